This is an optimization exercise on Yosys and OpenROAD, whose aim is small area, a short achievable clock period and few clock cycles per item, not a production implementation. RTL that was checked went through simulation tests only; none was proved equivalent to the original. Runs are listed by start time; runs that overlapped did not see each other's results, and the first one shown may already differ from the original design. Some runs may be left out. An edit can pass the tests and still lose a function that they never use. Function not checked in runs 1, 6 and 7: the RTL went through the layout flow alone. Power is estimated from default activity; no workload was simulated.

==> flow/design.v <==
module stripe_parity (
    input  wire         clk,
    input  wire         rst,
    input  wire         in_valid,
    output wire         in_ready,
    input  wire [127:0] in_data,
    input  wire         in_last,
    output reg          out_valid,
    input  wire         out_ready,
    output reg  [127:0] out_p0,
    output reg  [127:0] out_p1,
    output reg  [127:0] out_p2
);
    localparam BYTES = 16;
    function [7:0] gf_mul;
        input [7:0] a;
        input [7:0] b;
        reg   [7:0] p;
        reg   [7:0] t;
        integer     n;
        begin
            p = 8'h00;
            t = a;
            for (n = 0; n < 8; n = n + 1) begin
                if (b[n])
                    p = p ^ t;
                t = t[7] ? ({t[6:0], 1'b0} ^ 8'h1D) : {t[6:0], 1'b0};
            end
            gf_mul = p;
        end
    endfunction
    function [7:0] coef1;
        input [4:0] i;
        begin
            case (i)
                5'd0:  coef1 = 8'h8f;  5'd1:  coef1 = 8'ha6;
                5'd2:  coef1 = 8'h46;  5'd3:  coef1 = 8'hbb;
                5'd4:  coef1 = 8'h7b;  5'd5:  coef1 = 8'h9c;
                5'd6:  coef1 = 8'hac;  5'd7:  coef1 = 8'h99;
                5'd8:  coef1 = 8'hdc;  5'd9:  coef1 = 8'hab;
                5'd10: coef1 = 8'h3c;  5'd11: coef1 = 8'h97;
                5'd12: coef1 = 8'h5c;  5'd13: coef1 = 8'h73;
                5'd14: coef1 = 8'hd9;  5'd15: coef1 = 8'h59;
                5'd16: coef1 = 8'hc1;  5'd17: coef1 = 8'h3f;
                5'd18: coef1 = 8'he1;  5'd19: coef1 = 8'h67;
                5'd20: coef1 = 8'h4d;  5'd21: coef1 = 8'hdf;
                5'd22: coef1 = 8'h91;  5'd23: coef1 = 8'h81;
                5'd24: coef1 = 8'h54;  5'd25: coef1 = 8'h82;
                5'd26: coef1 = 8'ha1;  default: coef1 = 8'h2b;
            endcase
        end
    endfunction
    function [7:0] coef2;
        input [4:0] i;
        begin
            case (i)
                5'd0:  coef2 = 8'h03;  5'd1:  coef2 = 8'hf5;
                5'd2:  coef2 = 8'h68;  5'd3:  coef2 = 8'h8f;
                5'd4:  coef2 = 8'h52;  5'd5:  coef2 = 8'ha6;
                5'd6:  coef2 = 8'h2c;  5'd7:  coef2 = 8'h46;
                5'd8:  coef2 = 8'h26;  5'd9:  coef2 = 8'hbb;
                5'd10: coef2 = 8'h30;  5'd11: coef2 = 8'h7b;
                5'd12: coef2 = 8'h48;  5'd13: coef2 = 8'h9c;
                5'd14: coef2 = 8'hb1;  5'd15: coef2 = 8'hac;
                5'd16: coef2 = 8'he5;  5'd17: coef2 = 8'h99;
                5'd18: coef2 = 8'hcd;  5'd19: coef2 = 8'hdc;
                5'd20: coef2 = 8'h7d;  5'd21: coef2 = 8'hab;
                5'd22: coef2 = 8'h1c;  5'd23: coef2 = 8'h3c;
                5'd24: coef2 = 8'ha0;  5'd25: coef2 = 8'h97;
                5'd26: coef2 = 8'h55;  default: coef2 = 8'h5c;
            endcase
        end
    endfunction
    reg  [4:0]   idx;        
    reg  [127:0] acc0;       
    reg  [127:0] acc1;
    reg  [127:0] acc2;
    wire         take = in_valid && in_ready;
    wire [7:0]   c1   = coef1(idx);
    wire [7:0]   c2   = coef2(idx);
    assign in_ready = !out_valid || out_ready;
    reg  [127:0] nxt0;
    reg  [127:0] nxt1;
    reg  [127:0] nxt2;
    integer      b;
    always @(*) begin
        nxt0 = acc0 ^ in_data;
        for (b = 0; b < BYTES; b = b + 1) begin
            nxt1[8*b +: 8] = acc1[8*b +: 8] ^ gf_mul(c1, in_data[8*b +: 8]);
            nxt2[8*b +: 8] = acc2[8*b +: 8] ^ gf_mul(c2, in_data[8*b +: 8]);
        end
    end
    always @(posedge clk) begin
        if (rst) begin
            idx       <= 5'd0;
            acc0      <= 128'd0;
            acc1      <= 128'd0;
            acc2      <= 128'd0;
            out_valid <= 1'b0;
            out_p0    <= 128'd0;
            out_p1    <= 128'd0;
            out_p2    <= 128'd0;
        end else begin
            if (out_valid && out_ready)
                out_valid <= 1'b0;
            if (take) begin
                if (in_last) begin
                    idx       <= 5'd0;
                    acc0      <= 128'd0;
                    acc1      <= 128'd0;
                    acc2      <= 128'd0;
                    out_valid <= 1'b1;
                    out_p0    <= nxt0;
                    out_p1    <= nxt1;
                    out_p2    <= nxt2;
                end else begin
                    if (idx != 5'd27)
                        idx <= idx + 5'd1;
                    acc0 <= nxt0;
                    acc1 <= nxt1;
                    acc2 <= nxt2;
                end
            end
        end
    end
endmodule
==> flow/run.sh <==
#!/bin/bash
# synth_recipe.tcl (not shown) runs the flow's synth.tcl, then flattens the netlist and writes it again
# the make line also repeats each setting of config.mk as NAME=value (left out here)
make -C /OpenROAD-flow-scripts/flow DESIGN_CONFIG=/design/flow/config.mk WORK_HOME=/design/flow/orfs CLKGATE_MAP_FILE= SYNTH_SCRIPT=/design/flow/synth_recipe.tcl finish
==> flow/config.mk <==
export PLATFORM = sky130hd
export DESIGN_NAME = stripe_parity
export DESIGN_NICKNAME = stripe_parity
export VERILOG_FILES = /design/flow/design.v
export SDC_FILE = /design/flow/constraint.sdc
export NUM_CORES = 4
export LEC_CHECK = 0
export CAP_MARGIN = 20
export CORE_MARGIN = 2
export CORE_UTILIZATION = 40
export SLEW_MARGIN = 20
==> flow/constraint.sdc <==
create_clock -name core_clock -period 4.0 [get_ports {clk}]
set_input_delay 0.8000 -clock core_clock [delete_from_list [all_inputs] [get_ports {clk}]]
set_output_delay 0.8000 -clock core_clock [all_outputs]
set_load 0.01 [all_outputs]
==> results_dict.tcl, run 1 <==
set metrics [dict create \
    slowest_delay_ns 0.80 \
    gr-total-overflow 0 \
    first_pass_iters 8 \
    fin_nets 8100 \
    setup-tns-final_ns 0 \
    final_cell_mix "2431 x nand2_1, 1572 x xnor2_1, 774 x dfxtp_1, 669 x o21ai_0, 535 x xor2_1" \
    finalMaxSlewViolations 0 \
    drive_above_1_share 0.0780 \
    core_um2 139000 \
    clk_latency_ns 0.76 \
    netlist_instances 7684 \
    critPathTopFamily "flip-flops" \
    h-tree-depth 3 \
    postRouteAntennaNets 0 \
    slowest_stage "dfxtp_2" \
    path_cells "xor2_4, buf_4, nand2b_1, o21ai_0, a22oi_1, xnor2_1, a22o_1" \
    clock_path_buffers 3 \
    routed-via-count 54900 \
    cts_hold_buf 0 \
    cts_tree "done" \
    fin_cells 9922 \
    drc 0 \
    synth_edf_count 0 \
    p_per_area_nw_per_um2 484 \
    grt_max_degree 150 \
    final_common_cell "nand2_1" \
    ys_warn_count 1 \
    grt_usage 0.329 \
    start_util 0.402 \
    peakVddDrop_v 0.000363 \
    p_leak_uw 0.0241 \
    hold_viol_final 0 \
    synth-seq-area-share 0.283 \
    cts_root_buffer "clkbuf_16" \
    clk_pin_slew_ns 0.06 \
    crit_path_max_fanout 13 \
    skew_ns 0.0493 \
    critPathCaptureType "flop" \
    dpl_cell_area_um2 64500 \
    cts_resized 0 \
    gp_congestion 0.934 \
    syn_area_per_cell_um2 7.28 \
    status "complete, no violations" \
    io_buffers 518 \
    finalInstanceArea_um2 67900 \
    die-area_um2 143000 \
    syn_to_final_growth_pct 21.3 \
    fin_util 0.488 \
    path_buf_inv 1 \
    critPathArrivalTime_ns 4.13 \
    hp-class "flop to flop" \
    fmax_ghz 0.287 \
    crit_type "flop to flop" \
    drt-initial-drc-count 5865 \
    die_x_um 378 \
    cts.sinks 790 \
    die_height_um 378 \
    grt_pass1_wl_um 351000 \
    post-cts-setup-buffer-count 0 \
    grt_pass1_vias 51500 \
    synth_seq_cells 790 \
    setup_viol 0 \
    place_inst 9736 \
    finalCriticalPeriod_ns 3.48 \
    layout_worst_path_cycle_share 0.871 \
    max-cap-violations 0 \
    cp-start-kind "flop" \
    synth_ff_type "dfxtp_1" \
    rsz0062_at_grt "no" \
    tightest_slew_ns 1.26 \
    netlist_area_um2 56000 \
    dp_hpwl_um 156000 \
    antenna_found_initial 16 \
    wl_um 243000 \
    rows 137 \
    num_io_pins 519 \
    syn_nets 7826 \
    viasPerCell 5.53 \
    async_reset_ff_frac 0 \
    cp.required_ns 4.65 \
    yosysUniqueCellTypes 53 \
    slew_headroom 0.162 \
    wl_per_cell_um 24.5 \
    cts_made_buffers 96 \
]
[path summary, 6_finish.rpt]
kind,from,endpoint,slack (ns),cells past startpoint
setup / recovery,c2[2],out_p2[15],0.52,7
hold reg to reg,out_p1[86],out_p1[86],0.45,2
setup reg to reg,c2[2],out_p2[15],0.52,7
hold / removal,out_p1[86],out_p1[86],0.45,2
[tightest hold or removal path: stages, from the launching register on]
cell and delay (ns):
dfxtp_1 0.32, nand2_1 0.04, o21ai_0 0.05
[routing by layer]
layer | track usage | vias up | part of all wire
li1 | - | 24800 | -
met1 | 0.431 | 26300 | 0.40
met2 | 0.506 | 3066 | 0.43
met3 | 0.0835 | 628 | 0.11
met4 | 0.154 | 14 | 0.048
met5 | 0 | - | 0.00037
[cell usage after synthesis, drive strengths merged (4+ instances only)]
| library cell | number | share of area |
|---|---|---|
| xnor2 | 1596 | 0.25 |
| nor2 | 224 | 0.015 |
| o22a | 5 | 0.00078 |
| or3 | 16 | 0.0018 |
| nand2 | 2435 | 0.16 |
| a21oi | 180 | 0.016 |
| o21ai | 675 | 0.060 |
| o22ai | 5 | 0.00056 |
| nor3 | 5 | 0.00045 |
| a22oi | 87 | 0.012 |
| nor2b | 4 | 0.00045 |
| dfxtp | 790 | 0.28 |
| mux2 | 25 | 0.0050 |
| o211ai | 25 | 0.0034 |
| xor2 | 557 | 0.088 |
| buf | 162 | 0.012 |
| nand3 | 7 | 0.00063 |
| nand3b | 95 | 0.013 |
| inv | 15 | 0.0010 |
| a22o | 169 | 0.026 |
| o2111ai | 4 | 0.00063 |
| a211oi | 4 | 0.00054 |
| mux2i | 13 | 0.0023 |
| clkbuf | 531 | 0.036 |
| ha | 9 | 0.0020 |
| nand2b | 11 | 0.0012 |
[through the flow]
step | hold slack, ns | power, uW | setup WS, ns
3_3_place_gp | 0.435 | 23200 | 0.360
5_1_grt | 0.467 | 34200 | 0.522
4_1_cts | 0.432 | 32800 | 0.606
3_5_place_dp | 0.441 | 23300 | 0.379
6_report | 0.446 | 32900 | 0.517
2_1_floorplan | 0.438 | 18400 | 0.773
[report_power, final]
| group | internal, uW | switching (uW) |
|---|---|---|
| registers | 8860 | 763 |
| logic | 5890 | 7960 |
| clock network | 5410 | 3960 |
| total | 20200 | 12700 |
[cell type report]
type                    count  area (um2)
fillers                 13600       71300
multi-input cells        6185       38000
flip-flops and latches    790       15900
repair buffers            869        8270
clock buffers             121        2690
well taps                1876        2350
clock inverters            53         619
inverters                  16        60.1
diodes                     12        30.0
[cells by family (layout without fill, tap and decap cells)]
kind of cell | after synthesis | count (layout) | synth area share
AND/OR/NAND/NOR | 2808 | 2808 | 0.197
XOR/XNOR | 2153 | 2153 | 0.338
AO/OA/AOI/OAI | 1177 | 1177 | 0.124
flip-flops | 790 | 790 | 0.283
buffers and inverters | 709 | 1059 | 0.0491
multiplexers | 38 | 38 | 0.00735
adder cells (fa/ha/maj) | 9 | 9 | 0.00201
other | 0 | 12 | 0
[state kept, by name, indices dropped and copies added, names as in the netlist]
| signal | count |
|---|---|
| acc0 | 128 |
| acc1 | 128 |
| acc2 | 128 |
| out_p0 | 128 |
| out_p1 | 128 |
| out_p2 | 128 |
| c1 | 8 |
| c2 | 8 |
| idx | 5 |
| out_valid | 1 |
==> inputs of run 2 (changes only) <==
--- a/flow/design.v
+++ b/flow/design.v
@@ -8,24 +8,24 @@
     output reg          out_valid,
     input  wire         out_ready,
-    output reg  [127:0] out_p0,
-    output reg  [127:0] out_p1,
-    output reg  [127:0] out_p2
+    output wire [127:0] out_p0,
+    output wire [127:0] out_p1,
+    output wire [127:0] out_p2
 );
-    localparam BYTES = 16;
-    function [7:0] gf_mul;
+    function [7:0] xtime;
         input [7:0] a;
-        input [7:0] b;
-        reg   [7:0] p;
+        begin
+            xtime = a[7] ? ({a[6:0], 1'b0} ^ 8'h1D) : {a[6:0], 1'b0};
+        end
+    endfunction
+    function [63:0] mulmat;
+        input [7:0] c;
         reg   [7:0] t;
         integer     n;
         begin
-            p = 8'h00;
-            t = a;
+            t = c;
             for (n = 0; n < 8; n = n + 1) begin
-                if (b[n])
-                    p = p ^ t;
-                t = t[7] ? ({t[6:0], 1'b0} ^ 8'h1D) : {t[6:0], 1'b0};
+                mulmat[8*n +: 8] = t;
+                t = xtime(t);
             end
-            gf_mul = p;
         end
     endfunction
@@ -73,52 +73,52 @@
     endfunction
     reg  [4:0]   idx;        
+    reg          fresh;      
+    reg  [63:0]  m1;         
+    reg  [63:0]  m2;         
     reg  [127:0] acc0;       
     reg  [127:0] acc1;
     reg  [127:0] acc2;
-    wire         take = in_valid && in_ready;
-    wire [7:0]   c1   = coef1(idx);
-    wire [7:0]   c2   = coef2(idx);
     assign in_ready = !out_valid || out_ready;
-    reg  [127:0] nxt0;
-    reg  [127:0] nxt1;
-    reg  [127:0] nxt2;
-    integer      b;
+    wire   take     = in_valid && in_ready;
+    wire   clr      = fresh && in_ready;
+    assign out_p0 = acc0;
+    assign out_p1 = acc1;
+    assign out_p2 = acc2;
+    wire [4:0] idx_nxt = rst ? 5'd0 :
+                         !take ? idx :
+                         in_last ? 5'd0 :
+                         (idx == 5'd27) ? idx : idx + 5'd1;
+    wire [127:0] d = in_data & {128{take}};
+    reg  [127:0] t1;
+    reg  [127:0] t2;
+    integer      b, k, n;
     always @(*) begin
-        nxt0 = acc0 ^ in_data;
-        for (b = 0; b < BYTES; b = b + 1) begin
-            nxt1[8*b +: 8] = acc1[8*b +: 8] ^ gf_mul(c1, in_data[8*b +: 8]);
-            nxt2[8*b +: 8] = acc2[8*b +: 8] ^ gf_mul(c2, in_data[8*b +: 8]);
-        end
+        for (b = 0; b < 16; b = b + 1)
+            for (k = 0; k < 8; k = k + 1) begin
+                t1[8*b+k] = 1'b0;
+                t2[8*b+k] = 1'b0;
+                for (n = 0; n < 8; n = n + 1) begin
+                    t1[8*b+k] = t1[8*b+k] ^ (m1[8*n+k] & d[8*b+n]);
+                    t2[8*b+k] = t2[8*b+k] ^ (m2[8*n+k] & d[8*b+n]);
+                end
+            end
     end
     always @(posedge clk) begin
+        idx <= idx_nxt;
+        m1  <= mulmat(coef1(idx_nxt));
+        m2  <= mulmat(coef2(idx_nxt));
+        acc0 <= (acc0 & {128{!clr}}) ^ d;
+        acc1 <= (acc1 & {128{!clr}}) ^ t1;
+        acc2 <= (acc2 & {128{!clr}}) ^ t2;
         if (rst) begin
-            idx       <= 5'd0;
-            acc0      <= 128'd0;
-            acc1      <= 128'd0;
-            acc2      <= 128'd0;
+            fresh     <= 1'b1;
             out_valid <= 1'b0;
-            out_p0    <= 128'd0;
-            out_p1    <= 128'd0;
-            out_p2    <= 128'd0;
         end else begin
             if (out_valid && out_ready)
                 out_valid <= 1'b0;
             if (take) begin
-                if (in_last) begin
-                    idx       <= 5'd0;
-                    acc0      <= 128'd0;
-                    acc1      <= 128'd0;
-                    acc2      <= 128'd0;
+                fresh <= in_last;
+                if (in_last)
                     out_valid <= 1'b1;
-                    out_p0    <= nxt0;
-                    out_p1    <= nxt1;
-                    out_p2    <= nxt2;
-                end else begin
-                    if (idx != 5'd27)
-                        idx <= idx + 5'd1;
-                    acc0 <= nxt0;
-                    acc1 <= nxt1;
-                    acc2 <= nxt2;
-                end
             end
         end
==> results_dict.tcl, run 2 <==
set metrics [dict create \
    status "complete, no violations" \
    peakVddDrop_v 0.000354 \
    syn_to_final_growth_pct 20.3 \
    drive_above_1_share 0.0590 \
    p_leak_uw 0.0169 \
    cts_hold_buf 0 \
    hp-class "flop to flop" \
    die_x_um 329 \
    ys_warn_count 1 \
    synth_edf_count 0 \
    r2r-end "m2[51]" \
    finalMaxSlewViolations 0 \
    p_int_uw 16300 \
    seqPwrFrac 0.317 \
    hold_viol_final 0 \
    gp_congestion 0.898 \
    ys_top_cells_by_count "2452 x nand2_1, 1945 x xnor2_1, 451 x dfxtp_1" \
    netlist_instances 5983 \
    final_common_cell "nand2_1" \
    cts_root_buffer "clkbuf_16" \
    fmax_ghz 0.297 \
    dp_hpwl_um 112000 \
    hold_path_depth 2 \
    grt_usage 0.309 \
    pwr-share-comb 0.462 \
    yosysMostFrequentCell "nand2_1" \
    synth-simple-area-share 0.244 \
    num_io_pins 519 \
    r2r_slack_ns 0.63 \
    drt-initial-drc-count 3730 \
    p_switching_uw 10700 \
    synth_seq_cells 451 \
    fin_nets 6333 \
    p_per_area_nw_per_um2 534 \
    slowest_stage "dfxtp_1" \
    gr-total-overflow 0 \
    grt_max_degree 125 \
    die-area_um2 108000 \
    h-tree-depth 2 \
    critPathCaptureType "flop" \
    syn_nets 6126 \
    tightest_slew_ns 1.18 \
    cts_resized 0 \
    wl_per_cell_um 22.4 \
    min_to "acc0[73]" \
    die_height_um 329 \
    routed-via-count 39000 \
    post-cts-setup-buffer-count 0 \
    wl_um 171000 \
    synth-seq-area-share 0.214 \
    synth-compound-area-share 0.0139 \
    skew_ns 0.0260 \
    synthTopCellsByArea "xnor2_1 40%, nand2_1 22%, dfxtp_1 21%" \
    layout_worst_path_cycle_share 0.842 \
    cts_made_buffers 58 \
    async_reset_ff_frac 0 \
    finalCriticalPeriod_ns 3.37 \
    synth_fa_ha_area_frac 0.00297 \
    synth_top_area_cell "xnor2_1" \
    netlist_area_um2 42100 \
    antenna_found_initial 9 \
    viasPerCell 5.11 \
    crit_path_max_fanout 6 \
    critPathArrivalTime_ns 3.96 \
    io_buffers 518 \
    yosysUniqueCellTypes 75 \
    synth_top_area_frac 0.404 \
    reg2regPathDepth 13 \
    reg_top3 "acc0: 128 flops, acc1: 128 flops, acc2: 128 flops" \
    grt_pass1_wl_um 252000 \
    synthMuxAreaShare 0.000950 \
    first_pass_iters 6 \
    sw_frac_of_total 0.397 \
    start_util 0.402 \
    synth_comb_area_leader "XOR/XNOR gates" \
    setup-tns-final_ns 0 \
    slew_headroom 0.210 \
    slowest_delay_ns 0.37 \
    drc 0 \
    cp-start-kind "flop" \
    setup_viol 0 \
    max-cap-violations 0 \
    grt_pass1_vias 38100 \
    clk_latency_ns 0.68 \
    dp_slack_ns 0.0551 \
    syn_area_per_cell_um2 7.04 \
    rsz0062_at_grt "no" \
    final_cell_mix "2451 x nand2_1, 1945 x xnor2_1, 517 x clkdlybuf4s50_1, 427 x dfxtp_1, 274 x xor2_1" \
    postRouteAntennaNets 0 \
    cts.sinks 451 \
    hold_path.startpoint "acc0[73]" \
    cp_common_cell "ha_1" \
    synth-xor-area-share 0.465 \
    finalWorstSetupSlack_ns 0.630 \
    rows 119 \
    cts_tree "done" \
    synth_ff_type "dfxtp_1" \
    cp.required_ns 4.59 \
    clk_pin_slew_ns 0.06 \
    crit_type "flop to flop" \
    r2r-start "idx[0]" \
    path_cells "ha_1, and4b_1, o31a_1, o21ai_2, buf_4, ha_1, inv_1, nor3_2, nand2_1, and4_1, xnor2_4, xor2_2, xor2_1" \
    clock_path_buffers 3 \
    clkPwrFrac 0.221 \
    core_um2 105000 \
]
## run 2: cell types whose count changed after synthesis, sizes merged, moves of 94 or more
cell,before,now
a22o,169,0
xor2,557,279
dfxtp,790,451
nor2,224,20
a21oi,180,10
nand3b,95,1
xnor2,1596,1948
and3,2,131
clkbuf,531,323
o21ai,675,18
## run 2: worst max path at each step
stage | start | slack, ns | end | depth (start not counted)
2_1_floorplan | out_ready | 0.53 | m1[61] | 13
3_3_place_gp | out_ready | 0.07 | m2[58] | 11
3_5_place_dp | out_ready | 0.06 | m2[58] | 11
4_1_cts | idx[0] | 0.63 | m2[58] | 13
5_1_grt | idx[0] | 0.42 | m2[58] | 13
6_report | idx[0] | 0.63 | m2[51] | 13
## run 2: area by class of cell
class	count	area [um2]
fill	10300	54100
multi-input combinational	4938	30600
sequential	451	9090
timing repair buffer	725	7000
tap	1391	1740
clock buffer	77	1630
clock inverter	31	492
inverter	16	72.6
antenna	8	20.0
## run 2: worst max-delay path: cells and delay by family (launching register included)
kind,cells,cell delay [ns]
adder cells (fa/ha/maj),2,0.44
buffers and inverters,2,0.28
AO/OA/AOI/OAI,2,0.50
XOR/XNOR,3,0.68
AND/OR/NAND/NOR,4,1.01
flip-flops,1,0.37
## run 2: stage by stage
step	instance area, um2	utilization	cells	hold WS, ns	total power (uW)
finish	50700	0.484	7637	0.468	27100
global route	50700	0.484	7637	0.478	28300
CTS	50700	0.483	7629	0.472	27100
detailed placement	48500	0.463	7521	0.461	21100
global placement	48500	0.463	7521	0.458	20900
floorplan	42100	-	5983	0.440	15100
## run 2: logic make-up after synthesis
group | count (synthesis)
fa+ha+maj | 10
simple gates | 2629
xor+xnor | 2227
mux | 4
flops | 451
buf+inv | 594
compound gates | 68
## run 2: routing by layer
layer	GRT usage	vias to the layer above	part of all wire
met2	0.515	1708	0.46
met4	0.154	2	0.052
li1	-	18200	-
met1	0.382	18700	0.40
met3	0.0571	427	0.079
met5	0	-	0.000076
## run 2: power by group through the flow
stage / clock [uW] / sequential, uW / combinational (uW)
after floorplan: 0 / 7700 / 7400
after global placement: 0 / 8600 / 12300
after detailed placement: 0 / 8580 / 12500
after CTS: 6070 / 8520 / 12500
after global routing: 6240 / 8720 / 13400
final: 5970 / 8580 / 12500
Testbench counts for the RTL of run 2, summed over its fixed seeds: cycles 25,705, items 25,697.
==> inputs of run 3 (changes only) <==
==> flow/design.v (replaced) <==
module stripe_parity (
    input  wire         clk,
    input  wire         rst,
    input  wire         in_valid,
    output wire         in_ready,
    input  wire [127:0] in_data,
    input  wire         in_last,
    output reg          out_valid,
    input  wire         out_ready,
    output wire [127:0] out_p0,
    output wire [127:0] out_p1,
    output wire [127:0] out_p2
);
    localparam NU = 58;
    localparam [NU-1:0] MU_0 = 58'h3813320604cc88f;
    localparam [31:0] NXT_0 = 32'hfe7ff54c;
    localparam [31:0] NXT_1 = 32'hfd15150f;
    localparam [31:0] NXT_2 = 32'h009d0eb3;
    localparam [31:0] NXT_3 = 32'hfc196bfc;
    localparam [31:0] NXT_4 = 32'h00b17edc;
    localparam [31:0] NXT_5 = 32'hfe07132d;
    localparam [31:0] NXT_6 = 32'h009ef88a;
    localparam [31:0] NXT_7 = 32'h0372a5f5;
    localparam [31:0] NXT_8 = 32'hfe67b0fa;
    localparam [31:0] NXT_9 = 32'h03efab46;
    localparam [31:0] NXT_10 = 32'hff6bce09;
    localparam [31:0] NXT_11 = 32'hfee10dc6;
    localparam [31:0] NXT_12 = 32'hfef94870;
    localparam [31:0] NXT_13 = 32'h037153cc;
    localparam [31:0] NXT_14 = 32'hfd75b6d8;
    localparam [31:0] NXT_15 = 32'h00e61eeb;
    localparam [31:0] NXT_16 = 32'h00fe5b5d;
    localparam [31:0] NXT_17 = 32'h002f8656;
    localparam [31:0] NXT_18 = 32'hfdc4c804;
    localparam [31:0] NXT_19 = 32'h00576037;
    localparam [31:0] NXT_20 = 32'h016cdd24;
    localparam [31:0] NXT_21 = 32'hff44485f;
    localparam [31:0] NXT_22 = 32'h02af060d;
    localparam [31:0] NXT_23 = 32'h03c02d10;
    localparam [31:0] NXT_24 = 32'h021d8ee8;
    localparam [31:0] NXT_25 = 32'hfc351b93;
    localparam [31:0] NXT_26 = 32'hff959554;
    localparam [31:0] NXT_27 = 32'h033e764d;
    localparam [31:0] NXT_28 = 32'h02e3d5b5;
    localparam [31:0] NXT_29 = 32'h031ba505;
    localparam [31:0] NXT_30 = 32'h011005dc;
    localparam [31:0] NXT_31 = 32'hff6ed0f5;
    localparam [31:0] NXT_32 = 32'hfc7f5d26;
    localparam [31:0] NXT_33 = 32'hff6d3709;
    localparam [31:0] NXT_34 = 32'h00d8e7b3;
    localparam [31:0] NXT_35 = 32'hfe0e8c4b;
    localparam [31:0] NXT_36 = 32'h0197f115;
    localparam [31:0] NXT_37 = 32'h0087f4c9;
    localparam [31:0] NXT_38 = 32'hfef921e0;
    localparam [31:0] NXT_39 = 32'hfde8ac33;
    localparam [31:0] NXT_40 = 32'hfd15294e;
    localparam [31:0] NXT_41 = 32'hfe897882;
    localparam [31:0] NXT_42 = 32'h00f7adab;
    localparam [31:0] NXT_43 = 32'h014f16a6;
    localparam [31:0] NXT_44 = 32'hfdcdcefd;
    localparam [31:0] NXT_45 = 32'hfe519f31;
    localparam [31:0] NXT_46 = 32'h0163bb42;
    localparam [31:0] NXT_47 = 32'hfe2221af;
    localparam [31:0] NXT_48 = 32'h02a0f9f4;
    localparam [31:0] NXT_49 = 32'hfd304b80;
    localparam [31:0] NXT_50 = 32'hfc8b1771;
    localparam [31:0] NXT_51 = 32'h03ca8d9c;
    localparam [31:0] NXT_52 = 32'hff9a9aa2;
    localparam [31:0] NXT_53 = 32'hfdc7e62b;
    localparam [31:0] NXT_54 = 32'hfc7cbada;
    localparam [31:0] NXT_55 = 32'h03b93302;
    localparam [31:0] NXT_56 = 32'h01cb0593;
    localparam [31:0] NXT_57 = 32'h0396791a;
    function [NU-1:0] mu_next;
        input [4:0] i;
        begin
            mu_next[0] = NXT_0[i];
            mu_next[1] = NXT_1[i];
            mu_next[2] = NXT_2[i];
            mu_next[3] = NXT_3[i];
            mu_next[4] = NXT_4[i];
            mu_next[5] = NXT_5[i];
            mu_next[6] = NXT_6[i];
            mu_next[7] = NXT_7[i];
            mu_next[8] = NXT_8[i];
            mu_next[9] = NXT_9[i];
            mu_next[10] = NXT_10[i];
            mu_next[11] = NXT_11[i];
            mu_next[12] = NXT_12[i];
            mu_next[13] = NXT_13[i];
            mu_next[14] = NXT_14[i];
            mu_next[15] = NXT_15[i];
            mu_next[16] = NXT_16[i];
            mu_next[17] = NXT_17[i];
            mu_next[18] = NXT_18[i];
            mu_next[19] = NXT_19[i];
            mu_next[20] = NXT_20[i];
            mu_next[21] = NXT_21[i];
            mu_next[22] = NXT_22[i];
            mu_next[23] = NXT_23[i];
            mu_next[24] = NXT_24[i];
            mu_next[25] = NXT_25[i];
            mu_next[26] = NXT_26[i];
            mu_next[27] = NXT_27[i];
            mu_next[28] = NXT_28[i];
            mu_next[29] = NXT_29[i];
            mu_next[30] = NXT_30[i];
            mu_next[31] = NXT_31[i];
            mu_next[32] = NXT_32[i];
            mu_next[33] = NXT_33[i];
            mu_next[34] = NXT_34[i];
            mu_next[35] = NXT_35[i];
            mu_next[36] = NXT_36[i];
            mu_next[37] = NXT_37[i];
            mu_next[38] = NXT_38[i];
            mu_next[39] = NXT_39[i];
            mu_next[40] = NXT_40[i];
            mu_next[41] = NXT_41[i];
            mu_next[42] = NXT_42[i];
            mu_next[43] = NXT_43[i];
            mu_next[44] = NXT_44[i];
            mu_next[45] = NXT_45[i];
            mu_next[46] = NXT_46[i];
            mu_next[47] = NXT_47[i];
            mu_next[48] = NXT_48[i];
            mu_next[49] = NXT_49[i];
            mu_next[50] = NXT_50[i];
            mu_next[51] = NXT_51[i];
            mu_next[52] = NXT_52[i];
            mu_next[53] = NXT_53[i];
            mu_next[54] = NXT_54[i];
            mu_next[55] = NXT_55[i];
            mu_next[56] = NXT_56[i];
            mu_next[57] = NXT_57[i];
        end
    endfunction
    function [63:0] mat1;
        input [NU-1:0] u;
        begin
            mat1[0] = u[0];
            mat1[1] = u[1];
            mat1[2] = u[2];
            mat1[3] = u[3];
            mat1[4] = u[4];
            mat1[5] = u[5];
            mat1[6] = u[6];
            mat1[7] = u[7];
            mat1[8] = u[7];
            mat1[9] = u[0];
            mat1[10] = u[8];
            mat1[11] = u[9];
            mat1[12] = u[10];
            mat1[13] = u[4];
            mat1[14] = u[5];
            mat1[15] = u[6];
            mat1[16] = u[6];
            mat1[17] = u[7];
            mat1[18] = u[11];
            mat1[19] = u[12];
            mat1[20] = u[13];
            mat1[21] = u[10];
            mat1[22] = u[4];
            mat1[23] = u[5];
            mat1[24] = u[5];
            mat1[25] = u[6];
            mat1[26] = u[14];
            mat1[27] = u[15];
            mat1[28] = u[16];
            mat1[29] = u[13];
            mat1[30] = u[10];
            mat1[31] = u[4];
            mat1[32] = u[4];
            mat1[33] = u[5];
            mat1[34] = u[17];
            mat1[35] = u[18];
            mat1[36] = u[19];
            mat1[37] = u[16];
            mat1[38] = u[13];
            mat1[39] = u[10];
            mat1[40] = u[10];
            mat1[41] = u[4];
            mat1[42] = u[20];
            mat1[43] = u[21];
            mat1[44] = u[22];
            mat1[45] = u[19];
            mat1[46] = u[16];
            mat1[47] = u[13];
            mat1[48] = u[13];
            mat1[49] = u[10];
            mat1[50] = u[23];
            mat1[51] = u[24];
            mat1[52] = u[25];
            mat1[53] = u[22];
            mat1[54] = u[19];
            mat1[55] = u[16];
            mat1[56] = u[16];
            mat1[57] = u[13];
            mat1[58] = u[26];
            mat1[59] = u[27];
            mat1[60] = u[28];
            mat1[61] = u[25];
            mat1[62] = u[22];
            mat1[63] = u[19];
        end
    endfunction
    function [63:0] mat2;
        input [NU-1:0] u;
        begin
            mat2[0] = u[29];
            mat2[1] = u[30];
            mat2[2] = u[31];
            mat2[3] = u[32];
            mat2[4] = u[33];
            mat2[5] = u[34];
            mat2[6] = u[35];
            mat2[7] = u[36];
            mat2[8] = u[36];
            mat2[9] = u[29];
            mat2[10] = u[37];
            mat2[11] = u[38];
            mat2[12] = u[39];
            mat2[13] = u[33];
            mat2[14] = u[34];
            mat2[15] = u[35];
            mat2[16] = u[35];
            mat2[17] = u[36];
            mat2[18] = u[40];
            mat2[19] = u[41];
            mat2[20] = u[42];
            mat2[21] = u[39];
            mat2[22] = u[33];
            mat2[23] = u[34];
            mat2[24] = u[34];
            mat2[25] = u[35];
            mat2[26] = u[43];
            mat2[27] = u[44];
            mat2[28] = u[45];
            mat2[29] = u[42];
            mat2[30] = u[39];
            mat2[31] = u[33];
            mat2[32] = u[33];
            mat2[33] = u[34];
            mat2[34] = u[46];
            mat2[35] = u[47];
            mat2[36] = u[48];
            mat2[37] = u[45];
            mat2[38] = u[42];
            mat2[39] = u[39];
            mat2[40] = u[39];
            mat2[41] = u[33];
            mat2[42] = u[49];
            mat2[43] = u[50];
            mat2[44] = u[51];
            mat2[45] = u[48];
            mat2[46] = u[45];
            mat2[47] = u[42];
            mat2[48] = u[42];
            mat2[49] = u[39];
            mat2[50] = u[52];
            mat2[51] = u[53];
            mat2[52] = u[54];
            mat2[53] = u[51];
            mat2[54] = u[48];
            mat2[55] = u[45];
            mat2[56] = u[45];
            mat2[57] = u[42];
            mat2[58] = u[55];
            mat2[59] = u[56];
            mat2[60] = u[57];
            mat2[61] = u[54];
            mat2[62] = u[51];
            mat2[63] = u[48];
        end
    endfunction
    reg  [4:0]    idx;       
    reg           fresh;     
    reg  [NU-1:0] mu;        
    reg  [127:0]  acc0;      
    reg  [127:0]  acc1;
    reg  [127:0]  acc2;
    assign in_ready = !out_valid || out_ready;
    wire   take     = in_valid && in_ready;
    wire   clr      = fresh && in_ready;
    assign out_p0 = acc0;
    assign out_p1 = acc1;
    assign out_p2 = acc2;
    wire [63:0] m1  = mat1(mu);
    wire [63:0] m2  = mat2(mu);
    reg  [127:0] t0;
    reg  [127:0] t1;
    reg  [127:0] t2;
    integer      b, k, n;
    always @(*) begin
        for (b = 0; b < 16; b = b + 1)
            for (k = 0; k < 8; k = k + 1) begin
                t1[8*b+k] = 1'b0;
                t2[8*b+k] = 1'b0;
                for (n = 0; n < 8; n = n + 1) begin
                    t1[8*b+k] = t1[8*b+k] ^ (m1[8*n+k] & in_data[8*b+n]);
                    t2[8*b+k] = t2[8*b+k] ^ (m2[8*n+k] & in_data[8*b+n]);
                end
            end
        t0 = in_data & {128{take}};
        t1 = t1 & {128{take}};
        t2 = t2 & {128{take}};
    end
    wire [NU-1:0] mu_inc  = mu_next(idx);
    wire [4:0]    idx_inc = (idx == 5'd27) ? idx : idx + 5'd1;
    always @(posedge clk) begin
        acc0 <= (acc0 & {128{!clr}}) ^ t0;
        acc1 <= (acc1 & {128{!clr}}) ^ t1;
        acc2 <= (acc2 & {128{!clr}}) ^ t2;
        if (rst) begin
            idx       <= 5'd0;
            mu        <= MU_0;
            fresh     <= 1'b1;
            out_valid <= 1'b0;
        end else begin
            if (out_valid && out_ready)
                out_valid <= 1'b0;
            if (take) begin
                fresh <= in_last;
                if (in_last) begin
                    idx       <= 5'd0;
                    mu        <= MU_0;
                    out_valid <= 1'b1;
                end else begin
                    idx <= idx_inc;
                    mu  <= mu_inc;
                end
            end
        end
    end
endmodule
==> flow/flow/run.sh (new file) <==
#!/bin/bash
# Standard layout, with plain buffers on the ports and timing repair aimed
# below the clock period. make's output goes to standard.log; each ORFS step
# keeps its own log under orfs/logs/.
bash standard.sh \
    BUFFER_PORTS_ARGS="-buffer_cell sky130_fd_sc_hd__buf_2" \
    SETUP_SLACK_MARGIN=1.4 \
    finish > standard.log 2>&1
==> flow/standard.sh (new file) <==
#!/bin/bash
# synth_recipe.tcl (not shown) runs the flow's synth.tcl, then flattens the netlist and writes it again
# the make line also repeats each setting of config.mk as NAME=value (left out here)
make -C /OpenROAD-flow-scripts/flow DESIGN_CONFIG=/design/flow/config.mk WORK_HOME=/design/flow/orfs CLKGATE_MAP_FILE= SYNTH_SCRIPT=/design/flow/synth_recipe.tcl "${@:-finish}"
removed: flow/run.sh
==> results_dict.tcl, run 3 <==
set metrics [dict create \
    synth_edf_count 0 \
    cts_made_buffers 56 \
    postRouteAntennaNets 0 \
    p_per_area_nw_per_um2 384 \
    drive_above_1_share 0.112 \
    crit_type "flop to flop" \
    peakVddDrop_v 0.000346 \
    critPathCaptureType "flop" \
    syn_nets 6738 \
    total_power_uw 18800 \
    gr-total-overflow 0 \
    layout_worst_path_cycle_share 0.632 \
    met1_length_um 67400 \
    grt_max_degree 127 \
    wl_met3_um 13300 \
    clock_path_buffers 3 \
    rows 122 \
    grt_usage 0.292 \
    cp-start-kind "flop" \
    synth-seq-area-share 0.200 \
    fin_nets 6736 \
    status "complete, no violations" \
    p_leak_uw 0.0179 \
    cp_common_cell "nand2_1" \
    synthTopCellsByArea "xnor2_1 30%, nand2_1 22%, dfxtp_1 20%" \
    tightest_slew_ns 1.12 \
    finalMaxSlewViolations 0 \
    routed-via-count 42400 \
    max-cap-violations 0 \
    fin_cells 8134 \
    yosysMostFrequentCell "nand2_1" \
    io_buffers 518 \
    setup_viol 0 \
    cts_root_buffer "clkbuf_16" \
    ys_warn_count 1 \
    slowest_delay_ns 0.62 \
    hold_viol_final 0 \
    finalCriticalPeriod_ns 2.53 \
    synth_top_area_cell "xnor2_1" \
    h-tree-depth 2 \
    cts_tree "done" \
    slew_headroom 0.250 \
    grt_pass1_vias 40600 \
    cts.sinks 449 \
    syn_area_per_cell_um2 6.82 \
    rsz0062_at_grt "no" \
    final_cell_mix "2618 x nand2_1, 1529 x xnor2_1, 640 x xor2_1, 518 x buf_2, 425 x dfxtp_1" \
    route.met2.wl_um 82900 \
    ys_top_cells_by_count "2620 x nand2_1, 1529 x xnor2_1, 640 x xor2_1" \
    cp.required_ns 4.58 \
    synth_seq_cells 449 \
    critPathArrivalTime_ns 3.11 \
    synth_ff_type "dfxtp_1" \
    antenna_found_initial 32 \
    clk_pin_slew_ns 0.06 \
    first_pass_iters 6 \
    place_inst 8019 \
    reg_top3 "acc0: 128 flops, acc1: 128 flops, acc2: 128 flops" \
    netlist_area_um2 45000 \
    fillCellCount 11600 \
    wl_um 175000 \
    die_height_um 339 \
    slowest_stage "a2111oi_1" \
    fmax_ghz 0.395 \
    start_util 0.405 \
    finalWorstSetupSlack_ns 1.47 \
    hp-class "flop to flop" \
    cts_hold_buf 0 \
    synth_top_area_frac 0.298 \
    dp_slack_ns 1.18 \
    die_x_um 339 \
    grt_pass1_wl_um 259000 \
    seq_area_um2 9040 \
    drt-initial-drc-count 3797 \
    viasPerCell 5.21 \
    routed.top_layer "met5" \
    skew_ns 0.0383 \
    final_common_cell "nand2_1" \
    dp_hpwl_um 119000 \
    core_um2 111000 \
    syn_to_final_growth_pct 8.85 \
    cts_resized 0 \
    netlist_instances 6591 \
    path_cells "buf_12, nor2b_1, nand2_1, o21ai_1, a2111oi_1, nand2_1, a21oi_1" \
    drc 0 \
    die-area_um2 115000 \
    num_io_pins 519 \
    post-cts-setup-buffer-count 0 \
    clk_latency_ns 0.69 \
    crit_path_max_fanout 86 \
    gp_congestion 0.934 \
    async_reset_ff_frac 0 \
    wl_per_cell_um 21.5 \
    multiInputGateArea_um2 32600 \
    setup-tns-final_ns 0 \
    yosysUniqueCellTypes 59 \
]
-- run 3: changes by cell type after synthesis, moves of 93 or more --
cell and delta:
xor2_1 +366, nand2_1 +168, buf_2 +368, and3_1 -130, nor2_1 +308, clkbuf_1 -238
buf_1 -93, xnor2_1 -416
-- run 3: cells by family after synthesis --
kind of cell,after synthesis,synth area share
DFF,449,0.200
AOI/OAI and AO/OA,241,0.0333
xor gates and xnor gates,2180,0.427
and+or+nand+nor,3045,0.261
muxes,1,0.000250
adders and majority gates,14,0.00390
buffers and inverters,661,0.0755
-- run 3: through the flow --
step	hold slack, ns	utilization	area [um2]
floorplan	0.423	-	45000
global placement	0.456	0.422	46900
detailed placement	0.459	0.422	46900
CTS	0.470	0.440	48900
global route	0.483	0.440	48900
finish	0.464	0.440	48900
-- run 3: worst max-delay path, delay by kind of cell, from the launching register on --
kind / cells / cell delay [ns]
AOI/OAI and AO/OA: 3 / 0.87
buffers and inverters: 1 / 0.36
DFF: 1 / 0.58
and+or+nand+nor: 3 / 0.59
-- run 3: final timing paths --
| check | startpoint | endpoint | slack [ns] | cells after the start |
|---|---|---|---|---|
| worst min register to register | acc2[44] | acc2[44] | 0.46 | 2 |
| worst min-delay path | acc2[44] | acc2[44] | 0.46 | 2 |
| worst max-delay path | idx[2] | mu[5] | 1.47 | 7 |
| worst max register to register | idx[2] | mu[5] | 1.47 | 7 |
-- run 3: cell type report --
class	instances	share of cell area
multi-input cells	5481	0.666
flip-flops and latches	449	0.185
repair buffers	590	0.0684
well taps	1488	0.0380
clock buffers	74	0.0329
clock inverters	24	0.00795
diodes	17	0.000869
inverters	11	0.000844
-- run 3: power by group --
| group | total (uW) | internal [uW] | leakage, uW | switching, uW |
|---|---|---|---|---|
| clock | 5620 | 3350 | 0.000983 | 2270 |
| sequential | 6260 | 5420 | 0.00375 | 841 |
| combinational | 6900 | 2930 | 0.0132 | 3970 |
| total | 18800 | 11700 | 0.0179 | 7080 |
-- run 3: layer usage --
layer	GRT usage	vias up
li1	-	19700
met2	0.495	1891
met5	0	-
met4	0.167	26
met3	0.0474	491
met1	0.348	20300
Testbench counts for the RTL of run 3, summed over its fixed seeds: cycles 25,705, items 25,697.
==> inputs of run 4 (changes only) <==
==> flow/flow/run.sh (replaced) <==
#!/bin/bash
# Standard layout, with plain buffers on the ports, no dummy clock loads and
# timing repair aimed below the clock period. make's output goes to
# standard.log; each ORFS step keeps its own log under orfs/logs/.
bash standard.sh \
    BUFFER_PORTS_ARGS="-buffer_cell sky130_fd_sc_hd__buf_2" \
    SETUP_SLACK_MARGIN=1.8 \
    CTS_ARGS="-sink_clustering_enable -repair_clock_nets -dont_use_dummy_load -buf_list sky130_fd_sc_hd__clkbuf_8" \
    finish > standard.log 2>&1
==> results_dict.tcl, run 4 <==
set metrics [dict create \
    r2r-end "mu[11]" \
    routed-via-count 42900 \
    fin_cells 8145 \
    postRouteAntennaNets 0 \
    whs_ns 0.412 \
    cts_tree "done" \
    core_um2 111000 \
    tightest_slew_ns 0.971 \
    synth_ff_type "dfxtp_1" \
    hold_viol_final 0 \
    dp_hpwl_um 119000 \
    syn_nets 6738 \
    r2r-start "idx[1]" \
    die_x_um 339 \
    layout_worst_path_cycle_share 0.557 \
    rsz0062_at_grt "yes" \
    h-tree-depth 3 \
    finalInstanceArea_um2 48800 \
    final_cell_mix "2617 x nand2_1, 1529 x xnor2_1, 640 x xor2_1, 518 x buf_2, 379 x dfxtp_1" \
    gp_congestion 0.934 \
    clock_path_buffers 3 \
    reg2regPathDepth 9 \
    critPathCaptureType "flop" \
    hp-class "input port to flop" \
    die-area_um2 115000 \
    syn_area_per_cell_um2 6.82 \
    ys_warn_count 1 \
    cp.required_ns 4.63 \
    hold_path_depth 3 \
    grt_max_degree 127 \
    gr-total-overflow 0 \
    die_height_um 339 \
    rows 122 \
    grt_pass1_wl_um 265000 \
    cts_made_buffers 89 \
    drive_above_1_share 0.125 \
    min_to "out_valid" \
    finalMaxSlewViolations 0 \
    drc 0 \
    first_pass_iters 5 \
    finalCriticalPeriod_ns 2.23 \
    io_buffers 518 \
    cts_root_buffer "clkbuf_8" \
    final_common_cell "nand2_1" \
    ys_top_cells_by_count "2620 x nand2_1, 1529 x xnor2_1, 640 x xor2_1" \
    fin_nets 6792 \
    yosysUniqueCellTypes 59 \
    start_util 0.405 \
    synth-seq-area-share 0.200 \
    synth_seq_cells 449 \
    setup-tns-final_ns 0 \
    syn_to_final_growth_pct 8.62 \
    crit_type "flop to flop" \
    wl_um 181000 \
    netlist_instances 6591 \
    critPathArrivalTime_ns 2.85 \
    p_per_area_nw_per_um2 352 \
    peakVddDrop_v 0.000200 \
    skew_ns 0.0838 \
    num_io_pins 519 \
    cp-start-kind "flop" \
    viasPerCell 5.26 \
    synth_top_area_cell "xnor2_1" \
    grt_pass1_vias 41200 \
    reg_top3 "acc0: 128 flops, acc1: 128 flops, acc2: 128 flops" \
    synth_edf_count 0 \
    cts.sinks 449 \
    clk_latency_ns 0.77 \
    grt_usage 0.300 \
    setup_viol 0 \
    place_inst 8019 \
    slew_headroom 0.353 \
    dpl_cell_area_um2 46900 \
    drt-initial-drc-count 4063 \
    fmax_ghz 0.449 \
    clk_pin_slew_ns 0.06 \
    synth_top_area_frac 0.298 \
    max-cap-violations 0 \
    netlist_area_um2 45000 \
    status "complete, no violations" \
    total_power_uw 17200 \
    async_reset_ff_frac 0 \
    wl_per_cell_um 22.3 \
    r2r_slack_ns 1.77 \
    crit_path_max_fanout 9 \
    yosysMostFrequentCell "nand2_1" \
    fillCellCount 11600 \
    p_leak_uw 0.0178 \
    antenna_found_initial 31 \
    synthTopCellsByArea "xnor2_1 30%, nand2_1 22%, dfxtp_1 20%" \
    hold_path.startpoint "out_ready" \
]
## run 4: worst max path at each step
stage / cells after the start / slack, ns / start / endpoint
2_1_floorplan: 9 / 1.81 / idx[0] / mu[25]
3_3_place_gp: 7 / 1.25 / out_ready / mu[12]
3_5_place_dp: 7 / 1.18 / out_ready / mu[12]
4_1_cts: 7 / 1.76 / idx[0] / mu[37]
5_1_grt: 9 / 1.70 / idx[1] / mu[11]
6_report: 9 / 1.77 / idx[1] / mu[11]
## run 4: power breakdown
group / internal, uW / switching [uW]
clock: 1940 / 1990
combinational: 2960 / 4090
sequential: 5430 / 783
## run 4: routing by layer
layer,global-route usage,up-vias,share of wire
li1,-,19800,-
met1,0.358,20400,0.38
met2,0.500,2138,0.47
met3,0.0515,556,0.084
met4,0.184,24,0.066
met5,0,-,0.00078
## run 4: kinds of logic after synthesis
logic type	Yosys count	synth area share
AO/OA/AOI/OAI	241	0.0333
XOR/XNOR	2180	0.427
adder cells (fa/ha/maj)	14	0.00390
buffers and inverters	661	0.0755
flip-flops	449	0.200
multiplexers	1	0.000250
AND/OR/NAND/NOR	3045	0.261
## run 4: final cells by class
type	count	area (um2)	area share
antenna	14	35.0	0.000718
clock buffer	89	1220	0.0251
inverter	11	41.3	0.000846
multi-input combinational	5481	32700	0.670
sequential	449	9130	0.187
tap	1488	1860	0.0381
timing repair buffer	613	3830	0.0784
## run 4: timing repair
item | 4_1_cts | 5_1_grt
setup buffers | 9 | 13
endpoints found under the hold margin | 0 | 0
cloned | 1 | 0
pin swaps | 0 | 4
setup endpoints to repair | 209 | 139
gates resized for setup | 49 | 49
hold buffers | 0 | 0
## run 4: per-stage QoR
step            util  worst slack (ns)
2_1_floorplan      -              1.81
3_3_place_gp   0.422              1.25
3_5_place_dp   0.422              1.18
4_1_cts        0.436              1.76
5_1_grt        0.439              1.70
6_report       0.439              1.77
## run 4: worst max-delay path: stages, from the launching register on
cell and delay (ns):
dfxtp_2 0.35, inv_1 0.12, buf_4 0.18, ha_2 0.32, nand2_1 0.18, o211ai_1 0.21, a21oi_1 0.13, a311oi_1 0.28
nor2_1 0.06, a211o_1 0.27
==> inputs of run 5 (changes only) <==
--- a/flow/design.v
+++ b/flow/design.v
@@ -73,64 +73,64 @@
     localparam [31:0] NXT_57 = 32'h0396791a;
     function [NU-1:0] mu_next;
-        input [4:0] i;
+        input [27:0] oh;
         begin
-            mu_next[0] = NXT_0[i];
-            mu_next[1] = NXT_1[i];
-            mu_next[2] = NXT_2[i];
-            mu_next[3] = NXT_3[i];
-            mu_next[4] = NXT_4[i];
-            mu_next[5] = NXT_5[i];
-            mu_next[6] = NXT_6[i];
-            mu_next[7] = NXT_7[i];
-            mu_next[8] = NXT_8[i];
-            mu_next[9] = NXT_9[i];
-            mu_next[10] = NXT_10[i];
-            mu_next[11] = NXT_11[i];
-            mu_next[12] = NXT_12[i];
-            mu_next[13] = NXT_13[i];
-            mu_next[14] = NXT_14[i];
-            mu_next[15] = NXT_15[i];
-            mu_next[16] = NXT_16[i];
-            mu_next[17] = NXT_17[i];
-            mu_next[18] = NXT_18[i];
-            mu_next[19] = NXT_19[i];
-            mu_next[20] = NXT_20[i];
-            mu_next[21] = NXT_21[i];
-            mu_next[22] = NXT_22[i];
-            mu_next[23] = NXT_23[i];
-            mu_next[24] = NXT_24[i];
-            mu_next[25] = NXT_25[i];
-            mu_next[26] = NXT_26[i];
-            mu_next[27] = NXT_27[i];
-            mu_next[28] = NXT_28[i];
-            mu_next[29] = NXT_29[i];
-            mu_next[30] = NXT_30[i];
-            mu_next[31] = NXT_31[i];
-            mu_next[32] = NXT_32[i];
-            mu_next[33] = NXT_33[i];
-            mu_next[34] = NXT_34[i];
-            mu_next[35] = NXT_35[i];
-            mu_next[36] = NXT_36[i];
-            mu_next[37] = NXT_37[i];
-            mu_next[38] = NXT_38[i];
-            mu_next[39] = NXT_39[i];
-            mu_next[40] = NXT_40[i];
-            mu_next[41] = NXT_41[i];
-            mu_next[42] = NXT_42[i];
-            mu_next[43] = NXT_43[i];
-            mu_next[44] = NXT_44[i];
-            mu_next[45] = NXT_45[i];
-            mu_next[46] = NXT_46[i];
-            mu_next[47] = NXT_47[i];
-            mu_next[48] = NXT_48[i];
-            mu_next[49] = NXT_49[i];
-            mu_next[50] = NXT_50[i];
-            mu_next[51] = NXT_51[i];
-            mu_next[52] = NXT_52[i];
-            mu_next[53] = NXT_53[i];
-            mu_next[54] = NXT_54[i];
-            mu_next[55] = NXT_55[i];
-            mu_next[56] = NXT_56[i];
-            mu_next[57] = NXT_57[i];
+            mu_next[0] = |(oh & NXT_0[27:0]);
+            mu_next[1] = |(oh & NXT_1[27:0]);
+            mu_next[2] = |(oh & NXT_2[27:0]);
+            mu_next[3] = |(oh & NXT_3[27:0]);
+            mu_next[4] = |(oh & NXT_4[27:0]);
+            mu_next[5] = |(oh & NXT_5[27:0]);
+            mu_next[6] = |(oh & NXT_6[27:0]);
+            mu_next[7] = |(oh & NXT_7[27:0]);
+            mu_next[8] = |(oh & NXT_8[27:0]);
+            mu_next[9] = |(oh & NXT_9[27:0]);
+            mu_next[10] = |(oh & NXT_10[27:0]);
+            mu_next[11] = |(oh & NXT_11[27:0]);
+            mu_next[12] = |(oh & NXT_12[27:0]);
+            mu_next[13] = |(oh & NXT_13[27:0]);
+            mu_next[14] = |(oh & NXT_14[27:0]);
+            mu_next[15] = |(oh & NXT_15[27:0]);
+            mu_next[16] = |(oh & NXT_16[27:0]);
+            mu_next[17] = |(oh & NXT_17[27:0]);
+            mu_next[18] = |(oh & NXT_18[27:0]);
+            mu_next[19] = |(oh & NXT_19[27:0]);
+            mu_next[20] = |(oh & NXT_20[27:0]);
+            mu_next[21] = |(oh & NXT_21[27:0]);
+            mu_next[22] = |(oh & NXT_22[27:0]);
+            mu_next[23] = |(oh & NXT_23[27:0]);
+            mu_next[24] = |(oh & NXT_24[27:0]);
+            mu_next[25] = |(oh & NXT_25[27:0]);
+            mu_next[26] = |(oh & NXT_26[27:0]);
+            mu_next[27] = |(oh & NXT_27[27:0]);
+            mu_next[28] = |(oh & NXT_28[27:0]);
+            mu_next[29] = |(oh & NXT_29[27:0]);
+            mu_next[30] = |(oh & NXT_30[27:0]);
+            mu_next[31] = |(oh & NXT_31[27:0]);
+            mu_next[32] = |(oh & NXT_32[27:0]);
+            mu_next[33] = |(oh & NXT_33[27:0]);
+            mu_next[34] = |(oh & NXT_34[27:0]);
+            mu_next[35] = |(oh & NXT_35[27:0]);
+            mu_next[36] = |(oh & NXT_36[27:0]);
+            mu_next[37] = |(oh & NXT_37[27:0]);
+            mu_next[38] = |(oh & NXT_38[27:0]);
+            mu_next[39] = |(oh & NXT_39[27:0]);
+            mu_next[40] = |(oh & NXT_40[27:0]);
+            mu_next[41] = |(oh & NXT_41[27:0]);
+            mu_next[42] = |(oh & NXT_42[27:0]);
+            mu_next[43] = |(oh & NXT_43[27:0]);
+            mu_next[44] = |(oh & NXT_44[27:0]);
+            mu_next[45] = |(oh & NXT_45[27:0]);
+            mu_next[46] = |(oh & NXT_46[27:0]);
+            mu_next[47] = |(oh & NXT_47[27:0]);
+            mu_next[48] = |(oh & NXT_48[27:0]);
+            mu_next[49] = |(oh & NXT_49[27:0]);
+            mu_next[50] = |(oh & NXT_50[27:0]);
+            mu_next[51] = |(oh & NXT_51[27:0]);
+            mu_next[52] = |(oh & NXT_52[27:0]);
+            mu_next[53] = |(oh & NXT_53[27:0]);
+            mu_next[54] = |(oh & NXT_54[27:0]);
+            mu_next[55] = |(oh & NXT_55[27:0]);
+            mu_next[56] = |(oh & NXT_56[27:0]);
+            mu_next[57] = |(oh & NXT_57[27:0]);
         end
     endfunction
@@ -273,5 +273,5 @@
         end
     endfunction
-    reg  [4:0]    idx;       
+    reg  [27:0]   oh;        
     reg           fresh;     
     reg  [NU-1:0] mu;        
@@ -305,6 +305,6 @@
         t2 = t2 & {128{take}};
     end
-    wire [NU-1:0] mu_inc  = mu_next(idx);
-    wire [4:0]    idx_inc = (idx == 5'd27) ? idx : idx + 5'd1;
+    wire [NU-1:0] mu_inc = mu_next(oh);
+    wire [27:0]   oh_inc = {oh[27] | oh[26], oh[25:0], 1'b0};
     always @(posedge clk) begin
         acc0 <= (acc0 & {128{!clr}}) ^ t0;
@@ -312,5 +312,5 @@
         acc2 <= (acc2 & {128{!clr}}) ^ t2;
         if (rst) begin
-            idx       <= 5'd0;
+            oh        <= 28'd1;
             mu        <= MU_0;
             fresh     <= 1'b1;
@@ -322,9 +322,9 @@
                 fresh <= in_last;
                 if (in_last) begin
-                    idx       <= 5'd0;
+                    oh        <= 28'd1;
                     mu        <= MU_0;
                     out_valid <= 1'b1;
                 end else begin
-                    idx <= idx_inc;
+                    oh  <= oh_inc;
                     mu  <= mu_inc;
                 end
==> flow/flow/run.sh (replaced) <==
#!/bin/bash
# Standard layout, with plain buffers on the ports, a shallow clock tree of
# large leaf clusters and no dummy clock loads, and timing repair aimed below
# the clock period. make's output goes to standard.log; each ORFS step keeps
# its own log under orfs/logs/.
bash standard.sh \
    BUFFER_PORTS_ARGS="-buffer_cell sky130_fd_sc_hd__buf_2" \
    SETUP_SLACK_MARGIN=2.0 \
    CTS_ARGS="-sink_clustering_enable -repair_clock_nets -dont_use_dummy_load -buf_list sky130_fd_sc_hd__clkbuf_16 -sink_clustering_size 20 -sink_clustering_max_diameter 120" \
    finish > standard.log 2>&1
--- a/flow/config.mk
+++ b/flow/config.mk
@@ -8,4 +8,4 @@
 export CAP_MARGIN = 20
 export CORE_MARGIN = 2
-export CORE_UTILIZATION = 40
+export CORE_UTILIZATION = 50
 export SLEW_MARGIN = 20
==> results_dict.tcl, run 5 <==
set metrics [dict create \
    status "complete, no violations" \
    dp_hpwl_um 112000 \
    clk_latency_ns 0.67 \
    core_um2 88400 \
    die_x_um 302 \
    finalCriticalPeriod_ns 2.06 \
    synth_top_area_frac 0.302 \
    skew_ns 0.0610 \
    ys_warn_count 1 \
    slew_headroom 0.359 \
    p_leak_uw 0.0176 \
    io_buffers 518 \
    routed-via-count 42500 \
    fillCellCount 8912 \
    rows 109 \
    syn_to_final_growth_pct 8.36 \
    gp_congestion 0.955 \
    drc 0 \
    wl_per_cell_um 22.6 \
    hp-class "flop to flop" \
    cp.required_ns 4.56 \
    syn_area_per_cell_um2 6.83 \
    clock_path_buffers 3 \
    setup-tns-final_ns 0 \
    finalMaxSlewViolations 0 \
    critPathCaptureType "flop" \
    met1_length_um 66000 \
    cts_root_buffer "clkbuf_16" \
    grt_usage 0.363 \
    grt_pass1_wl_um 255000 \
    crit_path_max_fanout 16 \
    yosysMostFrequentCell "nand2_1" \
    final_cell_mix "2610 x nand2_1, 1533 x xnor2_1, 640 x xor2_1, 496 x buf_2, 323 x nor2_1" \
    layout_worst_path_cycle_share 0.515 \
    yosysUniqueCellTypes 42 \
    num_io_pins 519 \
    fin_nets 6680 \
    cts_tree "done" \
    multiInputGateArea_um2 32100 \
    reg_top3 "acc0: 128 flops, acc1: 128 flops, acc2: 128 flops" \
    synth_ff_type "dfxtp_1" \
    grt_max_degree 115 \
    fmax_ghz 0.486 \
    die-area_um2 91500 \
    peakVddDrop_v 0.000364 \
    viasPerCell 5.51 \
    cts_hold_buf 0 \
    rsz0062_at_grt "yes" \
    seq_area_um2 9710 \
    tightest_slew_ns 0.962 \
    cp-start-kind "flop" \
    wl_met3_um 16200 \
    cts_made_buffers 28 \
    drive_above_1_share 0.131 \
    synthTopCellsByArea "xnor2_1 30%, nand2_1 22%, dfxtp_1 21%" \
    final_common_cell "nand2_1" \
    max-cap-violations 0 \
    start_util 0.504 \
    place_inst 7628 \
    postRouteAntennaNets 0 \
    async_reset_ff_frac 0 \
    first_pass_iters 5 \
    synth_top_area_cell "xnor2_1" \
    whs_ns 0.459 \
    clk_pin_slew_ns 0.10 \
    routed.top_layer "met5" \
    fin_util 0.546 \
    netlist_area_um2 44500 \
    fin_cells 7719 \
    crit_type "flop to flop" \
    cts.sinks 471 \
    hold_viol_final 0 \
    antenna_found_initial 20 \
    h-tree-depth 1 \
    wl_um 175000 \
    p_per_area_nw_per_um2 336 \
    synth_edf_count 0 \
    ys_top_cells_by_count "2612 x nand2_1, 1536 x xnor2_1, 640 x xor2_1" \
    route.met2.wl_um 82400 \
    syn_nets 6655 \
    synth_seq_cells 471 \
    grt_pass1_vias 40500 \
    gr-total-overflow 0 \
    setup_viol 0 \
    netlist_instances 6522 \
    die_height_um 302 \
    synth-seq-area-share 0.212 \
    critPathArrivalTime_ns 2.62 \
    drt-initial-drc-count 4186 \
]
## run 5: area by class of cell
type | count | share of cell area
diodes | 9 | 0.000467
clock buffers | 28 | 0.0145
inverters | 1 | 0.0000778
multi-input cells | 5405 | 0.666
flip-flops and latches | 471 | 0.201
well taps | 1165 | 0.0302
repair buffers | 640 | 0.0881
## run 5: power breakdown
group / switching (uW) / total [uW] / internal (uW)
logic: 3900 / 6840 / 2940
clock network: 1750 / 2990 / 1240
registers: 753 / 6410 / 5660
## run 5: worst paths after layout
path,slack [ns],startpoint,cells after the start,end
min reg2reg,0.46,mu[25],2,mu[25]
max reg2reg,1.94,oh[18],6,mu[16]
max,1.94,oh[18],6,mu[16]
min,0.46,mu[25],2,mu[25]
## run 5: cells by family after synthesis
family                 Yosys count  synth area share
AO/OA/AOI/OAI                  123            0.0174
buffers and inverters          646            0.0713
XOR/XNOR                      2176             0.428
AND/OR/NAND/NOR               3106             0.272
flip-flops                     471             0.212
## run 5: worst max-delay path: stages, from the launching register on
cell and delay (ns):
dfxtp_1 0.86, nor2_1 0.27, nand2_1 0.13, nor3_1 0.06, a41oi_1 0.48, a21oi_1 0.08
nor2_1 0.09
## run 5: timing repair
item                                    in CTS  in global routing
pin swaps                                    0                  1
gates cloned                                 0                  2
endpoints found under the setup margin     318                260
setup buffers                               28                 24
resized for setup                          150                 72
## run 5: metrics by stage
step | power [uW] | setup WS (ns) | area [um2]
finish | 16200 | 1.94 | 48300
floorplan | 10800 | 1.96 | 44600
detailed placement | 13100 | 1.41 | 46200
CTS | 16200 | 1.97 | 47700
global route | 17100 | 1.89 | 48300
global placement | 13000 | 1.44 | 46200
## run 5: layer usage
metal  vias to the layer above  track usage
met4                        16        0.190
li1                      19500            -
met1                     20200        0.433
met2                      2258        0.617
met5                         -            0
met3                       550       0.0726
Testbench counts for the RTL of run 5, summed over its fixed seeds: cycles 25,705, items 25,697.
==> inputs of run 6 (changes only) <==
--- a/flow/design.v
+++ b/flow/design.v
@@ -274,4 +274,5 @@
     endfunction
     reg  [27:0]   oh;        
+    reg  [27:0]   ohn;       
     reg           fresh;     
     reg  [NU-1:0] mu;        
@@ -305,6 +306,9 @@
         t2 = t2 & {128{take}};
     end
-    wire [NU-1:0] mu_inc = mu_next(oh);
-    wire [27:0]   oh_inc = {oh[27] | oh[26], oh[25:0], 1'b0};
+    wire [NU-1:0] mu_inc1 = mu_next(oh);
+    wire [NU-1:0] mu_inc2 = mu_next(~ohn);
+    wire [NU-1:0] mu_inc  = {mu_inc2[NU-1:NU/2], mu_inc1[NU/2-1:0]};
+    wire [27:0]   oh_inc  = {oh[27] | oh[26], oh[25:0], 1'b0};
+    wire [27:0]   ohn_inc = {ohn[27] & ohn[26], ohn[25:0], 1'b1};
     always @(posedge clk) begin
         acc0 <= (acc0 & {128{!clr}}) ^ t0;
@@ -313,4 +317,5 @@
         if (rst) begin
             oh        <= 28'd1;
+            ohn       <= ~28'd1;
             mu        <= MU_0;
             fresh     <= 1'b1;
@@ -323,8 +328,10 @@
                 if (in_last) begin
                     oh        <= 28'd1;
+                    ohn       <= ~28'd1;
                     mu        <= MU_0;
                     out_valid <= 1'b1;
                 end else begin
                     oh  <= oh_inc;
+                    ohn <= ohn_inc;
                     mu  <= mu_inc;
                 end
==> results_dict.tcl, run 6 <==
set metrics [dict create \
    hp-class "input port to flop" \
    gr-total-overflow 0 \
    clock_path_buffers 3 \
    clk_pin_slew_ns 0.09 \
    status "complete, no violations" \
    die_x_um 304 \
    crit_path_max_fanout 6 \
    drt-initial-drc-count 4659 \
    grt_pass1_vias 41100 \
    io_buffers 518 \
    yosysMostFrequentCell "nand2_1" \
    start_util 0.506 \
    postRouteAntennaNets 0 \
    cp-start-kind "flop" \
    viasPerCell 5.51 \
    r2r-start "ohn[18]" \
    final_common_cell "nand2_1" \
    hold_viol_final 0 \
    num_io_pins 519 \
    async_reset_ff_frac 0 \
    r2r_slack_ns 1.89 \
    synth_edf_count 0 \
    peakVddDrop_v 0.000427 \
    dp_hpwl_um 116000 \
    die_height_um 304 \
    synth_top_area_cell "xnor2_1" \
    h-tree-depth 1 \
    ys_warn_count 1 \
    hold_path.startpoint "rst" \
    cts.sinks 499 \
    setup-tns-final_ns 0 \
    reg_top3 "acc0: 128 flops, acc1: 128 flops, acc2: 128 flops" \
    rsz0062_at_grt "yes" \
    first_pass_iters 5 \
    r2r-end "mu[54]" \
    total_power_uw 17200 \
    grt_pass1_wl_um 263000 \
    min_to "out_valid" \
    syn_area_per_cell_um2 6.75 \
    netlist_area_um2 44900 \
    gp_congestion 0.955 \
    synth_seq_cells 499 \
    synthTopCellsByArea "xnor2_1 30%, dfxtp_1 22%, nand2_1 22%" \
    critPathCaptureType "flop" \
    cp.required_ns 4.54 \
    wl_per_cell_um 22.6 \
    ys_top_cells_by_count "2602 x nand2_1, 1536 x xnor2_1, 640 x xor2_1" \
    p_per_area_nw_per_um2 344 \
    critPathArrivalTime_ns 2.65 \
    wl_um 178000 \
    final_cell_mix "2601 x nand2_1, 1527 x xnor2_1, 640 x xor2_1, 463 x buf_2, 365 x nor2_1" \
    p_leak_uw 0.0187 \
    rows 109 \
    synth_ff_type "dfxtp_1" \
    max-cap-violations 0 \
    whs_ns 0.376 \
    layout_worst_path_cycle_share 0.527 \
    finalCriticalPeriod_ns 2.11 \
    netlist_instances 6652 \
    yosysUniqueCellTypes 44 \
    fmax_ghz 0.474 \
    core_um2 88600 \
    grt_usage 0.367 \
    slew_headroom 0.514 \
    reg2regPathDepth 6 \
    skew_ns 0.112 \
    drive_above_1_share 0.140 \
    antenna_found_initial 19 \
    seq_area_um2 10400 \
    drc 0 \
    routed-via-count 43400 \
    tightest_slew_ns 0.726 \
    grt_max_degree 99 \
    finalMaxSlewViolations 0 \
    cts_tree "done" \
    setup_viol 0 \
    syn_nets 6785 \
    die-area_um2 92200 \
    multiInputGateArea_um2 32500 \
    syn_to_final_growth_pct 11.2 \
    fin_nets 6834 \
    fillCellCount 8734 \
    cts_made_buffers 30 \
    hold_path_depth 2 \
    crit_type "flop to flop" \
    synth_top_area_frac 0.300 \
    synth-seq-area-share 0.223 \
    cts_root_buffer "clkbuf_16" \
    clk_latency_ns 0.68 \
]
[run 6: cell types whose count changed after synthesis, moves of 18 or more]
cell,delta
dfxtp_1,+28
nor4_1,-18
and3_1,+29
o21bai_1,+23
buf_2,-468
buf_1,+44
buf_4,-21
clkbuf_1,+458
nand3b_1,-28
nand3_1,+23
nor2_1,+42
[run 6: power breakdown]
part	switching, uW	leakage (uW)	internal [uW]
registers	817	0.00420	6000
logic	4050	0.0141	3160
clock network	1830	0.000370	1320
[run 6: metrics by stage]
step	utilization	instances	cell area (um2)	worst slack, ns
after CTS	0.554	7825	49100	1.90
after global placement	0.534	7763	47300	1.26
after global routing	0.563	7864	49900	1.81
final	0.563	7872	49900	1.89
after floorplan	-	6652	45600	1.93
after detailed placement	0.534	7763	47300	1.20
[run 6: cell type report]
class                   instances  share of cell area
multi-input cells            5497               0.652
flip-flops and latches        499               0.208
repair buffers                671              0.0954
well taps                    1165              0.0292
clock buffers                  30              0.0150
diodes                          8            0.000401
inverters                       2            0.000150
[run 6: kinds of logic (layout without fill, tap and decap cells)]
family | Yosys count | after routing | synth area share
flip-flops | 499 | 499 | 0.223
buffers and inverters | 659 | 703 | 0.0568
AND/OR/NAND/NOR | 3169 | 3172 | 0.275
XOR/XNOR | 2176 | 2176 | 0.425
AO/OA/AOI/OAI | 149 | 149 | 0.0211
other | 0 | 8 | 0
[run 6: worst max-delay path by stage]
stage / start / endpoint
final: ohn[18] / mu[54]
after global routing: ohn[18] / mu[54]
after CTS: oh[3] / mu[10]
after detailed placement: out_ready / oh[7]
after global placement: out_ready / oh[2]
after floorplan: out_ready / acc1[100]
[run 6: per-layer routing]
metal / routed length (um) / part of all wire / up-vias / global-route usage
met4: 10600 / 0.059 / 12 / 0.200
met5: 61 / 0.00034 / - / 0
met2: 83200 / 0.47 / 2243 / 0.618
met1: 69200 / 0.39 / 20600 / 0.455
met3: 15100 / 0.085 / 510 / 0.0461
li1: - / - / 20000 / -
[run 6: timing repair]
item	4_1_cts	5_1_grt
hold endpoints to repair	0	0
resized for setup	194	118
hold buffers	0	0
cloned	0	3
pin swaps	1	2
setup buffers	32	36
setup endpoints to repair	447	176
[run 6: worst max-delay path: stages, from the launching register on]
cell	delay (ns)
dfxtp_1	0.49
nand2_1	0.21
or3_1	0.42
nor4_1	0.28
nand4_1	0.20
a22oi_2	0.31
nor2_1	0.07
==> inputs of run 7 (changes only) <==
--- a/flow/design.v
+++ b/flow/design.v
@@ -75,62 +75,62 @@
         input [27:0] oh;
         begin
-            mu_next[0] = |(oh & NXT_0[27:0]);
-            mu_next[1] = |(oh & NXT_1[27:0]);
-            mu_next[2] = |(oh & NXT_2[27:0]);
-            mu_next[3] = |(oh & NXT_3[27:0]);
-            mu_next[4] = |(oh & NXT_4[27:0]);
-            mu_next[5] = |(oh & NXT_5[27:0]);
-            mu_next[6] = |(oh & NXT_6[27:0]);
-            mu_next[7] = |(oh & NXT_7[27:0]);
-            mu_next[8] = |(oh & NXT_8[27:0]);
-            mu_next[9] = |(oh & NXT_9[27:0]);
-            mu_next[10] = |(oh & NXT_10[27:0]);
-            mu_next[11] = |(oh & NXT_11[27:0]);
-            mu_next[12] = |(oh & NXT_12[27:0]);
-            mu_next[13] = |(oh & NXT_13[27:0]);
-            mu_next[14] = |(oh & NXT_14[27:0]);
-            mu_next[15] = |(oh & NXT_15[27:0]);
-            mu_next[16] = |(oh & NXT_16[27:0]);
-            mu_next[17] = |(oh & NXT_17[27:0]);
-            mu_next[18] = |(oh & NXT_18[27:0]);
-            mu_next[19] = |(oh & NXT_19[27:0]);
-            mu_next[20] = |(oh & NXT_20[27:0]);
-            mu_next[21] = |(oh & NXT_21[27:0]);
-            mu_next[22] = |(oh & NXT_22[27:0]);
-            mu_next[23] = |(oh & NXT_23[27:0]);
-            mu_next[24] = |(oh & NXT_24[27:0]);
-            mu_next[25] = |(oh & NXT_25[27:0]);
-            mu_next[26] = |(oh & NXT_26[27:0]);
-            mu_next[27] = |(oh & NXT_27[27:0]);
-            mu_next[28] = |(oh & NXT_28[27:0]);
-            mu_next[29] = |(oh & NXT_29[27:0]);
-            mu_next[30] = |(oh & NXT_30[27:0]);
-            mu_next[31] = |(oh & NXT_31[27:0]);
-            mu_next[32] = |(oh & NXT_32[27:0]);
-            mu_next[33] = |(oh & NXT_33[27:0]);
-            mu_next[34] = |(oh & NXT_34[27:0]);
-            mu_next[35] = |(oh & NXT_35[27:0]);
-            mu_next[36] = |(oh & NXT_36[27:0]);
-            mu_next[37] = |(oh & NXT_37[27:0]);
-            mu_next[38] = |(oh & NXT_38[27:0]);
-            mu_next[39] = |(oh & NXT_39[27:0]);
-            mu_next[40] = |(oh & NXT_40[27:0]);
-            mu_next[41] = |(oh & NXT_41[27:0]);
-            mu_next[42] = |(oh & NXT_42[27:0]);
-            mu_next[43] = |(oh & NXT_43[27:0]);
-            mu_next[44] = |(oh & NXT_44[27:0]);
-            mu_next[45] = |(oh & NXT_45[27:0]);
-            mu_next[46] = |(oh & NXT_46[27:0]);
-            mu_next[47] = |(oh & NXT_47[27:0]);
-            mu_next[48] = |(oh & NXT_48[27:0]);
-            mu_next[49] = |(oh & NXT_49[27:0]);
-            mu_next[50] = |(oh & NXT_50[27:0]);
-            mu_next[51] = |(oh & NXT_51[27:0]);
-            mu_next[52] = |(oh & NXT_52[27:0]);
-            mu_next[53] = |(oh & NXT_53[27:0]);
-            mu_next[54] = |(oh & NXT_54[27:0]);
-            mu_next[55] = |(oh & NXT_55[27:0]);
-            mu_next[56] = |(oh & NXT_56[27:0]);
-            mu_next[57] = |(oh & NXT_57[27:0]);
+            mu_next[0] = ~|(oh & ~NXT_0[27:0]);
+            mu_next[1] =  |(oh &  NXT_1[27:0]);
+            mu_next[2] =  |(oh &  NXT_2[27:0]);
+            mu_next[3] = ~|(oh & ~NXT_3[27:0]);
+            mu_next[4] = ~|(oh & ~NXT_4[27:0]);
+            mu_next[5] =  |(oh &  NXT_5[27:0]);
+            mu_next[6] =  |(oh &  NXT_6[27:0]);
+            mu_next[7] = ~|(oh & ~NXT_7[27:0]);
+            mu_next[8] = ~|(oh & ~NXT_8[27:0]);
+            mu_next[9] = ~|(oh & ~NXT_9[27:0]);
+            mu_next[10] = ~|(oh & ~NXT_10[27:0]);
+            mu_next[11] =  |(oh &  NXT_11[27:0]);
+            mu_next[12] =  |(oh &  NXT_12[27:0]);
+            mu_next[13] =  |(oh &  NXT_13[27:0]);
+            mu_next[14] = ~|(oh & ~NXT_14[27:0]);
+            mu_next[15] = ~|(oh & ~NXT_15[27:0]);
+            mu_next[16] = ~|(oh & ~NXT_16[27:0]);
+            mu_next[17] =  |(oh &  NXT_17[27:0]);
+            mu_next[18] =  |(oh &  NXT_18[27:0]);
+            mu_next[19] =  |(oh &  NXT_19[27:0]);
+            mu_next[20] =  |(oh &  NXT_20[27:0]);
+            mu_next[21] =  |(oh &  NXT_21[27:0]);
+            mu_next[22] =  |(oh &  NXT_22[27:0]);
+            mu_next[23] =  |(oh &  NXT_23[27:0]);
+            mu_next[24] =  |(oh &  NXT_24[27:0]);
+            mu_next[25] =  |(oh &  NXT_25[27:0]);
+            mu_next[26] = ~|(oh & ~NXT_26[27:0]);
+            mu_next[27] = ~|(oh & ~NXT_27[27:0]);
+            mu_next[28] = ~|(oh & ~NXT_28[27:0]);
+            mu_next[29] =  |(oh &  NXT_29[27:0]);
+            mu_next[30] =  |(oh &  NXT_30[27:0]);
+            mu_next[31] = ~|(oh & ~NXT_31[27:0]);
+            mu_next[32] = ~|(oh & ~NXT_32[27:0]);
+            mu_next[33] = ~|(oh & ~NXT_33[27:0]);
+            mu_next[34] = ~|(oh & ~NXT_34[27:0]);
+            mu_next[35] =  |(oh &  NXT_35[27:0]);
+            mu_next[36] =  |(oh &  NXT_36[27:0]);
+            mu_next[37] =  |(oh &  NXT_37[27:0]);
+            mu_next[38] =  |(oh &  NXT_38[27:0]);
+            mu_next[39] = ~|(oh & ~NXT_39[27:0]);
+            mu_next[40] =  |(oh &  NXT_40[27:0]);
+            mu_next[41] =  |(oh &  NXT_41[27:0]);
+            mu_next[42] = ~|(oh & ~NXT_42[27:0]);
+            mu_next[43] =  |(oh &  NXT_43[27:0]);
+            mu_next[44] = ~|(oh & ~NXT_44[27:0]);
+            mu_next[45] = ~|(oh & ~NXT_45[27:0]);
+            mu_next[46] =  |(oh &  NXT_46[27:0]);
+            mu_next[47] =  |(oh &  NXT_47[27:0]);
+            mu_next[48] =  |(oh &  NXT_48[27:0]);
+            mu_next[49] =  |(oh &  NXT_49[27:0]);
+            mu_next[50] =  |(oh &  NXT_50[27:0]);
+            mu_next[51] =  |(oh &  NXT_51[27:0]);
+            mu_next[52] = ~|(oh & ~NXT_52[27:0]);
+            mu_next[53] = ~|(oh & ~NXT_53[27:0]);
+            mu_next[54] = ~|(oh & ~NXT_54[27:0]);
+            mu_next[55] =  |(oh &  NXT_55[27:0]);
+            mu_next[56] =  |(oh &  NXT_56[27:0]);
+            mu_next[57] =  |(oh &  NXT_57[27:0]);
         end
     endfunction
@@ -274,5 +274,4 @@
     endfunction
     reg  [27:0]   oh;        
-    reg  [27:0]   ohn;       
     reg           fresh;     
     reg  [NU-1:0] mu;        
@@ -306,9 +305,6 @@
         t2 = t2 & {128{take}};
     end
-    wire [NU-1:0] mu_inc1 = mu_next(oh);
-    wire [NU-1:0] mu_inc2 = mu_next(~ohn);
-    wire [NU-1:0] mu_inc  = {mu_inc2[NU-1:NU/2], mu_inc1[NU/2-1:0]};
-    wire [27:0]   oh_inc  = {oh[27] | oh[26], oh[25:0], 1'b0};
-    wire [27:0]   ohn_inc = {ohn[27] & ohn[26], ohn[25:0], 1'b1};
+    wire [NU-1:0] mu_inc = mu_next(oh);
+    wire [27:0]   oh_inc = {oh[27] | oh[26], oh[25:0], 1'b0};
     always @(posedge clk) begin
         acc0 <= (acc0 & {128{!clr}}) ^ t0;
@@ -317,5 +313,4 @@
         if (rst) begin
             oh        <= 28'd1;
-            ohn       <= ~28'd1;
             mu        <= MU_0;
             fresh     <= 1'b1;
@@ -328,10 +323,8 @@
                 if (in_last) begin
                     oh        <= 28'd1;
-                    ohn       <= ~28'd1;
                     mu        <= MU_0;
                     out_valid <= 1'b1;
                 end else begin
                     oh  <= oh_inc;
-                    ohn <= ohn_inc;
                     mu  <= mu_inc;
                 end
==> results_dict.tcl, run 7 <==
set metrics [dict create \
    clk_latency_ns 0.64 \
    die_height_um 303 \
    synth_edf_count 0 \
    path_depth 5 \
    die_x_um 303 \
    die-area_um2 92000 \
    cp.required_ns 4.48 \
    multiInputGateArea_um2 32100 \
    path_buf_inv 0 \
    synth-seq-area-share 0.210 \
    dp_hpwl_um 110000 \
    path_cells "nor2_2, nand2_1, nor4_1, nor2_1, a211o_1" \
    ys_warn_count 1 \
    cts_tree "done" \
    postRouteAntennaNets 0 \
    rsz0062_at_grt "yes" \
    num_io_pins 519 \
    synth-compound-area-share 0.0127 \
    critPathTopFamily "simple AND/OR/NAND/NOR gates" \
    wl_um 170000 \
    drive_above_1_share 0.127 \
    setup_viol 0 \
    finalCriticalPeriod_ns 2.08 \
    ys_top_cells_by_count "2573 x nand2_1, 1536 x xnor2_1, 640 x xor2_1" \
    p_switching_uw 6510 \
    syn_to_final_growth_pct 7.47 \
    gr-total-overflow 0 \
    finalMaxSlewViolations 0 \
    grt_max_degree 90 \
    synth-simple-area-share 0.274 \
    sw_frac_of_total 0.395 \
    yosysMostFrequentCell "nand2_1" \
    cp-start-kind "flop" \
    slowest_stage "dfxtp_1" \
    critPathArrivalTime_ns 2.56 \
    skew_ns 0.0405 \
    routed-via-count 41800 \
    reg2regPathDepth 5 \
    place_inst 7611 \
    status "complete, no violations" \
    drc 0 \
    rows 109 \
    hold_path_depth 2 \
    slowest_delay_ns 0.60 \
    fillCellCount 8836 \
    cts_hold_buf 0 \
    syn_area_per_cell_um2 6.89 \
    critPathCaptureType "flop" \
    start_util 0.505 \
    first_pass_iters 6 \
    seq_area_um2 9630 \
    viasPerCell 5.42 \
    hold_viol_final 0 \
    final_cell_mix "2571 x nand2_1, 1531 x xnor2_1, 640 x xor2_1, 503 x buf_2, 373 x dfxtp_1" \
    fin_cells 7711 \
    cts_root_buffer "clkbuf_16" \
    pwr-share-comb 0.431 \
    max-cap-violations 0 \
    synth_comb_area_leader "XOR/XNOR gates" \
    async_reset_ff_frac 0 \
    netlist_area_um2 44800 \
    hp-class "flop to flop" \
    p_leak_uw 0.0177 \
    antenna_found_initial 18 \
    reg_top3 "acc0: 128 flops, acc1: 128 flops, acc2: 128 flops" \
    p_int_uw 9970 \
    clk_pin_slew_ns 0.09 \
    finalInstanceArea_um2 48100 \
    synth-xor-area-share 0.425 \
    synthMuxAreaShare 0 \
    drt-initial-drc-count 4310 \
    yosysUniqueCellTypes 44 \
    synth_top_area_cell "xnor2_1" \
    crit_type "flop to flop" \
    fin_nets 6672 \
    crit_path_max_fanout 18 \
    cts_made_buffers 29 \
    h-tree-depth 1 \
    netlist_instances 6505 \
    synth_fa_ha_area_frac 0 \
    grt_usage 0.352 \
    cts.sinks 471 \
    wl_per_cell_um 22.0 \
    clock_path_buffers 3 \
    synth_seq_cells 471 \
    dpl_cell_area_um2 46100 \
    grt_pass1_wl_um 249000 \
    p_per_area_nw_per_um2 342 \
    grt_pass1_vias 39800 \
    slew_headroom 0.429 \
    syn_nets 6638 \
    synth_top_area_frac 0.300 \
    io_buffers 518 \
    whs_ns 0.469 \
    fmax_ghz 0.482 \
    final_common_cell "nand2_1" \
    peakVddDrop_v 0.000376 \
    synthTopCellsByArea "xnor2_1 30%, nand2_1 22%, dfxtp_1 21%" \
    gp_congestion 0.997 \
    seqPwrFrac 0.388 \
    core_um2 88600 \
    tightest_slew_ns 0.856 \
    layout_worst_path_cycle_share 0.519 \
    clkPwrFrac 0.181 \
    setup-tns-final_ns 0 \
    synth_ff_type "dfxtp_1" \
]
## run 7: worst paths after layout
kind / start / end / slack (ns)
worst max-delay path: oh[8] / mu[30] / 1.92
worst min-delay path: acc2[22] / acc2[22] / 0.47
worst max register to register: oh[8] / mu[30] / 1.92
worst min register to register: acc2[22] / acc2[22] / 0.47
## run 7: stage by stage
stage | util | setup slack (ns) | power (uW)
floorplan | - | 2.01 | 11100
global placement | 0.520 | 1.42 | 13300
detailed placement | 0.520 | 1.37 | 13400
CTS | 0.535 | 1.98 | 16400
global route | 0.543 | 1.92 | 17400
finish | 0.543 | 1.92 | 16500
## run 7: layout make-up
cell class                      instances  area share
Multi-Input combinational cell       5396       0.666
Clock buffer                           29      0.0151
Timing Repair Buffer                  641      0.0881
Sequential cell                       471       0.200
Tap cell                             1165      0.0303
Antenna cell                            9    0.000468
## run 7: worst min-delay path: stages, from the launching register on
cell and delay, ns:
dfxtp_1 0.31, nand2_1 0.06, xnor2_1 0.05
## run 7: logic make-up after synthesis
logic type / Yosys count
simple gates: 3127
flops: 471
xor+xnor: 2176
buf+inv: 638
compound gates: 93
## run 7: timing repair
action                                  in CTS  in global routing
endpoints found under the setup margin     335                273
cloned                                       0                  2
pin swaps                                    0                  1
gates resized for setup                    106                 55
setup buffers                               20                 40
hold endpoints to repair                     0                  0
## run 7: power by group through the flow
stage	clock network (uW)	registers, uW	logic, uW
finish	2980	6400	7090
global route	3200	6500	7680
CTS	3060	6420	6970
detailed placement	0	6540	6830
global placement	0	6530	6770
floorplan	0	6590	4550
## run 7: layer usage
layer  track usage  part of all wire  wire [um]  vias to the layer above
li1              -                 -          -                    19400
met3        0.0645             0.091      15500                      495
met4         0.185             0.059      10100                       24
met5             0           0.00075        127                        -
met1         0.425              0.38      65400                    19700
met2         0.594              0.46      78800                     2143
==> inputs of run 8 (changes only) <==
--- a/flow/design.v
+++ b/flow/design.v
@@ -274,4 +274,5 @@
     endfunction
     reg  [27:0]   oh;        
+    reg  [27:0]   ohn;       
     reg           fresh;     
     reg  [NU-1:0] mu;        
@@ -305,6 +306,9 @@
         t2 = t2 & {128{take}};
     end
-    wire [NU-1:0] mu_inc = mu_next(oh);
-    wire [27:0]   oh_inc = {oh[27] | oh[26], oh[25:0], 1'b0};
+    wire [NU-1:0] mu_inc1 = mu_next(oh);
+    wire [NU-1:0] mu_inc2 = mu_next(~ohn);
+    wire [NU-1:0] mu_inc  = {mu_inc2[NU-1:NU/2], mu_inc1[NU/2-1:0]};
+    wire [27:0]   oh_inc  = {oh[27] | oh[26], oh[25:0], 1'b0};
+    wire [27:0]   ohn_inc = {ohn[27] & ohn[26], ohn[25:0], 1'b1};
     always @(posedge clk) begin
         acc0 <= (acc0 & {128{!clr}}) ^ t0;
@@ -313,4 +317,5 @@
         if (rst) begin
             oh        <= 28'd1;
+            ohn       <= ~28'd1;
             mu        <= MU_0;
             fresh     <= 1'b1;
@@ -323,8 +328,10 @@
                 if (in_last) begin
                     oh        <= 28'd1;
+                    ohn       <= ~28'd1;
                     mu        <= MU_0;
                     out_valid <= 1'b1;
                 end else begin
                     oh  <= oh_inc;
+                    ohn <= ohn_inc;
                     mu  <= mu_inc;
                 end
==> results_dict.tcl, run 8 <==
set metrics [dict create \
    status "complete, no violations" \
    slowest_stage "dfxtp_4" \
    grt_pass1_vias 41000 \
    r2r-end "acc2[76]" \
    final_cell_mix "2628 x nand2_1, 1531 x xnor2_1, 640 x xor2_1, 448 x buf_2, 343 x nor2_1" \
    finalWorstSetupSlack_ns 1.99 \
    cts_made_buffers 31 \
    p_per_area_nw_per_um2 349 \
    netlist_instances 6638 \
    synth-compound-area-share 0.0187 \
    cts_root_buffer "clkbuf_16" \
    cts_hold_buf 0 \
    critPathCaptureType "primary output" \
    netlist_area_um2 45400 \
    drt-initial-drc-count 4358 \
    r2r-start "mu[57]" \
    synth_top_area_frac 0.296 \
    fmax_ghz 0.498 \
    dp_hpwl_um 114000 \
    die_x_um 305 \
    die_height_um 305 \
    yosysMostFrequentCell "nand2_1" \
    cts_tree "done" \
    slew_headroom 0.356 \
    hold_path.startpoint "mu[38]" \
    cp.required_ns 3.20 \
    peakVddDrop_v 0.000372 \
    finalMaxSlewViolations 0 \
    h-tree-depth 1 \
    setup_viol 0 \
    place_inst 7744 \
    io_buffers 518 \
    finalCriticalPeriod_ns 2.01 \
    fin_cells 7858 \
    synth_edf_count 0 \
    hold_path_depth 2 \
    grt_usage 0.364 \
    setup-tns-final_ns 0 \
    final_common_cell "nand2_1" \
    multiInputGateArea_um2 32400 \
    synth_comb_area_leader "XOR/XNOR gates" \
    min_to "mu[38]" \
    synthMuxAreaShare 0 \
    synth_seq_cells 499 \
    wl_per_cell_um 22.7 \
    yosysUniqueCellTypes 42 \
    max-cap-violations 0 \
    clk_latency_ns 0.70 \
    start_util 0.505 \
    slowest_delay_ns 0.41 \
    first_pass_iters 6 \
    crit_path_max_fanout 2 \
    finalInstanceArea_um2 49800 \
    fin_nets 6802 \
    die-area_um2 93300 \
    synth_ff_type "dfxtp_1" \
    dp_slack_ns 1.51 \
    async_reset_ff_frac 0 \
    clock_path_buffers 3 \
    critPathArrivalTime_ns 1.21 \
    synth_fa_ha_area_frac 0 \
    wl_um 179000 \
    synth-simple-area-share 0.272 \
    core_um2 90000 \
    hold_viol_final 0 \
    num_io_pins 519 \
    gr-total-overflow 0 \
    path_cells "buf_6" \
    crit_type "flop to primary output" \
    cts.sinks 499 \
    path_buf_inv 1 \
    drc 0 \
    reg2regPathDepth 7 \
    seq_area_um2 10400 \
    synthTopCellsByArea "xnor2_1 30%, dfxtp_1 22%, nand2_1 22%" \
    synth_top_area_cell "xnor2_1" \
    syn_to_final_growth_pct 9.52 \
    syn_area_per_cell_um2 6.85 \
    rows 110 \
    grt_max_degree 196 \
    dpl_cell_area_um2 47100 \
    layout_worst_path_cycle_share 0.503 \
    skew_ns 0.0732 \
    fillCellCount 8920 \
    tightest_slew_ns 0.966 \
    synth-seq-area-share 0.220 \
    drive_above_1_share 0.137 \
    postRouteAntennaNets 0 \
    r2r_slack_ns 2.00 \
    hp-class "flop to flop" \
    gp_congestion 0.959 \
    routed-via-count 43200 \
    synth-xor-area-share 0.419 \
    antenna_found_initial 23 \
    viasPerCell 5.50 \
    p_leak_uw 0.0186 \
    clk_pin_slew_ns 0.09 \
    syn_nets 6771 \
    ys_warn_count 1 \
    reg_top3 "acc0: 128 flops, acc1: 128 flops, acc2: 128 flops" \
    ys_top_cells_by_count "2631 x nand2_1, 1536 x xnor2_1, 640 x xor2_1" \
    rsz0062_at_grt "yes" \
    cp-start-kind "flop" \
    critPathTopFamily "flip-flops" \
    grt_pass1_wl_um 262000 \
]
run 8: cell types whose count changed in the layout (fill, tap and decap cells not counted), moves of 11 or more:
cell / delta
nand3b_1: +11
nand2_1: +57
a21oi_1: +12
nand2_2: -32
buf_6: +64
o21bai_1: +30
dfxtp_1: -75
dfxtp_4: +24
dfxtp_2: +79
nor3_1: +17
buf_2: -55
a22oi_1: -15
run 8: cell type report:
type	count	share of cell area
Timing Repair Buffer	653	0.0949
Tap cell	1176	0.0296
Clock buffer	31	0.0156
Antenna cell	15	0.000754
Multi-Input combinational cell	5483	0.651
Inverter	1	0.0000754
Sequential cell	499	0.209
run 8: cell families (layout without fill, tap and decap cells):
logic type	Yosys count	in the layout
simple gates	3173	3173
xor+xnor	2176	2176
buf+inv	656	685
flops	499	499
compound gates	134	134
other cells	0	15
run 8: worst max path at each step:
stage | start | end | slack (ns) | cells past startpoint
final | acc2[73] | out_p2[73] | 1.99 | 1
after global routing | out_valid | acc0[20] | 1.97 | 6
after CTS | acc2[91] | out_p2[91] | 1.97 | 1
after detailed placement | out_ready | mu[37] | 1.51 | 6
after global placement | out_ready | acc0[79] | 1.53 | 6
after floorplan | out_ready | mu[55] | 1.98 | 8
run 8: routing by layer:
metal  global-route usage  routed length [um]  share of wire  vias up
li1                     -                   -              -    19900
met5                    0                  74        0.00041        -
met4                0.185               10300          0.058       10
met2                0.610               83200           0.47     2259
met3               0.0527               15900          0.089      524
met1                0.453               69300           0.39    20600
run 8: metrics by stage:
step                 util  hold slack [ns]  total power (uW)
finish              0.553            0.460             17400
global route        0.553            0.481             18200
CTS                 0.546            0.460             17300
detailed placement  0.524            0.449             13700
global placement    0.524            0.444             13600
floorplan               -            0.450             11400
run 8: repair_timing:
item / 4_1_cts / 5_1_grt
setup buffers: 32 / 34
pin swaps: 0 / 0
resized for setup: 267 / 68
setup endpoints to repair: 373 / 244
cloned: 0 / 2
run 8: worst register-to-register path: stages, from the launching register on:
cell     delay (ns)
dfxtp_1        0.49
buf_4          0.41
nand2_1        0.12
xor2_1         0.18
xnor2_1        0.14
xnor2_1        0.28
nor2_1         0.11
xnor2_1        0.16
run 8: power breakdown:
| group | switching [uW] | internal, uW | leakage [uW] | total, uW |
|---|---|---|---|---|
| registers | 825 | 6010 | 0.00420 | 6830 |
| clock network | 1910 | 1360 | 0.000382 | 3270 |
| logic | 4060 | 3220 | 0.0140 | 7280 |
| total | 6800 | 10600 | 0.0186 | 17400 |
Testbench counts for the RTL of run 8, summed over its fixed seeds: cycles 25,705, items 25,697.
==> inputs of run 9 (changes only) <==
--- a/flow/flow/run.sh
+++ b/flow/flow/run.sh
@@ -6,5 +6,5 @@
 bash standard.sh \
     BUFFER_PORTS_ARGS="-buffer_cell sky130_fd_sc_hd__buf_2" \
-    SETUP_SLACK_MARGIN=2.0 \
+    SETUP_SLACK_MARGIN=2.07 \
     CTS_ARGS="-sink_clustering_enable -repair_clock_nets -dont_use_dummy_load -buf_list sky130_fd_sc_hd__clkbuf_16 -sink_clustering_size 20 -sink_clustering_max_diameter 120" \
     finish > standard.log 2>&1
==> results_dict.tcl, run 9 <==
set metrics [dict create \
    syn_to_final_growth_pct 16.3 \
    reg2regPathDepth 7 \
    rows 110 \
    slowest_stage "dfxtp_4" \
    setup_viol 0 \
    p_per_area_nw_per_um2 355 \
    fin_cells 7948 \
    yosysUniqueCellTypes 42 \
    final_cell_mix "2629 x nand2_1, 1525 x xnor2_1, 640 x xor2_1, 374 x buf_6, 365 x dfxtp_2" \
    grt_pass1_vias 41300 \
    critPathCaptureType "primary output" \
    final_common_cell "nand2_1" \
    cp-start-kind "flop" \
    fmax_ghz 0.497 \
    peakVddDrop_v 0.000383 \
    die-area_um2 93300 \
    tightest_slew_ns 0.938 \
    drt-initial-drc-count 4933 \
    seq_area_um2 10700 \
    slew_headroom 0.375 \
    crit_path_max_fanout 2 \
    status "complete, no violations" \
    dp_slack_ns 1.48 \
    synthTopCellsByArea "xnor2_1 30%, dfxtp_1 22%, nand2_1 22%" \
    drive_above_1_share 0.184 \
    num_io_pins 519 \
    wl_per_cell_um 22.6 \
    path_buf_inv 1 \
    clk_pin_slew_ns 0.10 \
    synth_top_area_cell "xnor2_1" \
    start_util 0.505 \
    first_pass_iters 6 \
    r2r-end "acc1[64]" \
    cts_root_buffer "clkbuf_16" \
    gr-total-overflow 0 \
    layout_worst_path_cycle_share 0.503 \
    place_inst 7727 \
    crit_type "flop to primary output" \
    skew_ns 0.0487 \
    hp-class "flop to flop" \
    yosysMostFrequentCell "nand2_1" \
    r2r_slack_ns 2.06 \
    fin_util 0.587 \
    critPathTopFamily "flip-flops" \
    cp.required_ns 3.20 \
    io_buffers 518 \
    path_depth 1 \
    critPathCapture "out_p2[74]" \
    grt_pass1_wl_um 264000 \
    setup-tns-final_ns 0 \
    max-cap-violations 0 \
    hold_path_depth 2 \
    ys_warn_count 1 \
    slowest_delay_ns 0.42 \
    cts_tree "done" \
    clock_path_buffers 3 \
    hold_viol_final 0 \
    r2r-start "mu[0]" \
    die_x_um 305 \
    grt_max_degree 185 \
    drc 0 \
    fin_nets 6890 \
    finalWorstSetupSlack_ns 1.99 \
    synth_edf_count 0 \
    cts_hold_buf 0 \
    netlist_area_um2 45400 \
    gp_congestion 0.953 \
    p_leak_uw 0.0196 \
    core_um2 90000 \
    multiInputGateArea_um2 32500 \
    routed-via-count 43600 \
    synth_top_area_frac 0.296 \
    critPathArrivalTime_ns 1.21 \
    synth_seq_cells 499 \
    clk_latency_ns 0.67 \
    postRouteAntennaNets 0 \
    synth_ff_type "dfxtp_1" \
    finalCriticalPeriod_ns 2.01 \
    syn_area_per_cell_um2 6.85 \
    dp_hpwl_um 113000 \
    viasPerCell 5.49 \
    cts.sinks 499 \
    syn_nets 6771 \
    synth-seq-area-share 0.220 \
    fillCellCount 8372 \
    netlist_instances 6638 \
    rsz0062_at_grt "yes" \
    cts_made_buffers 31 \
    path_cells "buf_6" \
    grt_usage 0.366 \
    async_reset_ff_frac 0 \
    antenna_found_initial 32 \
    critical_path.startpoint "acc2[74]" \
    die_height_um 305 \
    finalMaxSlewViolations 0 \
    reg_top3 "acc0: 128 flops, acc1: 128 flops, acc2: 128 flops" \
    h-tree-depth 1 \
    ys_top_cells_by_count "2631 x nand2_1, 1536 x xnor2_1, 640 x xor2_1" \
    wl_um 180000 \
]
==> run 9: routing by layer <==
layer  up-vias  global-route usage  part of all wire
met4        12               0.179             0.056
met5         -                   0           0.00041
met3       510              0.0585             0.090
met1     20800               0.452              0.38
met2      2321               0.620              0.47
li1      20000                   -                 -
==> run 9: final cells by class <==
class                   count  area share
inverters                   1   0.0000710
clock buffers              31      0.0147
diodes                     17    0.000805
well taps                1176      0.0278
repair buffers            740       0.140
multi-input cells        5484       0.614
flip-flops and latches    499       0.203
==> run 9: power breakdown <==
part	internal [uW]	switching, uW	leakage [uW]	total (uW)
combinational	4220	4240	0.0150	8460
sequential	6130	954	0.00426	7080
clock	1360	1880	0.000382	3250
total	11700	7070	0.0196	18800
==> run 9: per-stage QoR <==
step                total power (uW)  hold slack [ns]  cell area, um2
finish                         18800            0.468           52900
global route                   19600            0.484           52800
CTS                            18500            0.471           51700
detailed placement             13700            0.460           47000
global placement               13600            0.456           47000
floorplan                      11400            0.450           45900
==> run 9: what timing repair did <==
action	in CTS	in global routing
cloned	2	4
setup buffers	79	88
resized for setup	840	76
endpoints found under the setup margin	630	489
pin swaps	0	4
==> run 9: logic make-up (layout without fill, tap and decap cells) <==
group | count (synthesis) | in the layout | share of synthesized area
AO/OA/AOI/OAI | 134 | 134 | 0.0187
XOR/XNOR | 2176 | 2176 | 0.419
buffers and inverters | 656 | 772 | 0.0700
flip-flops | 499 | 499 | 0.220
other | 0 | 17 | 0
AND/OR/NAND/NOR | 3173 | 3174 | 0.272
==> run 9: worst min path at each step <==
| stage | end | slack [ns] | from |
|---|---|---|---|
| 3_5_place_dp | acc2[107] | 0.46 | acc2[107] |
| 4_1_cts | acc1[118] | 0.47 | acc1[118] |
| 6_report | acc1[117] | 0.47 | acc1[117] |
| 5_1_grt | acc1[39] | 0.48 | acc1[39] |
| 3_3_place_gp | acc1[33] | 0.46 | acc1[33] |
| 2_1_floorplan | oh[26] | 0.45 | oh[26] |
==> inputs of run 10 (changes only) <==
--- a/flow/flow/run.sh
+++ b/flow/flow/run.sh
@@ -6,5 +6,5 @@
 bash standard.sh \
     BUFFER_PORTS_ARGS="-buffer_cell sky130_fd_sc_hd__buf_2" \
-    SETUP_SLACK_MARGIN=2.07 \
+    SETUP_SLACK_MARGIN=1.95 \
     CTS_ARGS="-sink_clustering_enable -repair_clock_nets -dont_use_dummy_load -buf_list sky130_fd_sc_hd__clkbuf_16 -sink_clustering_size 20 -sink_clustering_max_diameter 120" \
     finish > standard.log 2>&1
==> results_dict.tcl, run 10 <==
set metrics [dict create \
    cts_hold_buf 0 \
    gr-total-overflow 0 \
    fin_nets 6774 \
    final_cell_mix "2629 x nand2_1, 1529 x xnor2_1, 640 x xor2_1, 516 x buf_2, 394 x dfxtp_1" \
    critical_path.startpoint "mu[16]" \
    finalCriticalPeriod_ns 2.07 \
    clk_latency_ns 0.69 \
    rsz0062_at_grt "yes" \
    synth_ff_type "dfxtp_1" \
    h-tree-depth 1 \
    cp-start-kind "flop" \
    hold_viol_final 0 \
    core_um2 90000 \
    clk_pin_slew_ns 0.10 \
    grt_max_degree 186 \
    synth-seq-area-share 0.220 \
    grt_usage 0.354 \
    reg2regPathDepth 7 \
    yosysUniqueCellTypes 42 \
    critPathTopFamily "XOR/XNOR gates" \
    start_util 0.505 \
    min_to "acc1[34]" \
    io_buffers 518 \
    setup_viol 0 \
    synth-xor-area-share 0.419 \
    cts.sinks 499 \
    drc 0 \
    synth_comb_area_leader "XOR/XNOR gates" \
    dp_slack_ns 1.19 \
    antenna_found_initial 25 \
    grt_pass1_vias 40300 \
    die_height_um 305 \
    slowest_stage "dfxtp_4" \
    drive_above_1_share 0.118 \
    postRouteAntennaNets 0 \
    netlist_instances 6638 \
    max-cap-violations 0 \
    layout_worst_path_cycle_share 0.518 \
    critPathArrivalTime_ns 2.58 \
    syn_area_per_cell_um2 6.85 \
    viasPerCell 5.45 \
    synth_fa_ha_area_frac 0 \
    hp-class "flop to flop" \
    hold_path_depth 2 \
    fmax_ghz 0.483 \
    reg_top3 "acc0: 128 flops, acc1: 128 flops, acc2: 128 flops" \
    setup-tns-final_ns 0 \
    die-area_um2 93300 \
    num_io_pins 519 \
    cp_common_cell "xnor2_1" \
    crit_type "flop to flop" \
    finalMaxSlewViolations 0 \
    r2r-start "mu[16]" \
    ys_warn_count 1 \
    cts_made_buffers 30 \
    peakVddDrop_v 0.000352 \
    synthTopCellsByArea "xnor2_1 30%, dfxtp_1 22%, nand2_1 22%" \
    gp_congestion 0.951 \
    synth_edf_count 0 \
    path_cells "buf_16, nand2_1, xor2_1, xnor2_1, xnor2_1, nor2_1, xnor2_1" \
    dp_hpwl_um 113000 \
    synth-compound-area-share 0.0187 \
    slowest_delay_ns 0.50 \
    syn_to_final_growth_pct 7.52 \
    drt-initial-drc-count 4113 \
    p_per_area_nw_per_um2 346 \
    r2r-end "acc1[53]" \
    skew_ns 0.0851 \
    total_power_uw 16900 \
    cts_tree "done" \
    synth_seq_cells 499 \
    async_reset_ff_frac 0 \
    tightest_slew_ns 1.06 \
    die_x_um 305 \
    slew_headroom 0.293 \
    synth_top_area_frac 0.296 \
    ys_top_cells_by_count "2631 x nand2_1, 1536 x xnor2_1, 640 x xor2_1" \
    routed-via-count 42600 \
    synth-simple-area-share 0.272 \
    first_pass_iters 8 \
    cp.required_ns 4.51 \
    grt_pass1_wl_um 256000 \
    syn_nets 6771 \
    status "complete, no violations" \
    clock_path_buffers 3 \
    yosysMostFrequentCell "nand2_1" \
    r2r_slack_ns 1.93 \
    whs_ns 0.468 \
    crit_path_max_fanout 60 \
    path_buf_inv 1 \
    path_depth 7 \
    wl_um 175000 \
    hold_path.startpoint "acc1[34]" \
    synth_top_area_cell "xnor2_1" \
    final_common_cell "nand2_1" \
    rows 110 \
    critPathCaptureType "flop" \
    cts_root_buffer "clkbuf_16" \
    wl_per_cell_um 22.4 \
    p_leak_uw 0.0183 \
    synthMuxAreaShare 0 \
    netlist_area_um2 45400 \
    finalWorstSetupSlack_ns 1.93 \
]
## run 10: through the flow
| stage | area [um2] | instances | util |
|---|---|---|---|
| final | 48900 | 7819 | 0.543 |
| after global placement | 47100 | 7741 | 0.524 |
| after floorplan | 45500 | 6638 | - |
| after detailed placement | 47100 | 7741 | 0.524 |
| after global routing | 48900 | 7817 | 0.543 |
| after CTS | 48300 | 7785 | 0.537 |
## run 10: timing repair
action,in CTS,in global routing
setup buffers,14,26
setup endpoints to repair,319,244
resized for setup,100,33
cloned,0,4
## run 10: how the worst max path moves through the flow
stage,endpoint
after floorplan,mu[55]
after global placement,mu[55]
after detailed placement,mu[55]
after CTS,acc2[7]
after global routing,mu[55]
final,acc1[53]
## run 10: tightest hold or removal path, cell delays in order (launching register included)
cell and delay [ns]:
dfxtp_1 0.31, nand2_1 0.06, xnor2_1 0.05
## run 10: routing by layer
layer / routed length, um / vias up / global-route usage
li1: - / 19800 / -
met2: 82400 / 2044 / 0.600
met3: 14600 / 530 / 0.0572
met1: 67800 / 20200 / 0.429
met5: 187 / - / 0
met4: 9870 / 30 / 0.186
## run 10: cell families after synthesis
family          count (synthesis)
flops                         499
simple gates                 3173
compound gates                134
xor+xnor                     2176
buf+inv                       656
## run 10: final cells by class
cell class / count / area, um2
flip-flops and latches: 499 / 10200
fillers: 8994 / 41100
clock buffers: 30 / 751
repair buffers: 626 / 4040
multi-input cells: 5483 / 32400
inverters: 1 / 3.75
well taps: 1176 / 1470
diodes: 4 / 10.0
## run 10: power breakdown
group | internal, uW | switching (uW)
combinational | 3000 | 3990
sequential | 5950 | 785
clock | 1320 | 1870
total | 10300 | 6640
==> inputs of run 11 (changes only) <==
--- a/flow/flow/run.sh
+++ b/flow/flow/run.sh
@@ -6,5 +6,5 @@
 bash standard.sh \
     BUFFER_PORTS_ARGS="-buffer_cell sky130_fd_sc_hd__buf_2" \
-    SETUP_SLACK_MARGIN=1.95 \
+    SETUP_SLACK_MARGIN=2.0 \
     CTS_ARGS="-sink_clustering_enable -repair_clock_nets -dont_use_dummy_load -buf_list sky130_fd_sc_hd__clkbuf_16 -sink_clustering_size 20 -sink_clustering_max_diameter 120" \
     finish > standard.log 2>&1
--- a/flow/config.mk
+++ b/flow/config.mk
@@ -8,4 +8,4 @@
 export CAP_MARGIN = 20
 export CORE_MARGIN = 2
-export CORE_UTILIZATION = 50
+export CORE_UTILIZATION = 60
 export SLEW_MARGIN = 20
==> results_dict.tcl, run 11 <==
set metrics [dict create \
    ys_warn_count 1 \
    clk_pin_slew_ns 0.09 \
    start_util 0.608 \
    yosysMostFrequentCell "nand2_1" \
    whs_ns 0.469 \
    num_io_pins 519 \
    fin_cells 7636 \
    reg_top3 "acc0: 128 flops, acc1: 128 flops, acc2: 128 flops" \
    setup_viol 0 \
    ys_top_cells_by_count "2631 x nand2_1, 1536 x xnor2_1, 640 x xor2_1" \
    setup-tns-final_ns 0 \
    gr-total-overflow 0 \
    skew_ns 0.0460 \
    synth_top_area_frac 0.296 \
    antenna_found_initial 24 \
    slew_headroom 0.428 \
    synthTopCellsByArea "xnor2_1 30%, dfxtp_1 22%, nand2_1 22%" \
    synth_edf_count 0 \
    finalCriticalPeriod_ns 2.02 \
    die_height_um 279 \
    synth_seq_cells 499 \
    grt_usage 0.420 \
    layout_worst_path_cycle_share 0.506 \
    rsz0062_at_grt "yes" \
    wl_per_cell_um 22.6 \
    syn_to_final_growth_pct 7.76 \
    use_met1 0.515 \
    syn_nets 6771 \
    netlist_area_um2 45400 \
    hold_viol_final 0 \
    finalWorstSetupSlack_ns 1.98 \
    grt_pass1_wl_um 253000 \
    wl_um 173000 \
    cts_tree "done" \
    final_cell_mix "2629 x nand2_1, 1531 x xnor2_1, 640 x xor2_1, 511 x buf_2, 373 x dfxtp_1" \
    gp_congestion 1.01 \
    busiest_layer "met2" \
    slowest_stage "dfxtp_4" \
    fin_nets 6790 \
    grt.met2_usage 0.688 \
    dp_slack_ns 1.42 \
    die-area_um2 78000 \
    synth-seq-area-share 0.220 \
    first_pass_iters 6 \
    die_x_um 279 \
    postRouteAntennaNets 0 \
    drt-initial-drc-count 5075 \
    fmax_ghz 0.494 \
    grt_max_degree 147 \
    dp_hpwl_um 109000 \
    clock_path_buffers 3 \
    crit_path_max_fanout 2 \
    critPathArrivalTime_ns 1.22 \
    drc 0 \
    netlist_instances 6638 \
    drive_above_1_share 0.124 \
    max-cap-violations 0 \
    cp-start-kind "flop" \
    syn_area_per_cell_um2 6.85 \
    grt.met3_usage 0.0775 \
    hp-class "flop to flop" \
    core_um2 74700 \
    async_reset_ff_frac 0 \
    place_inst 7522 \
    clk_latency_ns 0.66 \
    path_cells "nand2b_4, buf_6" \
    routed-via-count 43700 \
    cts_root_buffer "clkbuf_16" \
    finalMaxSlewViolations 0 \
    peakVddDrop_v 0.000390 \
    yosysUniqueCellTypes 42 \
    rows 100 \
    tightest_slew_ns 0.858 \
    slowest_delay_ns 0.38 \
    status "complete, no violations" \
    p_leak_uw 0.0184 \
    final_common_cell "nand2_1" \
    synth_ff_type "dfxtp_1" \
    critPathCaptureType "primary output" \
    grt_pass1_vias 40800 \
    synth_top_area_cell "xnor2_1" \
    h-tree-depth 1 \
    cts.sinks 499 \
    viasPerCell 5.73 \
    io_buffers 518 \
    p_per_area_nw_per_um2 347 \
    cts_made_buffers 31 \
    crit_type "flop to primary output" \
    cp.required_ns 3.20 \
]
[run 11: cell counts after synthesis]
Identical to the previous run, type by type.
[run 11: layout make-up]
type	instances	area, um2
Sequential cell	499	10200
Timing Repair Buffer	641	4340
Clock buffer	31	776
Fill cell	6843	25700
Multi-Input combinational cell	5483	32400
Antenna cell	12	30.0
Inverter	1	3.75
Tap cell	969	1210
[run 11: timing repair]
item / 4_1_cts / 5_1_grt
gates resized for setup: 114 / 61
hold buffers: 0 / 0
pin swaps: 0 / 1
endpoints found under the setup margin: 316 / 180
setup buffers: 26 / 41
gates cloned: 0 / 4
[run 11: cells by family (layout without fill, tap and decap cells)]
group / after synthesis / count (layout) / synth area share
xor+xnor: 2176 / 2176 / 0.419
buf+inv: 656 / 673 / 0.0700
other cells: 0 / 12 / 0
flops: 499 / 499 / 0.220
compound gates: 134 / 134 / 0.0187
simple gates: 3173 / 3173 / 0.272
[run 11: final timing paths]
check | start | to | slack, ns | depth (start not counted)
setup / recovery | out_valid | in_ready | 1.98 | 2
hold / removal | acc2[32] | acc2[32] | 0.47 | 2
setup reg to reg | mu[4] | acc1[68] | 2.00 | 7
hold reg to reg | acc2[32] | acc2[32] | 0.47 | 2
[run 11: through the flow]
stage / cell area [um2] / utilization / power, uW
5_1_grt: 49000 / 0.655 / 17800
4_1_cts: 48300 / 0.646 / 16900
3_5_place_dp: 46700 / 0.625 / 13600
6_report: 49000 / 0.656 / 17000
2_1_floorplan: 45500 / - / 11400
3_3_place_gp: 46700 / 0.625 / 13500
[run 11: power breakdown]
| part | total, uW | switching [uW] | internal (uW) |
|---|---|---|---|
| clock | 3200 | 1840 | 1360 |
| combinational | 7080 | 4050 | 3040 |
| sequential | 6720 | 767 | 5950 |
| total | 17000 | 6650 | 10300 |
[run 11: metal layers]
layer	up-vias	routed length, um	share of wire
li1	19800	-	-
met1	20700	64000	0.37
met2	2548	78700	0.46
met3	652	18000	0.10
met4	22	11700	0.068
met5	-	141	0.00082
[run 11: worst max-delay path: cells and delay by family (launching register included)]
| kind | cells | cell delay, ns |
|---|---|---|
| buffers and inverters | 1 | 0.12 |
| flip-flops | 1 | 0.38 |
| AND/OR/NAND/NOR | 1 | 0.07 |
==> inputs of run 12 (changes only) <==
--- a/flow/config.mk
+++ b/flow/config.mk
@@ -8,4 +8,4 @@
 export CAP_MARGIN = 20
 export CORE_MARGIN = 2
-export CORE_UTILIZATION = 60
+export CORE_UTILIZATION = 70
 export SLEW_MARGIN = 20
==> results_dict.tcl, run 12 <==
set metrics [dict create \
    final_cell_mix "2629 x nand2_1, 1528 x xnor2_1, 640 x xor2_1, 517 x buf_2, 419 x dfxtp_1" \
    critPathCaptureType "primary output" \
    p_leak_uw 0.0183 \
    peakVddDrop_v 0.000382 \
    yosysUniqueCellTypes 42 \
    h-tree-depth 1 \
    synth_ff_type "dfxtp_1" \
    synth_top_area_cell "xnor2_1" \
    synthTopCellsByArea "xnor2_1 30%, dfxtp_1 22%, nand2_1 22%" \
    cts_root_buffer "clkbuf_16" \
    viasPerCell 5.90 \
    io_buffers 518 \
    drc 0 \
    clk_latency_ns 0.66 \
    tightest_slew_ns 0.715 \
    hp-class "flop to flop" \
    reg2regPathDepth 4 \
    rows 93 \
    synth_seq_cells 499 \
    r2r-start "ohn[14]" \
    ys_top_cells_by_count "2631 x nand2_1, 1536 x xnor2_1, 640 x xor2_1" \
    grt_max_degree 134 \
    min_to "acc2[50]" \
    netlist_instances 6638 \
    synth_edf_count 0 \
    final_common_cell "nand2_1" \
    grt_pass1_wl_um 244000 \
    routed-via-count 44400 \
    gr-total-overflow 0 \
    die-area_um2 67000 \
    die_x_um 259 \
    core_um2 64300 \
    ys_warn_count 1 \
    drt-initial-drc-count 5519 \
    whs_ns 0.472 \
    cts_tree "done" \
    cts.sinks 499 \
    cp.required_ns 3.20 \
    synth_top_area_frac 0.296 \
    r2r_slack_ns 1.99 \
    finalMaxSlewViolations 0 \
    grt_pass1_vias 42000 \
    cts_made_buffers 29 \
    crit_type "flop to primary output" \
    cts_hold_buf 0 \
    slew_headroom 0.523 \
    cp-start-kind "flop" \
    r2r-end "mu[33]" \
    status "complete, no violations" \
    p_per_area_nw_per_um2 347 \
    netlist_area_um2 45400 \
    synth-seq-area-share 0.220 \
    first_pass_iters 8 \
    reg_top3 "acc0: 128 flops, acc1: 128 flops, acc2: 128 flops" \
    dp_hpwl_um 105000 \
    async_reset_ff_frac 0 \
    syn_nets 6771 \
    fin_nets 6782 \
    layout_worst_path_cycle_share 0.504 \
    clk_pin_slew_ns 0.09 \
    syn_to_final_growth_pct 6.65 \
    wl_per_cell_um 21.6 \
    hold_path.startpoint "acc2[50]" \
    grt_usage 0.464 \
    yosysMostFrequentCell "nand2_1" \
    clock_path_buffers 3 \
    start_util 0.706 \
    die_height_um 259 \
    hold_viol_final 0 \
    max-cap-violations 0 \
    skew_ns 0.0442 \
    wl_um 163000 \
    fmax_ghz 0.496 \
    rsz0062_at_grt "yes" \
    setup_viol 0 \
    syn_area_per_cell_um2 6.85 \
    finalCriticalPeriod_ns 2.02 \
    postRouteAntennaNets 0 \
    setup-tns-final_ns 0 \
    gp_congestion 1.03 \
    antenna_found_initial 29 \
    crit_path_max_fanout 4 \
    drive_above_1_share 0.116 \
    num_io_pins 519 \
    critPathArrivalTime_ns 1.22 \
    hold_path_depth 2 \
]
## run 12: changes by cell type in the layout (fill, tap and decap cells not counted), sizes merged
cell | before | now
clkbuf | 35 | 30
diode | 12 | 18
buf | 637 | 633
bufbuf | 0 | 1
## run 12: stage by stage
stage | power (uW) | utilization | cell area, um2 | worst slack [ns] | cells
2_1_floorplan | 11400 | - | 45500 | 1.98 | 6638
3_3_place_gp | 13400 | 0.724 | 46600 | 1.24 | 7414
3_5_place_dp | 13500 | 0.724 | 46600 | 1.18 | 7414
4_1_cts | 16600 | 0.745 | 47900 | 1.96 | 7464
5_1_grt | 17500 | 0.753 | 48500 | 1.91 | 7514
6_report | 16800 | 0.753 | 48500 | 1.98 | 7520
## run 12: repair_timing
item / in CTS / in global routing
pin swaps: 0 / 3
cloned: 1 / 1
gates resized for setup: 87 / 28
setup endpoints to repair: 338 / 121
setup buffers: 20 / 37
## run 12: per-layer routing
layer | track usage | share of wire | wire length [um] | vias to the layer above
li1 | - | - | - | 19800
met1 | 0.551 | 0.35 | 57300 | 20600
met2 | 0.738 | 0.44 | 71700 | 3022
met3 | 0.106 | 0.12 | 19900 | 877
met4 | 0.336 | 0.084 | 13600 | 22
met5 | 0 | 0.00079 | 128 | -
## run 12: kinds of logic after synthesis
logic type / count (synthesis) / share of synthesized area
simple gates: 3173 / 0.272
xor+xnor: 2176 / 0.419
buf+inv: 656 / 0.0700
flops: 499 / 0.220
compound gates: 134 / 0.0187
## run 12: how the worst max path moves through the flow
stage | startpoint | end | cells past startpoint
after floorplan | out_ready | mu[55] | 8
after global placement | out_ready | mu[33] | 8
after detailed placement | out_ready | mu[42] | 8
after CTS | out_valid | in_ready | 2
after global routing | out_valid | mu[33] | 7
final | out_valid | in_ready | 2
## run 12: area by class of cell
class	count	area (um2)
diodes	18	45.0
clock buffers	29	726
fillers	5181	15900
inverters	1	3.75
multi-input cells	5483	32400
flip-flops and latches	499	10100
well taps	855	1070
repair buffers	635	4090
## run 12: power breakdown
group	total [uW]	switching [uW]	internal (uW)
Combinational	7090	4090	3000
Sequential	6640	722	5920
Clock	3070	1790	1280
Total	16800	6600	10200
## run 12: critical path, cell delays in order (launching register included)
cell and delay, ns:
dfxtp_2 0.36, nand2b_4 0.09, buf_6 0.14

-- separate check: timing with driven ports --
How much do the figures lean on ideal ports? The routed layouts below were timed once more, with nothing changed but the port constraints. Step 1: set_driving_cell puts a clkbuf_16 on clk and a buf_2 on each other input, an assumption about the parent block. Step 2, shift: input delay + t, output delay - t, t = (earliest + latest rising clock arrival at the registers) / 2. This alone moves slack from input paths to output paths. Slacks: no drivers / after step 1 / after step 2; pairs: no drivers / after step 1.
run	t, ns	slack for setup (ns)	latest minus earliest clock arrival (ns)	worst data-port slew with drivers (ns)	cell pins on the clock port's net
run 1	0.822	0.517 / 0.517 / 0.303	0.052 / 0.053	0.20	1
run 2	0.738	0.630 / 0.630 / 0.022	0.029 / 0.029	0.19	1
run 3	0.748	1.470 / 1.470 / 1.128	0.038 / 0.038	0.19	1
run 4	0.815	1.772 / 1.762 / 1.310	0.098 / 0.097	0.18	1
run 5	0.716	1.942 / 1.918 / 1.347	0.063 / 0.063	0.15	1
run 6	0.705	1.891 / 1.891 / 1.415	0.116 / 0.116	0.13	1
run 7	0.688	1.925 / 1.925 / 1.320	0.041 / 0.041	0.24	1
run 8	0.739	1.990 / 1.914 / 1.406	0.073 / 0.074	0.15	1
run 9	0.720	1.990 / 1.917 / 1.402	0.059 / 0.059	0.15	1
run 10	0.720	1.929 / 1.897 / 1.374	0.089 / 0.088	0.14	1
run 11	0.714	1.976 / 1.903 / 1.414	0.047 / 0.047	0.14	1
run 12	0.704	1.984 / 1.917 / 1.370	0.045 / 0.045	0.14	1
After both steps setup and hold are still met in every run listed. For run 12, which loses most, drivers alone change the setup slack by -0.067 ns; drivers and shift together by -0.614 ns.
